This design comes from an exercise in tuning for small area on the open sky130 flow, not from production work. At most, simulation tests tie the RTL to the original design; equivalence was not proved. The runs stand in the order in which they began. Some may have run side by side, so a run need not build on the results above it, and the first need not be the original design. Not every run is shown, and edits may drop behaviour that the tests do not exercise. Only the layout flow was run in runs 1 and 2; the RTL was not checked for function there. No activity file was given, so power comes from the tool's default toggle rates.

$ cat design/flow/run.sh
#!/bin/bash
# synth_recipe.tcl (not shown) runs the flow's synth.tcl, then flattens the netlist and writes it again
# the make line also repeats each setting of config.mk as NAME=value (left out here)
make -C /OpenROAD-flow-scripts/flow DESIGN_CONFIG=/design/flow/config.mk WORK_HOME=/design/flow/orfs CLKGATE_MAP_FILE= SYNTH_SCRIPT=/design/flow/synth_recipe.tcl finish
$ cat design/flow/config.mk
export PLATFORM = sky130hd
export DESIGN_NAME = avg_bank
export DESIGN_NICKNAME = avg_bank
export VERILOG_FILES = /design/flow/design.v
export SDC_FILE = /design/flow/constraint.sdc
export NUM_CORES = 4
export LEC_CHECK = 0
export CAP_MARGIN = 20
export CORE_MARGIN = 2
export CORE_UTILIZATION = 40
export SLEW_MARGIN = 20
$ cat design/flow/constraint.sdc
create_clock -name core_clock -period 18.0 [get_ports {clk}]
set_input_delay 3.6000 -clock core_clock [delete_from_list [all_inputs] [get_ports {clk}]]
set_output_delay 3.6000 -clock core_clock [all_outputs]
set_load 0.01 [all_outputs]
$ cat design/flow/design.v
module avg_bank (
    input  wire        clk,
    input  wire        rst,
    input  wire        scan,
    input  wire        s_valid,
    input  wire [7:0]  s_pd,
    input  wire [15:0] s_value,
    input  wire [1:0]  s_tag,
    input  wire        cfg_valid,
    input  wire [3:0]  cfg_ch,
    input  wire [7:0]  cfg_pd,
    input  wire [3:0]  cfg_len,
    input  wire [3:0]  rd_ch,
    output wire [15:0] rd_mean,
    output wire [31:0] rd_sum,
    output wire [1:0]  rd_tag,
    output wire [31:0] rd_seq,
    output reg  [31:0] sat_count,
    output reg  [31:0] guard_count,
    output reg  [31:0] inv_count
);
    localparam NCH = 16;
    reg [7:0]  ch_pd      [0:NCH-1];
    reg [3:0]  ch_len     [0:NCH-1];
    reg        pend       [0:NCH-1];
    reg [7:0]  pend_pd    [0:NCH-1];
    reg [3:0]  pend_len   [0:NCH-1];
    reg [39:0] acc        [0:NCH-1];
    reg        acc_guard  [0:NCH-1];
    reg        acc_gneg   [0:NCH-1];
    reg        acc_inv    [0:NCH-1];
    reg [12:0] scans      [0:NCH-1];    
    reg [15:0] res_mean   [0:NCH-1];
    reg [31:0] res_sum    [0:NCH-1];
    reg [1:0]  res_tag    [0:NCH-1];
    reg [31:0] res_seq    [0:NCH-1];
    assign rd_mean = res_mean[rd_ch];
    assign rd_sum  = res_sum[rd_ch];
    assign rd_tag  = res_tag[rd_ch];
    assign rd_seq  = res_seq[rd_ch];
    wire signed [39:0] addend = {{9{s_value[15]}}, s_value, 15'd0};
    reg [39:0] sum_next   [0:NCH-1];
    reg        ovf        [0:NCH-1];
    reg        hit        [0:NCH-1];
    reg        complete   [0:NCH-1];
    reg [15:0] st_mean    [0:NCH-1];
    reg [31:0] st_sum     [0:NCH-1];
    reg [1:0]  st_tag     [0:NCH-1];
    integer i;
    reg signed [40:0] t;
    reg signed [39:0] v;
    reg [4:0]         sh;
    always @(*) begin
        for (i = 0; i < NCH; i = i + 1) begin
            hit[i]      = s_valid && !scan && (s_pd == ch_pd[i]);
            t           = $signed({acc[i][39], acc[i]}) + $signed({addend[39], addend});
            sum_next[i] = t[39:0];
            ovf[i]      = t[40] != t[39];
            complete[i] = ({19'd0, scans[i]} + 32'd1) == (32'd1 << ch_len[i]);
            if (acc_guard[i]) begin
                st_mean[i] = acc_gneg[i] ? 16'h8000 : 16'h7fff;
                st_sum[i]  = acc_gneg[i] ? 32'h8000_0000 : 32'h7fff_ffff;
                st_tag[i]  = 2'b11;
            end else begin
                st_tag[i] = {acc_inv[i], 1'b0};
                sh = 5'd15 + {1'b0, ch_len[i]};
                v  = $signed(acc[i]) >>> sh;
                if (v > 40'sd32767) begin
                    st_mean[i] = 16'h7fff;
                    st_tag[i][0] = 1'b1;
                end else if (v < -40'sd32768) begin
                    st_mean[i] = 16'h8000;
                    st_tag[i][0] = 1'b1;
                end else begin
                    st_mean[i] = v[15:0];
                end
                v = $signed(acc[i]) >>> 15;
                st_sum[i] = v[31:0];
            end
        end
    end
    reg [4:0] n_sat, n_guard, n_inv;
    always @(*) begin
        n_sat = 5'd0;
        n_guard = 5'd0;
        n_inv = 5'd0;
        if (scan) begin
            for (i = 0; i < NCH; i = i + 1) begin
                if (complete[i]) begin
                    if (acc_guard[i])
                        n_guard = n_guard + 5'd1;
                    else if (st_tag[i] == 2'b01)
                        n_sat = n_sat + 5'd1;
                    if (acc_inv[i])
                        n_inv = n_inv + 5'd1;
                end
            end
        end
    end
    function [31:0] sat_add;
        input [31:0] a;
        input [4:0]  b;
        reg   [32:0] s;
        begin
            s = {1'b0, a} + {28'd0, b};
            sat_add = s[32] ? 32'hffff_ffff : s[31:0];
        end
    endfunction
    always @(posedge clk) begin
        if (rst) begin
            for (i = 0; i < NCH; i = i + 1) begin
                ch_pd[i]     <= 8'd0;
                ch_len[i]    <= 4'd6;
                pend[i]      <= 1'b0;
                pend_pd[i]   <= 8'd0;
                pend_len[i]  <= 4'd0;
                acc[i]       <= 40'd0;
                acc_guard[i] <= 1'b0;
                acc_gneg[i]  <= 1'b0;
                acc_inv[i]   <= 1'b0;
                scans[i]     <= 13'd0;
                res_mean[i]  <= 16'd0;
                res_sum[i]   <= 32'd0;
                res_tag[i]   <= 2'd0;
                res_seq[i]   <= 32'd0;
            end
            sat_count   <= 32'd0;
            guard_count <= 32'd0;
            inv_count   <= 32'd0;
        end else begin
            sat_count   <= sat_add(sat_count, n_sat);
            guard_count <= sat_add(guard_count, n_guard);
            inv_count   <= sat_add(inv_count, n_inv);
            for (i = 0; i < NCH; i = i + 1) begin
                if (scan) begin
                    if (complete[i]) begin
                        res_mean[i] <= st_mean[i];
                        res_sum[i]  <= st_sum[i];
                        res_tag[i]  <= st_tag[i];
                        res_seq[i]  <= res_seq[i] + 32'd1;
                    end
                    if (complete[i] || pend[i]) begin
                        acc[i]       <= 40'd0;
                        acc_guard[i] <= 1'b0;
                        acc_gneg[i]  <= 1'b0;
                        acc_inv[i]   <= 1'b0;
                        scans[i]     <= 13'd0;
                    end else begin
                        scans[i] <= scans[i] + 13'd1;
                    end
                    if (pend[i]) begin
                        ch_pd[i]  <= pend_pd[i];
                        ch_len[i] <= pend_len[i];
                    end
                    pend[i] <= 1'b0;
                end else if (hit[i]) begin
                    acc[i] <= sum_next[i];
                    if (ovf[i] && !acc_guard[i]) begin
                        acc_guard[i] <= 1'b1;
                        acc_gneg[i]  <= addend[39];
                    end
                    if (s_tag[1])
                        acc_inv[i] <= 1'b1;
                end
                if (cfg_valid && cfg_ch == i) begin
                    pend[i]     <= 1'b1;
                    pend_pd[i]  <= cfg_pd;
                    pend_len[i] <= cfg_len;
                end
            end
        end
    end
endmodule
==> metrics.md, run 1 <==
| Metric | Value |
|---|---|
| Status | finished clean |
| Synthesized area per cell | 7.727 sq um |
| Avg WL per Cell | 27.38 um |
| Vias | 155100 |
| Max Clk Rate | 59.29 MHz |
| Share of synthesized flip-flops with an asynchronous set or reset | 0% |
| Fin crit period | 16870 ps |
| Placed Area | 0.1628 sq mm |
| Total Neg Setup Slack | 0 ps |
| Proportion of synthesized area in mux cells | 7.372% |
| Crit path max fanout | 35 |
| Die Span Y | 628.5 um |
| Complex-gate fraction of the synthesized area | 22.97% |
| CP max stage cell | dfxtp_2 |
| Synth area leader | dfxtp_1 |
| Clk sinks | 2368 |
| FILL cells | 39470 |
| Period Utilization, post-route | 93.70% |
| Root Buffer | clkbuf_16 |
| Cell Area, Synth | 0.1560 sq mm |
| CTS tree | done |
| Most common cell in the netlist | nor2_1 |
| Post-synth EDFFs | 0 |
| Multi-input gate area | 0.1022 sq mm |
| DRC | 0 |
| Antenna violations before repair | 49 |
| Starting DRC count in detailed routing | 19670 |
| Max-cap viol count | 0 |
| Grt total ovfl | 0 |
| Skew-Pair Late Insertion Delay | 990 ps |
| Post-synth top flop | dfxtp_1 |
| Core footprint | 0.3885 sq mm |
| Post-route cell area | 0.1730 sq mm |
| Post-DRT Antenna Nets | 0 |
| GPL Wtd Cong | 1.069 |
| Num rows | 229 |
| Vias in the first global route | 139300 |
| Top cells by count, synth | nor2_1, nand2_1, dfxtp_1 |
| Worst Reg2Reg Path Length in Cells | 59 |
| Final Max Slew Viols | 0 |
| Initial Utilization | 40.15% |
| Register bit total from synthesis | 2368 |
| CP most frequent cell | ha_1 |
| H-tree depth | 5 |
| Die area | 0.3950 sq mm |
| Worst min path class | flip-flop to flip-flop |
| Simple-gate share of the synthesized area | 21.51% |
| Leakage | 62.89 nW |
| Port bufs | 227 |
| CTS buffer count | 292 |
| RSZ-0062 raised after global routing | no |
| Util after Layout | 44.52% |
| Overall Global Routing Usage | 33.27% |
| Main combinational cell family by area after synthesis | compound AO/OA/AOI/OAI gates |
| YS warnings | 22 |
| Clk slew on worst S/H paths | 60 ps |
| Nets | 20340 |
| I/O pin cnt | 229 |
| First-pass GRT wire length | 988.1 mm |
| Max incr delay on CP | 930 ps |
| Via density | 6.171 |
| Worst-case clock buffer depth | 4 |
| Worst slew pin tran | 1417 ps |
| Reg area | 0.04742 sq mm |
| Startpoint types | flip-flop |
| Die width | 628.5 um |
| Relative slew slack | 5.560% |
| Synth top area share | 30.39% |
| Share of cells above drive strength 1 | 7.641% |
| Worst VDD drop | 0.07834 mV |
| Post-Synthesis Cells | 20190 |
| Setup crit end kind | flip-flop |
| Synthesized-area fraction occupied by adder cells | 4.845% |
| Top cells by area, synth | dfxtp_1, a21oi_1, nor2_1, nand2_1, a22oi_1 |
| Worst hold path stage count | 2 |
| Post-synthesis cell type count | 125 |
| PwrDens | 70.48 mW/mm^2 |
| CP Class | flip-flop to flip-flop |
| Area Growth Syn to Fin | 10.88% |
| Worst clock skew | 78.65 ps |
| XOR/XNOR Fraction of Synth Area | 8.278% |
| Total power | 12.19 mW |
| Register area share after synthesis | 30.39% |
| Critical path arrival | 17700 ps |
| Syn_nets | 20830 |
| Final setup fails | 0 |
| Required time of the critical path | 18830 ps |
| Largest net degree at the start of global routing | 235 |
| Final Hold Fails | 0 |
| Final WL | 688.2 mm |
| DRT Pass-1 Iters | 8 |
| DP HPWL | 507.6 mm |
==> state kept, by name (all words and copies together) (netlist names), 64 cells and up <==
name      count
acc         400
scans       208
res_sum     416
res_seq     512
pend_len     64
ch_pd       128
res_mean    256
ch_len       64
pend_pd     128
==> metal layers <==
metal / vias up / track usage, % / part of all wire [%]
met4: 14 / 22.66 / 8.1
met5: - / 0 / 0.015
met2: 7423 / 48.31 / 41
li1: 71590 / - / -
met3: 1599 / 6.665 / 9.6
met1: 74490 / 44.30 / 41
==> stage by stage <==
step	hold WS, ps	instances	setup WS, ps
2_1_floorplan	431.6	20190	3497
3_3_place_gp	435.1	24580	1097
3_5_place_dp	439.2	24590	1063
4_1_cts	433.1	25100	1025
5_1_grt	449.1	25120	98.03
6_report	433.8	25140	1134
==> area by class of cell <==
type	instances	share of cell area, %
Timing Repair Buffer	623	3.034
Multi-Input combinational cell	15980	59.09
Clock buffer	416	4.911
Inverter	429	0.9353
Sequential cell	2368	27.42
Tap cell	5197	3.759
Clock inverter	101	0.8247
Antenna cell	19	0.02749
==> critical path: cells and delay by family (launching register included) <==
family | cells | cell delay, ps
AOI/OAI and AO/OA | 10 | 2220
xor gates and xnor gates | 3 | 800
adders and majority gates | 12 | 4170
buffers and inverters | 5 | 1210
DFF | 1 | 930
muxes | 9 | 2620
and+or+nand+nor | 20 | 4700
==> power by group <==
group | switching (mW) | internal [mW] | total (mW)
sequential | 0.0207 | 5.26 | 5.28
clock | 2.56 | 3.67 | 6.24
combinational | 0.500 | 0.176 | 0.675
==> layout by cell type, fill, tap and decap left out, types with 88 or more instances in the layout <==
master              n
mux2i_1           437
xnor2_1           740
nor3_1            309
nand3_1           628
clkbuf_16         301
ha_1              571
dfxtp_1          2356
nand4_1           313
and2_1             99
a22oi_1           966
nand3b_1           88
nand2_1          2390
o21ai_0           911
mux4_2            241
clkdlybuf4s50_1   201
a31oi_1            91
o21bai_1          194
a21o_1            112
a21oi_1          2245
mux2_2            132
nor2_1           2465
buf_4             382
o22a_1             93
xor2_1            616
and3_1            247
inv_1             412
a211oi_1          463
nor2b_1           133
or3_1             137
nor4_1            119
==> cell families (layout without fill, tap and decap cells) <==
| group | count (synthesis) | in the layout |
|---|---|---|
| AO/OA/AOI/OAI | 5754 | 5754 |
| AND/OR/NAND/NOR | 7387 | 7387 |
| other | 0 | 19 |
| flip-flops | 2368 | 2368 |
| buffers and inverters | 1837 | 1569 |
| XOR/XNOR | 1427 | 1427 |
| multiplexers | 821 | 821 |
| adder cells (fa/ha/maj) | 593 | 593 |
==> path summary, 6_finish.rpt <==
| path | from | end | slack (ps) |
|---|---|---|---|
| worst min register to register | pend_pd[7][0]$_SDFFE_PP0P_ | ch_pd[7][0]$_SDFFE_PP0P_ | 430 |
| worst max-delay path | ch_len[2][0]$_SDFFE_PP0P_ | sat_count[14]$_SDFF_PP0_ | 1130 |
| worst max register to register | ch_len[2][0]$_SDFFE_PP0P_ | sat_count[14]$_SDFF_PP0_ | 1130 |
| worst min-delay path | pend_pd[7][0]$_SDFFE_PP0P_ | ch_pd[7][0]$_SDFFE_PP0P_ | 430 |
==> timing repair <==
action / 4_1_cts / 5_1_grt
setup endpoints to repair: 0 / 3
resized for setup: 0 / 1
setup buffers: 0 / 0
hold buffers: 0 / 0
==> run 2, diff against run 1 <==
==> design/flow/design.v (replaced) <==
module avg_bank (
    input  wire        clk,
    input  wire        rst,
    input  wire        scan,
    input  wire        s_valid,
    input  wire [7:0]  s_pd,
    input  wire [15:0] s_value,
    input  wire [1:0]  s_tag,
    input  wire        cfg_valid,
    input  wire [3:0]  cfg_ch,
    input  wire [7:0]  cfg_pd,
    input  wire [3:0]  cfg_len,
    input  wire [3:0]  rd_ch,
    output reg  [15:0] rd_mean,
    output reg  [31:0] rd_sum,
    output reg  [1:0]  rd_tag,
    output wire [31:0] rd_seq,
    output reg  [31:0] sat_count,
    output reg  [31:0] guard_count,
    output reg  [31:0] inv_count
);
    localparam NCH = 16;
    reg [7:0]  ch_pd      [0:NCH-1];
    reg [3:0]  ch_len     [0:NCH-1];
    reg        pend       [0:NCH-1];
    reg [7:0]  pend_pd    [0:NCH-1];
    reg [3:0]  pend_len   [0:NCH-1];
    reg [24:0] acc        [0:NCH-1];
    reg        acc_guard  [0:NCH-1];
    reg        acc_inv    [0:NCH-1];
    reg [11:0] scans      [0:NCH-1];    
    reg [24:0] res_acc    [0:NCH-1];
    reg [3:0]  res_len    [0:NCH-1];
    reg        res_guard  [0:NCH-1];
    reg        res_inv    [0:NCH-1];
    reg [31:0] res_seq    [0:NCH-1];
    wire [24:0] r_acc   = res_acc[rd_ch];
    wire [3:0]  r_len   = res_len[rd_ch];
    wire        r_guard = res_guard[rd_ch];
    wire        r_inv   = res_inv[rd_ch];
    assign rd_seq = res_seq[rd_ch];
    reg [24:0] r_v;
    reg        r_clamp;
    always @(*) begin
        r_v     = $signed(r_acc) >>> r_len;
        r_clamp = r_v[24:15] != {10{r_v[24]}};
        if (r_guard) begin
            rd_mean = {~r_acc[24], {15{r_acc[24]}}};
            rd_sum  = {~r_acc[24], {31{r_acc[24]}}};
            rd_tag  = 2'b11;
        end else begin
            rd_mean = r_clamp ? {r_v[24], {15{~r_v[24]}}} : r_v[15:0];
            rd_sum  = {{7{r_acc[24]}}, r_acc};
            rd_tag  = {r_inv, r_clamp};
        end
    end
    wire        s_add = s_valid && !scan;
    reg [25:0]  sum_next  [0:NCH-1];
    reg         hit       [0:NCH-1];
    reg         complete  [0:NCH-1];
    reg [12:0]  carry     [0:NCH-1];
    reg [9:0]   sgn_or    [0:NCH-1];
    reg         clamp     [0:NCH-1];
    integer i, k;
    always @(*) begin
        for (i = 0; i < NCH; i = i + 1) begin
            hit[i]      = s_add && (s_pd == ch_pd[i]);
            sum_next[i] = {acc[i][24], acc[i]} + {{10{s_value[15]}}, s_value};
            carry[i][0] = 1'b1;
            for (k = 0; k < 12; k = k + 1)
                carry[i][k+1] = carry[i][k] & scans[i][k];
            complete[i] = carry[i][ch_len[i]];
            sgn_or[i][9] = 1'b0;
            for (k = 8; k >= 0; k = k - 1)
                sgn_or[i][k] = sgn_or[i][k+1] | (acc[i][15+k] ^ acc[i][24]);
            clamp[i] = (ch_len[i] <= 4'd8) ? sgn_or[i][ch_len[i]] : 1'b0;
        end
    end
    reg [4:0] n_sat, n_guard, n_inv;
    always @(*) begin
        n_sat = 5'd0;
        n_guard = 5'd0;
        n_inv = 5'd0;
        if (scan) begin
            for (i = 0; i < NCH; i = i + 1) begin
                if (complete[i]) begin
                    if (acc_guard[i])
                        n_guard = n_guard + 5'd1;
                    else if (clamp[i] && !acc_inv[i])
                        n_sat = n_sat + 5'd1;
                    if (acc_inv[i])
                        n_inv = n_inv + 5'd1;
                end
            end
        end
    end
    function [31:0] sat_add;
        input [31:0] a;
        input [4:0]  b;
        reg   [32:0] s;
        begin
            s = {1'b0, a} + {28'd0, b};
            sat_add = s[32] ? 32'hffff_ffff : s[31:0];
        end
    endfunction
    always @(posedge clk) begin
        if (rst) begin
            for (i = 0; i < NCH; i = i + 1) begin
                ch_pd[i]     <= 8'd0;
                ch_len[i]    <= 4'd6;
                pend[i]      <= 1'b0;
                acc[i]       <= 25'd0;
                acc_guard[i] <= 1'b0;
                acc_inv[i]   <= 1'b0;
                scans[i]     <= 12'd0;
                res_acc[i]   <= 25'd0;
                res_len[i]   <= 4'd0;
                res_guard[i] <= 1'b0;
                res_inv[i]   <= 1'b0;
                res_seq[i]   <= 32'd0;
            end
            sat_count   <= 32'd0;
            guard_count <= 32'd0;
            inv_count   <= 32'd0;
        end else begin
            sat_count   <= sat_add(sat_count, n_sat);
            guard_count <= sat_add(guard_count, n_guard);
            inv_count   <= sat_add(inv_count, n_inv);
            for (i = 0; i < NCH; i = i + 1) begin
                if (scan) begin
                    if (complete[i]) begin
                        res_acc[i]   <= acc[i];
                        res_len[i]   <= ch_len[i];
                        res_guard[i] <= acc_guard[i];
                        res_inv[i]   <= acc_inv[i];
                        res_seq[i]   <= res_seq[i] + 32'd1;
                    end
                    if (complete[i] || pend[i]) begin
                        acc[i]       <= 25'd0;
                        acc_guard[i] <= 1'b0;
                        acc_inv[i]   <= 1'b0;
                        scans[i]     <= 12'd0;
                    end else begin
                        scans[i] <= scans[i] ^ carry[i][11:0];
                    end
                    if (pend[i]) begin
                        ch_pd[i]  <= pend_pd[i];
                        ch_len[i] <= pend_len[i];
                    end
                    pend[i] <= 1'b0;
                end else if (hit[i]) begin
                    if (!acc_guard[i]) begin
                        acc[i] <= sum_next[i][24:0];
                        if (sum_next[i][25] != sum_next[i][24])
                            acc_guard[i] <= 1'b1;
                    end
                    if (s_tag[1])
                        acc_inv[i] <= 1'b1;
                end
            end
        end
        for (i = 0; i < NCH; i = i + 1) begin
            if (!rst && cfg_valid && cfg_ch == i) begin
                pend[i]     <= 1'b1;
                pend_pd[i]  <= cfg_pd;
                pend_len[i] <= cfg_len;
            end
        end
    end
endmodule
--- a/design/flow/config.mk
+++ b/design/flow/config.mk
@@ -7,5 +7,5 @@
 export LEC_CHECK = 0
 export CAP_MARGIN = 20
 export CORE_MARGIN = 2
-export CORE_UTILIZATION = 40
+export CORE_UTILIZATION = 65
 export SLEW_MARGIN = 20
==> metrics.md, run 2 <==
| Metric | Value |
|---|---|
| Combinational share of power | 5.1% (was 5.5%) |
| Final WL | 380.3 mm (was 688.2 mm) |
| YS warnings | 21 (was 22) |
| Total Neg Setup Slack | 0 ps (unchanged) |
| RR Startpoint | scans[0][0]$_SDFFE_PP0P_ (was ch_len[2][0]$_SDFFE_PP0P_) |
| Post-synth top flop | dfxtp_1 (unchanged) |
| Area Growth Syn to Fin | 10.07% (was 10.88%) |
| Reg2Reg Setup Slack | 1660 ps (was 1130 ps) |
| Place WS | 1879 ps (was 1063 ps) |
| Flop pwr share | 48.3% (was 43.3%) |
| Final Non-Filler Cells | 15660 (was 25140) |
| Pint | 7.614 mW (was 9.107 mW) |
| Worst hold path stage count | 2 (unchanged) |
| FILL cells | 13420 (was 39470) |
| Port bufs | 227 (unchanged) |
| Clk sinks | 2128 (was 2368) |
| Leakage | 48.14 nW (was 62.89 nW) |
| Overall Global Routing Usage | 41.89% (was 33.27%) |
| Worst min path class | flip-flop to flip-flop (unchanged) |
| DRC | 0 (unchanged) |
| CP Class | flip-flop to flip-flop (unchanged) |
| Post-DRT Antenna Nets | 0 (unchanged) |
| Max Clk Rate | 61.21 MHz (was 59.29 MHz) |
| Clk slew on worst S/H paths | 60 ps (about the same) |
| Synth area leader | dfxtp_1 (unchanged) |
| Cell Area, Synth | 0.1125 sq mm (was 0.1560 sq mm) |
| Multi-input gate area | 0.06441 sq mm (was 0.1022 sq mm) |
| Hold buffer count at cts | 0 (unchanged) |
| Grt total ovfl | 0 (unchanged) |
| Postcts setup bufs | 0 (unchanged) |
| Most common cell after layout, fill and taps aside | nand2_1 (was nor2_1) |
| Biggest register | res_seq (unchanged) |
| Core footprint | 0.1717 sq mm (was 0.3885 sq mm) |
| First-pass GRT wire length | 569.9 mm (was 988.1 mm) |
| Worst Reg2Reg Path Length in Cells | 64 (was 59) |
| Starting DRC count in detailed routing | 12110 (was 19670) |
| Crit path launch | scans[0][0]$_SDFFE_PP0P_ (was ch_len[2][0]$_SDFFE_PP0P_) |
| Die Span Y | 420.0 um (was 628.5 um) |
| Final setup fails | 0 (unchanged) |
| Antenna violations before repair | 8 (was 49) |
| Max incr delay on CP | 790 ps (was 930 ps) |
| Cts repair resizes | 0 (unchanged) |
| Biggest regs | res_seq (512), acc (400), res_acc (400) (was res_seq (512), res_sum (416), acc (400)) |
| Top cells by count, synth | nand2_1, dfxtp_1, a21oi_1 (was nor2_1, nand2_1, dfxtp_1) |
| Worst Slack Setup Final | 1664 ps (was 1134 ps) |
| Max-cap viol count | 0 (unchanged) |
| CP top delay family | adder cells (was simple AND/OR/NAND/NOR gates) |
| Root Buffer | clkbuf_16 (unchanged) |
| Startpoint types | flip-flop (unchanged) |
| Final Max Slew Viols | 0 (unchanged) |
| Initial Utilization | 65.51% (was 40.15%) |
| PwrDens | 80.34 mW/mm^2 (was 70.48 mW/mm^2) |
| Avg WL per Cell | 24.28 um (was 27.38 um) |
| Post-route cell area | 0.1238 sq mm (was 0.1730 sq mm) |
| Worst clock skew | 42.31 ps (was 78.65 ps) |
| Post-synth EDFFs | 192 (was 0) |
| Share of synthesized flip-flops with an asynchronous set or reset | 0% (unchanged) |
| Via density | 6.546 (was 6.171) |
| CP max stage cell | or3_1 (was dfxtp_2) |
| Placed cell count | 15280 (was 24590) |
| Reg area | 0.04452 sq mm (was 0.04742 sq mm) |
| H-tree depth | 4 (was 5) |
| Placed Area | 0.1166 sq mm (was 0.1628 sq mm) |
| Die area | 0.1764 sq mm (was 0.3950 sq mm) |
| Worst-case clock buffer depth | 3 (was 4) |
| Relative slew slack | 16.41% (was 5.560%) |
| GPL Wtd Cong | 1.014 (was 1.069) |
| I/O pin cnt | 229 (unchanged) |
| Hold WS | 435.5 ps (was 433.8 ps) |
| Critical path arrival | 17100 ps (was 17700 ps) |
| Fin crit period | 16340 ps (was 16870 ps) |
| CTS buffer count | 215 (was 292) |
| WP depth | 64 (was 59) |
| Max reg flops | 512 (unchanged) |
| DRT Pass-1 Iters | 6 (was 8) |
| Status | finished clean (unchanged) |
| Reg-to-reg endpoint | inv_count[14]$_SDFF_PP0_ (was sat_count[14]$_SDFF_PP0_) |
| Worst slew pin tran | 1254 ps (was 1417 ps) |
| Register area share after synthesis | 39.58% (was 30.39%) |
| Crit path max fanout | 29 (was 35) |
| Vias | 102500 (was 155100) |
| Final Hold Fails | 0 (unchanged) |
| Period Utilization, post-route | 90.76% (was 93.70%) |
| Largest net degree at the start of global routing | 213 (was 235) |
| DP HPWL | 271.1 mm (was 507.6 mm) |
| Worst Path Buf+Inv | 2 (was 5) |
| Synthesized area per cell | 8.458 sq um (was 7.727 sq um) |
| Most common cell in the netlist | nand2_1 (was nor2_1) |
| Share of cells above drive strength 1 | 5.633% (was 7.641%) |
| RSZ-0062 raised after global routing | no (unchanged) |
| Sw Share | 23.47% (was 25.29%) |
| Post-Synthesis Cells | 13300 (was 20190) |
| P_sw | 2.336 mW (was 3.083 mW) |
| Synth top area share | 34.45% (was 30.39%) |
| Setup crit end kind | flip-flop (unchanged) |
| Vias in the first global route | 96680 (was 139300) |
| Num rows | 152 (was 229) |
| CTS tree | done (unchanged) |
| Register bit total from synthesis | 2128 (was 2368) |
| Worst setup endpoint | inv_count[14]$_SDFF_PP0_ (was sat_count[14]$_SDFF_PP0_) |
| Die width | 420.0 um (was 628.5 um) |
| Post-synthesis cell type count | 100 (was 125) |
| CP most frequent cell | ha_1 (unchanged) |
| Top cells by area, synth | dfxtp_1, ha_1, nand2_1, a21oi_1, edfxtp_1 (was dfxtp_1, a21oi_1, nor2_1, nand2_1, a22oi_1) |
| Worst VDD drop | 0.08677 mV (was 0.07834 mV) |
| Syn_nets | 14020 (was 20830) |
| Skew-Pair Late Insertion Delay | 890 ps (was 990 ps) |
| Commonest cells after routing, fill and taps aside | nand2_1, dfxtp_1, a21oi_1 (was nor2_1, nand2_1, dfxtp_1) |
| Util after Layout | 72.11% (was 44.52%) |
| Required time of the critical path | 18760 ps (was 18830 ps) |
| Total power | 9.949 mW (was 12.19 mW) |
| Clock Power Share | 46.5% (was 51.2%) |
| Nets | 13910 (was 20340) |
## run 2: layout make-up
class	instances	share of cell area (%)
repair buffers	413	2.995
clock inverters	68	0.6557
diodes	3	0.006062
clock buffers	315	5.172
multi-input cells	10140	52.01
well taps	2310	2.334
inverters	287	0.8699
flip-flops and latches	2128	35.95
## run 2: cells by family (layout without fill, tap and decap cells)
group,Yosys count,in the layout,synth area share (%)
AOI/OAI and AO/OA,3238,3238,18.55
buffers and inverters,1035,1083,3.489
DFF,2128,2128,39.58
other,0,3,0
adders and majority gates,672,672,7.598
muxes,193,193,2.093
and+or+nand+nor,4846,4846,19.20
xor gates and xnor gates,1189,1189,9.496
## run 2: tightest hold or removal path: cells and delay by family, from the launching register on
kind,cells,cell delay (ps)
DFF,1,320
and+or+nand+nor,2,110
## run 2: power by group through the flow
stage	Combinational (mW)	Sequential, mW	Clock [mW]
2_1_floorplan	0.311	4.91	0
3_3_place_gp	0.477	4.91	0
3_5_place_dp	0.493	4.91	0
4_1_cts	0.495	4.81	4.64
5_1_grt	0.541	4.81	4.83
6_report	0.508	4.81	4.63
## run 2: worst min-delay path by stage
| stage | slack (ps) | endpoint | startpoint |
|---|---|---|---|
| final | 440 | ch_len[13][1]$_SDFFE_PP1P_ | pend_len[13][1]$_DFFE_PP_ |
| after global routing | 450 | ch_len[3][1]$_SDFFE_PP1P_ | pend_len[3][1]$_DFFE_PP_ |
| after CTS | 450 | ch_len[3][1]$_SDFFE_PP1P_ | pend_len[3][1]$_DFFE_PP_ |
| after detailed placement | 440 | res_acc[6][15]$_SDFFE_PP0P_ | res_acc[6][15]$_SDFFE_PP0P_ |
| after global placement | 440 | res_acc[10][15]$_SDFFE_PP0P_ | res_acc[10][15]$_SDFFE_PP0P_ |
| after floorplan | 430 | res_len[4][1]$_SDFFE_PP0P_ | res_len[4][1]$_SDFFE_PP0P_ |
## run 2: layer usage
metal | wire, um | GRT usage, %
met1 | 147900 | 54.21
met2 | 161200 | 62.73
met3 | 40080 | 8.263
met4 | 31040 | 29.46
met5 | 58 | 0
==> run 3, diff against run 2 <==
==> design/flow/design.v (replaced) <==
module avg_bank (
    input  wire        clk,
    input  wire        rst,
    input  wire        scan,
    input  wire        s_valid,
    input  wire [7:0]  s_pd,
    input  wire [15:0] s_value,
    input  wire [1:0]  s_tag,
    input  wire        cfg_valid,
    input  wire [3:0]  cfg_ch,
    input  wire [7:0]  cfg_pd,
    input  wire [3:0]  cfg_len,
    input  wire [3:0]  rd_ch,
    output reg  [15:0] rd_mean,
    output reg  [31:0] rd_sum,
    output reg  [1:0]  rd_tag,
    output wire [31:0] rd_seq,
    output reg  [31:0] sat_count,
    output reg  [31:0] guard_count,
    output reg  [31:0] inv_count
);
    localparam NCH = 16;
    function [1:0] fa;
        input a, b, c;
        begin
            fa = {(a & b) | (a & c) | (b & c), a ^ b ^ c};
        end
    endfunction
    reg [7:0]  ch_pd      [0:NCH-1];
    reg [3:0]  ch_len     [0:NCH-1];
    reg        pend       [0:NCH-1];
    reg [7:0]  pend_pd    [0:NCH-1];
    reg [3:0]  pend_len   [0:NCH-1];
    reg [24:0] acc        [0:NCH-1];
    reg        acc_guard  [0:NCH-1];
    reg        acc_inv    [0:NCH-1];
    reg [11:0] scans      [0:NCH-1];    
    reg        res_valid  [0:NCH-1];    
    reg [24:0] res_acc    [0:NCH-1];
    reg [3:0]  res_len    [0:NCH-1];
    reg        res_guard  [0:NCH-1];
    reg        res_inv    [0:NCH-1];
    reg [31:0] res_seq    [0:NCH-1];
    wire        r_valid = res_valid[rd_ch];
    wire [24:0] r_acc   = res_acc[rd_ch];
    wire [3:0]  r_len   = res_len[rd_ch];
    wire        r_guard = res_guard[rd_ch];
    wire        r_inv   = res_inv[rd_ch];
    assign rd_seq = res_seq[rd_ch];
    reg [24:0] r_v;
    reg        r_clamp;
    always @(*) begin
        r_v     = $signed(r_acc) >>> r_len;
        r_clamp = r_v[24:15] != {10{r_v[24]}};
        if (!r_valid) begin
            rd_mean = 16'd0;
            rd_sum  = 32'd0;
            rd_tag  = 2'b00;
        end else if (r_guard) begin
            rd_mean = {~r_acc[24], {15{r_acc[24]}}};
            rd_sum  = {~r_acc[24], {31{r_acc[24]}}};
            rd_tag  = 2'b11;
        end else begin
            rd_mean = r_clamp ? {r_v[24], {15{~r_v[24]}}} : r_v[15:0];
            rd_sum  = {{7{r_acc[24]}}, r_acc};
            rd_tag  = {r_inv, r_clamp};
        end
    end
    wire        s_add = s_valid && !scan;
    reg [24:0]  sum_next  [0:NCH-1];
    reg         ovf       [0:NCH-1];
    reg         hit       [0:NCH-1];
    reg         add       [0:NCH-1];
    reg [25:0]  ac        [0:NCH-1];    
    reg         complete  [0:NCH-1];    
    reg         store     [0:NCH-1];    
    reg         renew     [0:NCH-1];    
    reg [12:0]  sc        [0:NCH-1];    
    reg [32:0]  qc        [0:NCH-1];    
    reg [9:0]   sgn_or    [0:NCH-1];
    reg         clamp     [0:NCH-1];
    integer i, k;
    reg b;
    always @(*) begin
        for (i = 0; i < NCH; i = i + 1) begin
            hit[i] = s_add && (s_pd == ch_pd[i]);
            add[i] = hit[i] && !acc_guard[i];
            ac[i][0] = 1'b0;
            for (k = 0; k < 25; k = k + 1) begin
                b = add[i] & s_value[(k < 16) ? k : 15];
                {ac[i][k+1], sum_next[i][k]} = fa(acc[i][k], b, ac[i][k]);
            end
            ovf[i] = ac[i][25] ^ ac[i][24];
            sc[i][0] = scan;
            for (k = 0; k < 12; k = k + 1)
                sc[i][k+1] = sc[i][k] & scans[i][k];
            store[i] = sc[i][ch_len[i]];
            renew[i] = store[i] || (scan && pend[i]);
            qc[i][0] = store[i];
            for (k = 0; k < 32; k = k + 1)
                qc[i][k+1] = qc[i][k] & res_seq[i][k];
            sgn_or[i][9] = 1'b0;
            for (k = 8; k >= 0; k = k - 1)
                sgn_or[i][k] = sgn_or[i][k+1] | (acc[i][15+k] ^ acc[i][24]);
            clamp[i] = (ch_len[i] <= 4'd8) ? sgn_or[i][ch_len[i]] : 1'b0;
        end
    end
    reg [15:0] e_sat, e_guard, e_inv;
    always @(*) begin
        for (i = 0; i < NCH; i = i + 1) begin
            e_guard[i] = store[i] && acc_guard[i];
            e_sat[i]   = store[i] && !acc_guard[i] && clamp[i] && !acc_inv[i];
            e_inv[i]   = store[i] && acc_inv[i];
        end
    end
    function [4:0] popcount16;
        input [15:0] a;
        reg [1:0] f1, f2, f3, f4, f5, f6, f7, h1, f8, f9, f10, h2, f11, h3, h4;
        begin
            f1  = fa(a[0], a[1], a[2]);
            f2  = fa(a[3], a[4], a[5]);
            f3  = fa(a[6], a[7], a[8]);
            f4  = fa(a[9], a[10], a[11]);
            f5  = fa(a[12], a[13], a[14]);
            f6  = fa(f1[0], f2[0], f3[0]);
            f7  = fa(f4[0], f5[0], a[15]);
            h1  = fa(f6[0], f7[0], 1'b0);
            f8  = fa(f1[1], f2[1], f3[1]);
            f9  = fa(f4[1], f5[1], f6[1]);
            f10 = fa(f7[1], h1[1], f8[0]);
            h2  = fa(f10[0], f9[0], 1'b0);
            f11 = fa(f8[1], f9[1], f10[1]);
            h3  = fa(f11[0], h2[1], 1'b0);
            h4  = fa(f11[1], h3[1], 1'b0);
            popcount16 = {h4[1], h4[0], h3[0], h2[0], h1[0]};
        end
    endfunction
    function [31:0] sat_add;
        input [31:0] a;
        input [4:0]  n;
        reg   [32:0] c;
        reg   [31:0] s;
        integer j;
        begin
            c[0] = 1'b0;
            for (j = 0; j < 32; j = j + 1)
                {c[j+1], s[j]} = fa(a[j], (j < 5) ? n[j] : 1'b0, c[j]);
            sat_add = s | {32{c[32]}};
        end
    endfunction
    always @(posedge clk) begin
        if (rst) begin
            sat_count   <= 32'd0;
            guard_count <= 32'd0;
            inv_count   <= 32'd0;
        end else begin
            sat_count   <= sat_add(sat_count, popcount16(e_sat));
            guard_count <= sat_add(guard_count, popcount16(e_guard));
            inv_count   <= sat_add(inv_count, popcount16(e_inv));
        end
        for (i = 0; i < NCH; i = i + 1) begin
            if (rst) begin
                ch_pd[i]  <= 8'd0;
                ch_len[i] <= 4'd6;
            end else if (scan && pend[i]) begin
                ch_pd[i]  <= pend_pd[i];
                ch_len[i] <= pend_len[i];
            end
            if (rst)
                pend[i] <= 1'b0;
            else if (cfg_valid && cfg_ch == i)
                pend[i] <= 1'b1;
            else if (scan)
                pend[i] <= 1'b0;
            if (cfg_valid && cfg_ch == i) begin
                pend_pd[i]  <= cfg_pd;
                pend_len[i] <= cfg_len;
            end
            if (rst || renew[i]) begin
                acc[i]       <= 25'd0;
                acc_guard[i] <= 1'b0;
                acc_inv[i]   <= 1'b0;
                scans[i]     <= 12'd0;
            end else begin
                acc[i]       <= sum_next[i];
                acc_guard[i] <= acc_guard[i] | ovf[i];
                acc_inv[i]   <= acc_inv[i] | (hit[i] & s_tag[1]);
                scans[i]     <= scans[i] ^ sc[i][11:0];
            end
            if (rst) begin
                res_valid[i] <= 1'b0;
                res_seq[i]   <= 32'd0;
            end else begin
                res_valid[i] <= res_valid[i] | store[i];
                res_seq[i]   <= res_seq[i] ^ qc[i][31:0];
            end
            if (store[i]) begin
                res_acc[i]   <= acc[i];
                res_len[i]   <= ch_len[i];
                res_guard[i] <= acc_guard[i];
                res_inv[i]   <= acc_inv[i];
            end
        end
    end
endmodule
--- a/design/flow/config.mk
+++ b/design/flow/config.mk
@@ -8,4 +8,7 @@
 export CAP_MARGIN = 20
 export CORE_MARGIN = 2
 export CORE_UTILIZATION = 65
+export CTS_BUF_LIST = sky130_fd_sc_hd__clkbuf_16
+export CTS_CLUSTER_DIAMETER = 80
+export CTS_CLUSTER_SIZE = 30
 export SLEW_MARGIN = 20
==> metrics.md, run 3 <==
| Metric | Value |
|---|---|
| Biggest regs | res_seq (512), acc (400), res_acc (400) (unchanged) |
| Biggest register | res_seq (unchanged) |
| Cts repair resizes | 0 (unchanged) |
| Max incr delay on CP | 590 ps (was 790 ps) |
| Nets | 9515 (was 13910) |
| Commonest cells after routing, fill and taps aside | dfxtp_1, and2_1, ha_1 (was nand2_1, dfxtp_1, a21oi_1) |
| I/O pin cnt | 229 (unchanged) |
| Max Clk Rate | 61.72 MHz (was 61.21 MHz) |
| Post-synth top flop | dfxtp_1 (unchanged) |
| CP most frequent cell | ha_1 (unchanged) |
| Crit path max fanout | 30 (was 29) |
| Worst slew pin tran | 1326 ps (was 1254 ps) |
| Postcts setup bufs | 0 (unchanged) |
| Most common cell in the netlist | dfxtp_1 (was nand2_1) |
| Placed cell count | 10140 (was 15280) |
| Post-synth EDFFs | 688 (was 192) |
| Root Buffer | clkbuf_16 (unchanged) |
| YS warnings | 27 (was 21) |
| Die Span Y | 391.9 um (was 420.0 um) |
| Synthesized area per cell | 11.87 sq um (was 8.458 sq um) |
| CP max stage cell | fa_1 (was or3_1) |
| CTS buffer count | 107 (was 215) |
| Critical path arrival | 16850 ps (was 17100 ps) |
| Final Non-Filler Cells | 10350 (was 15660) |
| Initial Utilization | 65.36% (was 65.51%) |
| Leakage | 45.94 nW (was 48.14 nW) |
| Synth top area share | 29.81% (was 34.45%) |
| Via density | 6.161 (was 6.546) |
| Cell Area, Synth | 0.09778 sq mm (was 0.1125 sq mm) |
| Final WL | 273.1 mm (was 380.3 mm) |
| CTS tree | done (unchanged) |
| Vias | 63760 (was 102500) |
| Setup crit end kind | flip-flop (unchanged) |
| Relative slew slack | 11.58% (was 16.41%) |
| Port bufs | 227 (unchanged) |
| Antenna violations before repair | 8 (unchanged) |
| Core footprint | 0.1496 sq mm (was 0.1717 sq mm) |
| Post-synthesis cell type count | 91 (was 100) |
| Syn_nets | 9516 (was 14020) |
| Avg WL per Cell | 26.39 um (was 24.28 um) |
| FILL cells | 10780 (was 13420) |
| Die width | 391.9 um (was 420.0 um) |
| Startpoint types | input pin (was flip-flop) |
| Share of synthesized flip-flops with an asynchronous set or reset | 0% (unchanged) |
| Num rows | 142 (was 152) |
| Most common cell after layout, fill and taps aside | dfxtp_1 (was nand2_1) |
| Die area | 0.1536 sq mm (was 0.1764 sq mm) |
| Final Hold Fails | 0 (unchanged) |
| Final Max Slew Viols | 0 (unchanged) |
| Synth area leader | dfxtp_1 (unchanged) |
| Register bit total from synthesis | 2144 (was 2128) |
| GPL Wtd Cong | 0.9809 (was 1.014) |
| Max reg flops | 512 (unchanged) |
| Overall Global Routing Usage | 35.74% (was 41.89%) |
| Largest net degree at the start of global routing | 133 (was 213) |
| Final setup fails | 0 (unchanged) |
| Area Growth Syn to Fin | 8.589% (was 10.07%) |
| Worst-case clock buffer depth | 3 (unchanged) |
| Period Utilization, post-route | 90.02% (was 90.76%) |
| H-tree depth | 3 (was 4) |
| DRT Pass-1 Iters | 6 (unchanged) |
| PwrDens | 80.47 mW/mm^2 (was 80.34 mW/mm^2) |
| First-pass GRT wire length | 403.7 mm (was 569.9 mm) |
| Top cells by area, synth | dfxtp_1, edfxtp_1, ha_1, fa_1, and2_1 (was dfxtp_1, ha_1, nand2_1, a21oi_1, edfxtp_1) |
| Util after Layout | 70.98% (was 72.11%) |
| Worst clock skew | 40.09 ps (was 42.31 ps) |
| DRC | 0 (unchanged) |
| Hold buffer count at cts | 0 (unchanged) |
| Post-DRT Antenna Nets | 0 (unchanged) |
| Total Neg Setup Slack | 0 ps (unchanged) |
| Top cells by count, synth | dfxtp_1, and2_1, ha_1 (was nand2_1, dfxtp_1, a21oi_1) |
| Worst min path class | flip-flop to flip-flop (unchanged) |
| Post-Synthesis Cells | 8239 (was 13300) |
| Required time of the critical path | 18650 ps (was 18760 ps) |
| RSZ-0062 raised after global routing | no (unchanged) |
| Worst VDD drop | 0.08253 mV (was 0.08677 mV) |
| Skew-Pair Late Insertion Delay | 790 ps (was 890 ps) |
| Max-cap viol count | 0 (unchanged) |
| DP HPWL | 194.2 mm (was 271.1 mm) |
| Clk slew on worst S/H paths | 120 ps (was 60 ps) |
| Register area share after synthesis | 50.94% (was 39.58%) |
| Grt total ovfl | 0 (unchanged) |
| CP Class | input pin to flip-flop (was flip-flop to flip-flop) |
| Fin crit period | 16200 ps (was 16340 ps) |
| Clk sinks | 2144 (was 2128) |
| Starting DRC count in detailed routing | 6159 (was 12110) |
| Vias in the first global route | 61960 (was 96680) |
| Status | finished clean (unchanged) |
| Share of cells above drive strength 1 | 6.723% (was 5.633%) |
## run 3: cell types whose count changed after synthesis, moves of 410 or more
cell      before   now
a21oi_1     1388   304
and2_1        75   851
dfxtp_1     1936  1456
edfxtp_1     192   688
fa_1          19   429
nand2_1     2000   528
nor2_1      1274   415
nor2b_1       66   555
xnor2_1      522    91
xor2_1       646   123
## run 3: path summary, 6_finish.rpt
path                     startpoint                        end  slack (ps)  cells past startpoint
min            acc[3][0]$_SDFF_PP0_    res_acc[3][0]$_DFFE_PN_         440                      0
max reg2reg  scans[6][0]$_SDFF_PP0_  guard_count[6]$_SDFF_PP0_        4880                     57
min reg2reg    acc[3][0]$_SDFF_PP0_    res_acc[3][0]$_DFFE_PN_         440                      0
max                            scan  guard_count[6]$_SDFF_PP0_        1800                     58
## run 3: through the flow
step / cell area [sq um] / total power [mW] / hold slack (ps) / setup slack [ps]
6_report: 106200 / 8.544 / 437.7 / 1797
5_1_grt: 106200 / 8.766 / 437.0 / 1184
4_1_cts: 106100 / 8.568 / 436.9 / 1840
3_5_place_dp: 102200 / 5.581 / 414.3 / 1045
3_3_place_gp: 102200 / 5.576 / 411.7 / 1203
2_1_floorplan: 97780 / 5.382 / 406.4 / 1806
## run 3: logic make-up (layout without fill, tap and decap cells)
logic type	Yosys count	in the layout	synth area share, %
and+or+nand+nor	2802	2802	15.52
DFF	2144	2144	50.94
adders and majority gates	1226	1226	18.98
AOI/OAI and AO/OA	1097	1097	8.008
buffers and inverters	625	716	2.572
xor gates and xnor gates	214	214	1.917
muxes	131	131	2.065
other	0	3	0
## run 3: worst max-delay path: cells and delay by family
kind | cells | cell delay (ps)
AO/OA/AOI/OAI | 2 | 600
buffers and inverters | 5 | 600
adder cells (fa/ha/maj) | 46 | 10500
AND/OR/NAND/NOR | 4 | 1050
multiplexers | 1 | 460
## run 3: layout make-up
type | count | area (sq um) | area share (%)
diodes | 3 | 7.507 | 0.007070
repair buffers | 378 | 3374 | 3.178
flip-flops and latches | 2144 | 49810 | 46.91
inverters | 137 | 514.2 | 0.4843
multi-input cells | 5470 | 46040 | 43.37
clock inverters | 89 | 1105 | 1.041
clock buffers | 112 | 2803 | 2.640
well taps | 2016 | 2522 | 2.376
## run 3: where the power goes
| part | internal (mW) | total, mW | switching (mW) |
|---|---|---|---|
| clock | 1.28 | 3.06 | 1.78 |
| sequential | 4.99 | 5.00 | 0.0144 |
| combinational | 0.136 | 0.481 | 0.345 |
## run 3: layer usage
metal  global-route usage, %  up-vias  wire [um]  part of all wire [%]
met5                       0        -         39                 0.014
met4                   15.42        8      14290                   5.2
met3                   7.130      573      26000                   9.5
met2                   54.53     2807     120200                    44
met1                   49.91    31680     112600                    41
li1                        -    28690          -                     -
==> run 4, diff against run 3 <==
==> design/flow/flow/run.sh (new file) <==
#!/bin/bash
# Layout flow: the standard flow (standard.sh), with two changes to how
# the layout is made:
#  - the port buffers are the smallest buffer (buf_1), not the flow's pick;
#  - clock tree synthesis clusters up to 30 sinks within 80 um under each
#    clkbuf_16 leaf buffer and inserts no dummy loads.
# Synthesis, floorplan, power grid, tap cells, placement, routing and the
# constraints are the standard flow's. make's output goes to flow_make.log;
# each ORFS step's own log is under orfs/logs/.
set -euo pipefail
export BUFFER_PORTS_ARGS="-buffer_cell sky130_fd_sc_hd__buf_1"
export CTS_ARGS="-sink_clustering_enable -repair_clock_nets -dont_use_dummy_load -sink_clustering_size 30 -sink_clustering_max_diameter 80 -buf_list sky130_fd_sc_hd__clkbuf_16"
bash standard.sh finish > flow_make.log 2>&1
==> design/flow/standard.sh (new file) <==
#!/bin/bash
# synth_recipe.tcl (not shown) runs the flow's synth.tcl, then flattens the netlist and writes it again
# the make line also repeats each setting of config.mk as NAME=value (left out here)
make -C /OpenROAD-flow-scripts/flow DESIGN_CONFIG=/design/flow/config.mk WORK_HOME=/design/flow/orfs CLKGATE_MAP_FILE= SYNTH_SCRIPT=/design/flow/synth_recipe.tcl "${@:-finish}"
--- a/design/flow/config.mk
+++ b/design/flow/config.mk
@@ -8,7 +8,4 @@
 export CAP_MARGIN = 20
 export CORE_MARGIN = 2
 export CORE_UTILIZATION = 65
-export CTS_BUF_LIST = sky130_fd_sc_hd__clkbuf_16
-export CTS_CLUSTER_DIAMETER = 80
-export CTS_CLUSTER_SIZE = 30
 export SLEW_MARGIN = 20
removed: design/flow/run.sh
==> metrics.md, run 4 <==
| Metric | Value |
|---|---|
| Top cells by area, synth | dfxtp_1, edfxtp_1, ha_1, fa_1, and2_1 (unchanged) |
| YS warnings | 27 (unchanged) |
| CTS buffer count | 103 (was 107) |
| Initial Utilization | 65.36% (unchanged) |
| RSZ-0062 raised after global routing | no (unchanged) |
| Hold Crit Start | acc[1][2]$_SDFF_PP0_ (was acc[3][0]$_SDFF_PP0_) |
| Register area share after synthesis | 50.94% (unchanged) |
| CP most frequent cell | ha_1 (unchanged) |
| Die width | 391.9 um (unchanged) |
| Biggest regs | res_seq (512), acc (400), res_acc (400) (unchanged) |
| Final Max Slew Viols | 0 (unchanged) |
| DRT Pass-1 Iters | 7 (was 6) |
| Clk slew on worst S/H paths | 70 ps (was 120 ps) |
| DP HPWL | 193.6 mm (was 194.2 mm) |
| Hold Path Sink | res_acc[1][2]$_DFFE_PN_ (was res_acc[3][0]$_DFFE_PN_) |
| Clk sinks | 2144 (unchanged) |
| RR Startpoint | scans[3][0]$_SDFF_PP0_ (was scans[6][0]$_SDFF_PP0_) |
| Nets | 9529 (was 9515) |
| Avg WL per Cell | 26.21 um (was 26.39 um) |
| Skew-Pair Late Insertion Delay | 780 ps (was 790 ps) |
| Worst-case clock buffer depth | 3 (unchanged) |
| Postcts setup bufs | 0 (unchanged) |
| Final setup fails | 0 (unchanged) |
| Worst hold path stage count | 0 (unchanged) |
| I/O pin cnt | 229 (unchanged) |
| Overall Global Routing Usage | 35.52% (was 35.74%) |
| Worst min path class | flip-flop to flip-flop (unchanged) |
| Commonest cells after routing, fill and taps aside | dfxtp_1, and2_1, ha_1 (unchanged) |
| FILL cells | 11150 (was 10780) |
| Max-cap viol count | 0 (unchanged) |
| Post-Synthesis Cells | 8239 (unchanged) |
| Max incr delay on CP | 530 ps (was 590 ps) |
| Total Neg Setup Slack | 0 ps (unchanged) |
| Grt total ovfl | 0 (unchanged) |
| Setup crit end kind | flip-flop (unchanged) |
| Register bit total from synthesis | 2144 (unchanged) |
| Post-synth top flop | dfxtp_1 (unchanged) |
| Most common cell in the netlist | dfxtp_1 (unchanged) |
| Relative slew slack | 13.69% (was 11.58%) |
| H-tree depth | 3 (unchanged) |
| Final WL | 269.2 mm (was 273.1 mm) |
| Largest net degree at the start of global routing | 227 (was 133) |
| Post-synthesis cell type count | 91 (unchanged) |
| Synth top area share | 29.81% (unchanged) |
| Final Hold Fails | 0 (unchanged) |
| CP Class | input pin to flip-flop (unchanged) |
| Place WS | 991.8 ps (was 1045 ps) |
| Cell Area, Synth | 0.09778 sq mm (unchanged) |
| Worst clock skew | 75.33 ps (was 40.09 ps) |
| Root Buffer | clkbuf_16 (unchanged) |
| Num rows | 142 (unchanged) |
| Max Clk Rate | 61.47 MHz (was 61.72 MHz) |
| Antenna violations before repair | 17 (was 8) |
| Reg2Reg Setup Slack | 4840 ps (was 4880 ps) |
| Status | finished clean (unchanged) |
| Fin crit period | 16270 ps (was 16200 ps) |
| CTS tree | done (unchanged) |
| Top cells by count, synth | dfxtp_1, and2_1, ha_1 (unchanged) |
| Vias | 63240 (was 63760) |
| Port bufs | 227 (unchanged) |
| Worst VDD drop | 0.09125 mV (was 0.08253 mV) |
| Syn_nets | 9516 (unchanged) |
| GPL Wtd Cong | 1.026 (was 0.9809) |
| Required time of the critical path | 18550 ps (was 18650 ps) |
| Worst Slack Setup Final | 1731 ps (was 1797 ps) |
| Hold buffer count at cts | 0 (unchanged) |
| Max reg flops | 512 (unchanged) |
| Share of synthesized flip-flops with an asynchronous set or reset | 0% (unchanged) |
| Via density | 6.158 (was 6.161) |
| Leakage | 44.87 nW (was 45.94 nW) |
| Biggest register | res_seq (unchanged) |
| Worst Reg2Reg Path Length in Cells | 57 (unchanged) |
| Reg-to-reg endpoint | sat_count[21]$_SDFF_PP0_ (was guard_count[6]$_SDFF_PP0_) |
| Post-synth EDFFs | 688 (unchanged) |
| Cts repair resizes | 0 (unchanged) |
| Share of cells above drive strength 1 | 5.842% (was 6.723%) |
| Post-DRT Antenna Nets | 0 (unchanged) |
| Area Growth Syn to Fin | 6.004% (was 8.589%) |
| Critical path arrival | 16820 ps (was 16850 ps) |
| Crit path max fanout | 34 (was 30) |
| Starting DRC count in detailed routing | 5931 (was 6159) |
| Most common cell after layout, fill and taps aside | dfxtp_1 (unchanged) |
| Core footprint | 0.1496 sq mm (unchanged) |
| PwrDens | 76.97 mW/mm^2 (was 80.47 mW/mm^2) |
| Die area | 0.1536 sq mm (unchanged) |
| Worst slew pin tran | 1284 ps (was 1326 ps) |
| DRC | 0 (unchanged) |
| Startpoint types | input pin (unchanged) |
| Synth area leader | dfxtp_1 (unchanged) |
| Die Span Y | 391.9 um (unchanged) |
| First-pass GRT wire length | 401.8 mm (was 403.7 mm) |
| Synthesized area per cell | 11.87 sq um (unchanged) |
| Vias in the first global route | 62250 (was 61960) |
| Period Utilization, post-route | 90.38% (was 90.02%) |
| CP max stage cell | fa_1 (unchanged) |
-- run 4: layer usage --
layer  vias up  wire [um]  GRT usage [%]
li1      28600          -              -
met3       604      24630          7.392
met4        10      14520          15.94
met1     31370     110700          48.79
met2      2655     119100          54.54
met5         -        165         0.5104
-- run 4: how the worst max path moves through the flow --
stage / from / end / slack [ps] / depth (start not counted)
CTS: scan / sat_count[21]$_SDFF_PP0_ / 1740 / 58
finish: scan / sat_count[21]$_SDFF_PP0_ / 1730 / 58
global route: scan / sat_count[21]$_SDFF_PP0_ / 1050 / 58
global placement: scan / sat_count[19]$_SDFF_PP0_ / 1160 / 58
detailed placement: scan / inv_count[26]$_SDFF_PP0_ / 990 / 58
floorplan: scan / sat_count[11]$_SDFF_PP0_ / 1810 / 58
-- run 4: critical path, delay by kind of cell --
kind / cells / cell delay (ps)
AO/OA/AOI/OAI: 2 / 510
adder cells (fa/ha/maj): 46 / 10300
AND/OR/NAND/NOR: 4 / 920
buffers and inverters: 5 / 900
multiplexers: 1 / 460
-- run 4: kinds of logic (layout without fill, tap and decap cells) --
family / Yosys count / count (layout) / synth area share, %
simple gates: 2802 / 2802 / 15.52
flops: 2144 / 2144 / 50.94
fa+ha+maj: 1226 / 1226 / 18.98
compound gates: 1097 / 1097 / 8.008
buf+inv: 625 / 636 / 2.572
xor+xnor: 214 / 214 / 1.917
mux: 131 / 131 / 2.065
other cells: 0 / 4 / 0
-- run 4: area by class of cell --
cell class	instances	area [sq um]	share of cell area [%]
repair buffers	396	2170	2.093
multi-input cells	5470	46050	44.43
diodes	4	10.01	0.009657
clock buffers	103	2577	2.487
inverters	137	514.2	0.4961
flip-flops and latches	2144	49810	48.05
well taps	2016	2522	2.434
-- run 4: stage by stage --
step	power (mW)	area, sq um	hold slack [ps]	instances	util, %
2_1_floorplan	5.382	97780	406.4	8239	-
3_3_place_gp	5.563	101000	413.7	10160	67.52
3_5_place_dp	5.570	101000	414.3	10160	67.54
4_1_cts	7.996	103600	409.9	10270	69.26
5_1_grt	8.194	103600	423.1	10270	69.28
6_report	7.978	103700	410.4	10270	69.29
-- run 4: report_power, final --
group	total [mW]	switching, mW	internal, mW
Sequential	5.00	0.0149	4.99
Clock	2.51	1.49	1.02
Combinational	0.468	0.342	0.126
==> run 5, diff against run 4 <==
--- a/design/flow/design.v
+++ b/design/flow/design.v
@@ -47,11 +47,20 @@
     wire        r_guard = res_guard[rd_ch];
     wire        r_inv   = res_inv[rd_ch];
     assign rd_seq = res_seq[rd_ch];
-    reg [24:0] r_v;
+    reg [24:0] r_t1, r_t2, r_t4;
+    reg [15:0] r_v;
+    reg [9:0]  r_so;
     reg        r_clamp;
+    integer j;
     always @(*) begin
-        r_v     = $signed(r_acc) >>> r_len;
-        r_clamp = r_v[24:15] != {10{r_v[24]}};
+        r_t1 = r_len[0] ? {r_acc[24], r_acc[24:1]} : r_acc;
+        r_t2 = r_len[1] ? {{2{r_t1[24]}}, r_t1[24:2]} : r_t1;
+        r_t4 = r_len[2] ? {{4{r_t2[24]}}, r_t2[24:4]} : r_t2;
+        r_v  = r_len[3] ? r_t4[23:8] : r_t4[15:0];
+        r_so[9] = 1'b0;
+        for (j = 8; j >= 0; j = j - 1)
+            r_so[j] = r_so[j+1] | (r_acc[15+j] ^ r_acc[24]);
+        r_clamp = (r_len <= 4'd8) ? r_so[r_len] : 1'b0;
         if (!r_valid) begin
             rd_mean = 16'd0;
             rd_sum  = 32'd0;
@@ -61,7 +70,7 @@
             rd_sum  = {~r_acc[24], {31{r_acc[24]}}};
             rd_tag  = 2'b11;
         end else begin
-            rd_mean = r_clamp ? {r_v[24], {15{~r_v[24]}}} : r_v[15:0];
+            rd_mean = r_clamp ? {r_acc[24], {15{~r_acc[24]}}} : r_v;
             rd_sum  = {{7{r_acc[24]}}, r_acc};
             rd_tag  = {r_inv, r_clamp};
         end
@@ -75,10 +84,9 @@
     reg         complete  [0:NCH-1];    
     reg         store     [0:NCH-1];    
     reg         renew     [0:NCH-1];    
-    reg [12:0]  sc        [0:NCH-1];    
+    reg [15:0]  sc        [0:NCH-1];    
     reg [32:0]  qc        [0:NCH-1];    
-    reg [9:0]   sgn_or    [0:NCH-1];
-    reg         clamp     [0:NCH-1];
+    reg         clamp     [0:NCH-1];    
     integer i, k;
     reg b;
     always @(*) begin
@@ -94,15 +102,16 @@
             sc[i][0] = scan;
             for (k = 0; k < 12; k = k + 1)
                 sc[i][k+1] = sc[i][k] & scans[i][k];
+            for (k = 13; k < 16; k = k + 1)
+                sc[i][k] = sc[i][12];       
             store[i] = sc[i][ch_len[i]];
             renew[i] = store[i] || (scan && pend[i]);
             qc[i][0] = store[i];
             for (k = 0; k < 32; k = k + 1)
                 qc[i][k+1] = qc[i][k] & res_seq[i][k];
-            sgn_or[i][9] = 1'b0;
-            for (k = 8; k >= 0; k = k - 1)
-                sgn_or[i][k] = sgn_or[i][k+1] | (acc[i][15+k] ^ acc[i][24]);
-            clamp[i] = (ch_len[i] <= 4'd8) ? sgn_or[i][ch_len[i]] : 1'b0;
+            clamp[i] = 1'b0;
+            for (k = 0; k < 9; k = k + 1)
+                clamp[i] = clamp[i] | ((acc[i][15+k] ^ acc[i][24]) & ~scans[i][k]);
         end
     end
     reg [15:0] e_sat, e_guard, e_inv;
==> design/flow/flow/run.sh (replaced) <==
#!/bin/bash
# Layout flow: the standard flow (standard.sh, which runs the standard
# synthesis and ORFS from floorplan to finish), with three changes to how the
# layout is made:
#  - the port buffers are the smallest buffer (buf_1), not the flow's pick;
#  - clock tree synthesis clusters up to 25 sinks within 100 um under each
#    clkbuf_16 leaf buffer and inserts no dummy loads;
#  - after global routing, repair_timing -recover_power 100 downsizes gates
#    on paths with positive slack.
# make's output goes to flow_make.log; each ORFS step's own log is under
# orfs/logs/.
set -euo pipefail
export BUFFER_PORTS_ARGS="-buffer_cell sky130_fd_sc_hd__buf_1"
export CTS_ARGS="-sink_clustering_enable -repair_clock_nets -dont_use_dummy_load -sink_clustering_size 25 -sink_clustering_max_diameter 100 -buf_list sky130_fd_sc_hd__clkbuf_16"
export RECOVER_POWER=100
bash standard.sh finish > flow_make.log 2>&1
==> metrics.md, run 5 <==
| Metric | Value |
|---|---|
| Status | finished with violations (was finished clean) |
| Layout check faults | capacitance limit, slew limit |
| Most common cell in the netlist | dfxtp_1 (unchanged) |
| Period Utilization, post-route | 96.34% (was 90.38%) |
| Final Max Slew Viols | 1971 (was 0) |
| Die width | 390.5 um (was 391.9 um) |
| P_sw | 1.835 mW (was 1.843 mW) |
| DRT Pass-1 Iters | 6 (was 7) |
| Flop pwr share | 63.4% (was 62.7%) |
| Register bit total from synthesis | 2144 (unchanged) |
| Final Non-Filler Cells | 10060 (was 10270) |
| CP Class | input pin to output pin (was input pin to flip-flop) |
| Biggest regs | res_seq (512), acc (400), res_acc (400) (unchanged) |
| Final Hold Fails | 0 (unchanged) |
| Final WL | 287.5 mm (was 269.2 mm) |
| Max incr delay on CP | 2200 ps (was 530 ps) |
| Register area share after synthesis | 51.29% (was 50.94%) |
| Cell Area, Synth | 0.09711 sq mm (was 0.09778 sq mm) |
| Synthesized area per cell | 12.06 sq um (was 11.87 sq um) |
| Worst VDD drop | 0.09179 mV (was 0.09125 mV) |
| Vias in the first global route | 62420 (was 62250) |
| Max-cap viol count | 51 (was 0) |
| Overall Global Routing Usage | 37.90% (was 35.52%) |
| Vias | 63930 (was 63240) |
| DRC | 0 (unchanged) |
| YS warnings | 26 (was 27) |
| Grt total ovfl | 0 (unchanged) |
| Critical path arrival | 13740 ps (was 16820 ps) |
| Placed cell count | 9949 (was 10160) |
| Post-Synthesis Cells | 8053 (was 8239) |
| Crit path max fanout | 37 (was 34) |
| Startpoint types | input pin (unchanged) |
| Num rows | 141 (was 142) |
| Worst-case clock buffer depth | 3 (unchanged) |
| H-tree depth | 3 (unchanged) |
| Post-synth EDFFs | 688 (unchanged) |
| Required time of the critical path | 14400 ps (was 18550 ps) |
| Clock Power Share | 30.9% (was 31.4%) |
| Worst slew pin tran | 9645 ps (was 1284 ps) |
| Die Span Y | 390.5 um (was 391.9 um) |
| Nets | 9394 (was 9529) |
| Postcts setup bufs | 0 (unchanged) |
| Total power | 7.874 mW (was 7.978 mW) |
| Most common cell after layout, fill and taps aside | dfxtp_1 (unchanged) |
| Top cells by area, synth | dfxtp_1, edfxtp_1, ha_1, fa_1, and2_1 (unchanged) |
| Area Growth Syn to Fin | 5.064% (was 6.004%) |
| Top cells by count, synth | dfxtp_1, and2_1, ha_1 (unchanged) |
| Core footprint | 0.1480 sq mm (was 0.1496 sq mm) |
| Skew-Pair Late Insertion Delay | 770 ps (was 780 ps) |
| Fin crit period | 17340 ps (was 16270 ps) |
| Post-synth top flop | dfxtp_1 (unchanged) |
| First-pass GRT wire length | 418.4 mm (was 401.8 mm) |
| CP most frequent cell | clkbuf_1 (was ha_1) |
| Die area | 0.1525 sq mm (was 0.1536 sq mm) |
| Clk slew on worst S/H paths | 100 ps (was 70 ps) |
| Post-route cell area | 0.1020 sq mm (was 0.1037 sq mm) |
| Clk sinks | 2144 (unchanged) |
| Initial Utilization | 65.61% (was 65.36%) |
| PwrDens | 77.17 mW/mm^2 (was 76.97 mW/mm^2) |
| Total Neg Setup Slack | 0 ps (unchanged) |
| Placed Area | 0.1001 sq mm (was 0.1010 sq mm) |
| Hold buffer count at cts | 0 (unchanged) |
| Syn_nets | 9330 (was 9516) |
| Worst clock skew | 65.31 ps (was 75.33 ps) |
| DP HPWL | 207.4 mm (was 193.6 mm) |
| CTS tree | done (unchanged) |
| Via density | 6.358 (was 6.158) |
| Leakage | 43.68 nW (was 44.87 nW) |
| Max Clk Rate | 57.67 MHz (was 61.47 MHz) |
| Cts repair resizes | 0 (unchanged) |
| Post-DRT Antenna Nets | 0 (unchanged) |
| CTS buffer count | 95 (was 103) |
| Hold WS | 437.5 ps (was 410.4 ps) |
| Root Buffer | clkbuf_16 (unchanged) |
| Sw Share | 23.30% (was 23.10%) |
| CP max stage cell | clkbuf_1 (was fa_1) |
| Final setup fails | 0 (unchanged) |
| Port bufs | 227 (unchanged) |
| Pint | 6.039 mW (was 6.135 mW) |
| Synth top area share | 30.01% (was 29.81%) |
| Antenna violations before repair | 17 (unchanged) |
| Synth area leader | dfxtp_1 (unchanged) |
| RSZ-0062 raised after global routing | no (unchanged) |
| Share of synthesized flip-flops with an asynchronous set or reset | 0% (unchanged) |
| I/O pin cnt | 229 (unchanged) |
| Setup crit end kind | output pin (was flip-flop) |
| Worst min path class | flip-flop to flip-flop (unchanged) |
| Biggest register | res_seq (unchanged) |
| Starting DRC count in detailed routing | 6942 (was 5931) |
| GPL Wtd Cong | 0.9948 (was 1.026) |
| Combinational share of power | 5.7% (was 5.9%) |
| Share of cells above drive strength 1 | 4.313% (was 5.842%) |
| Relative slew slack | -543.0% (was 13.69%) |
| Commonest cells after routing, fill and taps aside | dfxtp_1, ha_1, edfxtp_1 (was dfxtp_1, and2_1, ha_1) |
| Post-synthesis cell type count | 92 (was 91) |
| Largest net degree at the start of global routing | 219 (was 227) |
| FILL cells | 11040 (was 11150) |
| Cells along the critical path | clkbuf_1, clkbuf_1, clkbuf_1, inv_1, o21ai_0, a32oi_1, o32ai_1, o2111ai_1, o31a_1, a311oi_4, a221oi_4, a311oi_1, buf_1 |
| Avg WL per Cell | 28.60 um (was 26.21 um) |
| Max reg flops | 512 (unchanged) |
run 5: power by group through the flow:
stage               Sequential, mW  Clock [mW]  Combinational (mW)
floorplan                     5.10           0               0.254
global placement              5.11           0               0.430
detailed placement            5.11           0               0.433
CTS                           4.99        2.44               0.435
global route                  5.00        2.60               0.461
finish                        5.00        2.43               0.445
run 5: area by class of cell:
cell class	instances	area [sq um]	area share [%]
repair buffers	398	1907	1.869
inverters	258	968.4	0.9492
multi-input cells	5220	44530	43.64
diodes	10	25.02	0.02453
flip-flops and latches	2144	49810	48.82
clock buffers	95	2377	2.330
well taps	1930	2415	2.367
run 5: cells by family after synthesis:
group	after synthesis	synth area share, %
compound gates	1053	7.805
xor+xnor	177	1.596
fa+ha+maj	1226	19.11
buf+inv	689	2.923
flops	2144	51.29
mux	157	2.538
simple gates	2607	14.74
run 5: path summary, 6_finish.rpt:
check | from | to | slack [ps] | cells past startpoint
setup / recovery | rd_ch[0] | rd_mean[14] | 660 | 13
hold reg to reg | acc[7][2]$_SDFF_PP0_ | res_acc[7][2]$_DFFE_PN_ | 440 | 0
setup reg to reg | scans[6][0]$_SDFF_PP0_ | inv_count[22]$_SDFF_PP0_ | 4500 | 56
hold / removal | acc[7][2]$_SDFF_PP0_ | res_acc[7][2]$_DFFE_PN_ | 440 | 0
run 5: metal layers:
metal / part of all wire [%] / wire, um / up-vias / global-route usage, %
met4: 5.3 / 15360 / 14 / 16.34
met2: 45 / 128200 / 3214 / 58.52
met1: 39 / 112300 / 32000 / 51.03
met5: 0.053 / 152 / - / 0
met3: 11 / 31510 / 641 / 9.533
li1: - / - / 28060 / -
run 5: metrics by stage:
stage | setup WS, ps | utilization [%]
after floorplan | 2331 | -
after global placement | 1066 | 67.64
after detailed placement | 933.6 | 67.66
after CTS | 1705 | 69.26
after global routing | 532.5 | 68.92
final | 658.7 | 68.93
run 5: critical path, delay by kind of cell:
| family | cells | cell delay, ps |
|---|---|---|
| buffers and inverters | 5 | 6660 |
| AO/OA/AOI/OAI | 8 | 3390 |
==> run 6, diff against run 5 <==
==> design/flow/flow/run.sh (replaced) <==
#!/bin/bash
# Layout flow: the standard flow (standard.sh, which runs the standard
# synthesis and ORFS from floorplan to finish), with two changes to how the
# layout is made:
#  - the port buffers are the smallest buffer (buf_1), not the flow's pick;
#  - clock tree synthesis clusters up to 25 sinks within 100 um under each
#    clkbuf_16 leaf buffer and inserts no dummy loads;
# make's output goes to flow_make.log; each ORFS step's own log is under
# orfs/logs/.
set -euo pipefail
export BUFFER_PORTS_ARGS="-buffer_cell sky130_fd_sc_hd__buf_1"
export CTS_ARGS="-sink_clustering_enable -repair_clock_nets -dont_use_dummy_load -sink_clustering_size 25 -sink_clustering_max_diameter 100 -buf_list sky130_fd_sc_hd__clkbuf_16"
bash standard.sh finish > flow_make.log 2>&1
==> metrics.md, run 6 <==
| Metric | Value |
|---|---|
| Share of synthesized flip-flops with an asynchronous set or reset | 0% (unchanged) |
| Worst-case clock buffer depth | 3 (unchanged) |
| Final WL | 287.8 mm (was 287.5 mm) |
| Worst min path class | flip-flop to flip-flop (unchanged) |
| Biggest regs | res_seq (512), acc (400), res_acc (400) (unchanged) |
| Post-synth EDFFs | 688 (unchanged) |
| Total Neg Setup Slack | 0 ps (unchanged) |
| Overall Global Routing Usage | 37.90% (unchanged) |
| Cts repair resizes | 0 (unchanged) |
| Fin crit period | 16350 ps (was 17340 ps) |
| Worst hold path stage count | 0 (unchanged) |
| Sw Share | 23.32% (was 23.30%) |
| Clock Power Share | 30.9% (about the same) |
| Reg2Reg Setup Slack | 4740 ps (was 4500 ps) |
| I/O pin cnt | 229 (unchanged) |
| Place WS | 933.6 ps (unchanged) |
| DRT Pass-1 Iters | 7 (was 6) |
| Synth area leader | dfxtp_1 (unchanged) |
| Period Utilization, post-route | 90.82% (was 96.34%) |
| Area Growth Syn to Fin | 5.636% (was 5.064%) |
| Register bit total from synthesis | 2144 (unchanged) |
| Initial Utilization | 65.61% (unchanged) |
| Avg WL per Cell | 28.63 um (was 28.60 um) |
| Clk sinks | 2144 (unchanged) |
| Clk slew on worst S/H paths | 90 ps (was 100 ps) |
| Die Span Y | 390.5 um (unchanged) |
| P_sw | 1.838 mW (was 1.835 mW) |
| Share of cells above drive strength 1 | 5.878% (was 4.313%) |
| Port bufs | 227 (unchanged) |
| Syn_nets | 9330 (unchanged) |
| Grt total ovfl | 0 (unchanged) |
| Skew-Pair Late Insertion Delay | 770 ps (about the same) |
| Leakage | 44.26 nW (was 43.68 nW) |
| Final Max Slew Viols | 0 (was 1971) |
| Die area | 0.1525 sq mm (unchanged) |
| CTS tree | done (unchanged) |
| Critical path arrival | 16970 ps (was 13740 ps) |
| DP HPWL | 207.4 mm (unchanged) |
| Max Clk Rate | 61.17 MHz (was 57.67 MHz) |
| Vias in the first global route | 62420 (unchanged) |
| Relative slew slack | 18.89% (was -543.0%) |
| CP most frequent cell | ha_1 (was clkbuf_1) |
| Worst Reg2Reg Path Length in Cells | 56 (unchanged) |
| Worst slew pin tran | 1217 ps (was 9645 ps) |
| Post-DRT Antenna Nets | 0 (unchanged) |
| GPL Wtd Cong | 0.9948 (unchanged) |
| Cell Area, Synth | 0.09711 sq mm (unchanged) |
| Pint | 6.043 mW (was 6.039 mW) |
| Most common cell in the netlist | dfxtp_1 (unchanged) |
| Biggest register | res_seq (unchanged) |
| RSZ-0062 raised after global routing | no (unchanged) |
| Total power | 7.881 mW (was 7.874 mW) |
| DRC | 0 (unchanged) |
| YS warnings | 26 (unchanged) |
| Register area share after synthesis | 51.29% (unchanged) |
| Setup crit end kind | flip-flop (was output pin) |
| Final setup fails | 0 (unchanged) |
| CTS buffer count | 95 (unchanged) |
| Postcts setup bufs | 0 (unchanged) |
| Starting DRC count in detailed routing | 6943 (was 6942) |
| Antenna violations before repair | 18 (was 17) |
| Nets | 9394 (unchanged) |
| Startpoint types | input pin (unchanged) |
| First-pass GRT wire length | 418.4 mm (unchanged) |
| Max incr delay on CP | 720 ps (was 2200 ps) |
| Top cells by count, synth | dfxtp_1, and2_1, ha_1 (unchanged) |
| H-tree depth | 3 (unchanged) |
| Post-synthesis cell type count | 92 (unchanged) |
| Commonest cells after routing, fill and taps aside | dfxtp_1, and2_1, ha_1 (was dfxtp_1, ha_1, edfxtp_1) |
| Worst clock skew | 67.37 ps (was 65.31 ps) |
| Largest net degree at the start of global routing | 219 (unchanged) |
| Max-cap viol count | 0 (was 51) |
| Combinational share of power | 5.8% (was 5.7%) |
| Max reg flops | 512 (unchanged) |
| Root Buffer | clkbuf_16 (unchanged) |
| Worst VDD drop | 0.09162 mV (was 0.09179 mV) |
| CP Class | input pin to flip-flop (was input pin to output pin) |
| Vias | 63730 (was 63930) |
| PwrDens | 76.83 mW/mm^2 (was 77.17 mW/mm^2) |
| Num rows | 141 (unchanged) |
| Status | finished clean (was finished with violations) |
| Core footprint | 0.1480 sq mm (unchanged) |
| Post-synth top flop | dfxtp_1 (unchanged) |
| Most common cell after layout, fill and taps aside | dfxtp_1 (unchanged) |
| Final Hold Fails | 0 (unchanged) |
| Flop pwr share | 63.4% (about the same) |
| Die width | 390.5 um (unchanged) |
| Hold buffer count at cts | 0 (unchanged) |
| Worst Slack Setup Final | 1653 ps (was 658.7 ps) |
| Post-Synthesis Cells | 8053 (unchanged) |
| CP max stage cell | mux4_2 (was clkbuf_1) |
| Synthesized area per cell | 12.06 sq um (unchanged) |
| Crit path max fanout | 28 (was 37) |
| FILL cells | 10910 (was 11040) |
| Via density | 6.340 (was 6.358) |
| Synth top area share | 30.01% (unchanged) |
| Required time of the critical path | 18620 ps (was 14400 ps) |
| Top cells by area, synth | dfxtp_1, edfxtp_1, ha_1, fa_1, and2_1 (unchanged) |
==> run 6: cell counts after synthesis <==
Identical to the previous run, type by type.
==> run 6: logic make-up after synthesis <==
family	after synthesis	synth area share [%]
buffers and inverters	689	2.923
adder cells (fa/ha/maj)	1226	19.11
multiplexers	157	2.538
AND/OR/NAND/NOR	2607	14.74
AO/OA/AOI/OAI	1053	7.805
XOR/XNOR	177	1.596
flip-flops	2144	51.29
==> run 6: metal layers <==
metal / vias to the layer above / track usage [%] / wire [um]
li1: 28050 / - / -
met1: 31960 / 51.03 / 113600
met2: 3085 / 58.52 / 128300
met3: 613 / 9.533 / 30710
met4: 16 / 16.34 / 15100
met5: - / 0 / 126
==> run 6: through the flow <==
stage | instances | area (sq um) | hold WS (ps) | utilization, %
after floorplan | 8053 | 97110 | 408.2 | -
after global placement | 9946 | 100100 | 412.6 | 67.64
after detailed placement | 9949 | 100100 | 414.2 | 67.66
after CTS | 10040 | 102500 | 438.4 | 69.26
after global routing | 10050 | 102600 | 454.2 | 69.29
final | 10050 | 102600 | 438.3 | 69.31
==> run 6: worst paths after layout <==
path / end / start
max reg2reg: guard_count[11]$_SDFF_PP0_ / scans[6][0]$_SDFF_PP0_
max: guard_count[11]$_SDFF_PP0_ / scan
min: res_acc[5][2]$_DFFE_PN_ / acc[5][2]$_SDFF_PP0_
min reg2reg: res_acc[5][2]$_DFFE_PN_ / acc[5][2]$_SDFF_PP0_
==> run 6: critical path: cells and delay by family <==
family        cells  cell delay [ps]
simple gates      4             1060
buf+inv           5              610
fa+ha+maj        46            10450
mux               2             1190
==> run 6: power by group through the flow <==
stage / logic (mW) / clock network [mW] / registers [mW]
after global placement: 0.430 / 0 / 5.11
after floorplan: 0.254 / 0 / 5.10
final: 0.454 / 2.43 / 4.99
after global routing: 0.469 / 2.60 / 5.00
after detailed placement: 0.433 / 0 / 5.11
after CTS: 0.435 / 2.44 / 4.99
==> run 6: area by class of cell <==
class / count / area (sq um) / area share (%)
antenna: 7 / 17.52 / 0.01708
clock buffer: 95 / 2377 / 2.317
inverter: 258 / 968.4 / 0.9440
multi-input combinational: 5220 / 44780 / 43.65
sequential: 2144 / 49810 / 48.55
tap: 1930 / 2415 / 2.354
timing repair buffer: 398 / 2217 / 2.161
==> run 7, diff against run 6 <==
--- a/design/flow/design.v
+++ b/design/flow/design.v
@@ -20,6 +20,8 @@
     output reg  [31:0] inv_count
 );
     localparam NCH = 16;
+    localparam [3:0] RES_NONE  = 4'd14;    
+    localparam [3:0] RES_GUARD = 4'd15;    
     function [1:0] fa;
         input a, b, c;
         begin
@@ -35,16 +37,14 @@
     reg        acc_guard  [0:NCH-1];
     reg        acc_inv    [0:NCH-1];
     reg [11:0] scans      [0:NCH-1];    
-    reg        res_valid  [0:NCH-1];    
     reg [24:0] res_acc    [0:NCH-1];
-    reg [3:0]  res_len    [0:NCH-1];
-    reg        res_guard  [0:NCH-1];
+    reg [3:0]  res_len    [0:NCH-1];    
     reg        res_inv    [0:NCH-1];
     reg [31:0] res_seq    [0:NCH-1];
-    wire        r_valid = res_valid[rd_ch];
     wire [24:0] r_acc   = res_acc[rd_ch];
     wire [3:0]  r_len   = res_len[rd_ch];
-    wire        r_guard = res_guard[rd_ch];
+    wire        r_valid = r_len != RES_NONE;
+    wire        r_guard = r_len == RES_GUARD;
     wire        r_inv   = res_inv[rd_ch];
     assign rd_seq = res_seq[rd_ch];
     reg [24:0] r_t1, r_t2, r_t4;
@@ -197,16 +197,15 @@
                 scans[i]     <= scans[i] ^ sc[i][11:0];
             end
             if (rst) begin
-                res_valid[i] <= 1'b0;
+                res_len[i]   <= RES_NONE;
                 res_seq[i]   <= 32'd0;
             end else begin
-                res_valid[i] <= res_valid[i] | store[i];
+                if (store[i])
+                    res_len[i] <= acc_guard[i] ? RES_GUARD : ch_len[i];
                 res_seq[i]   <= res_seq[i] ^ qc[i][31:0];
             end
             if (store[i]) begin
                 res_acc[i]   <= acc[i];
-                res_len[i]   <= ch_len[i];
-                res_guard[i] <= acc_guard[i];
                 res_inv[i]   <= acc_inv[i];
             end
         end
==> metrics.md, run 7 <==
| Metric | Value |
|---|---|
| Status | finished clean (unchanged) |
| DP HPWL | 205.6 mm (was 207.4 mm) |
| Clk slew on worst S/H paths | 100 ps (was 90 ps) |
| Total Neg Setup Slack | 0 ps (unchanged) |
| Flop pwr share | 62.9% (was 63.4%) |
| First-pass GRT wire length | 412.8 mm (was 418.4 mm) |
| Root Buffer | clkbuf_16 (unchanged) |
| Syn_nets | 9436 (was 9330) |
| Worst clock skew | 62.83 ps (was 67.37 ps) |
| Worst Reg2Reg Path Length in Cells | 54 (was 56) |
| GPL Wtd Cong | 0.9860 (was 0.9948) |
| H-tree depth | 3 (unchanged) |
| Share of cells above drive strength 1 | 5.693% (was 5.878%) |
| Worst VDD drop | 0.09416 mV (was 0.09162 mV) |
| RR Startpoint | scans[12][0]$_SDFF_PP0_ (was scans[6][0]$_SDFF_PP0_) |
| Nets | 9465 (was 9394) |
| Most common cell after layout, fill and taps aside | dfxtp_1 (unchanged) |
| Top cells by area, synth | dfxtp_1, edfxtp_1, ha_1, fa_1, and2_1 (unchanged) |
| Core footprint | 0.1475 sq mm (was 0.1480 sq mm) |
| Postcts setup bufs | 0 (unchanged) |
| Post-synth top flop | dfxtp_1 (unchanged) |
| Overall Global Routing Usage | 37.36% (was 37.90%) |
| FILL cells | 10930 (was 10910) |
| Combinational share of power | 6.4% (was 5.8%) |
| Worst slew pin tran | 1123 ps (was 1217 ps) |
| Multi-input gate area | 0.04542 sq mm (was 0.04478 sq mm) |
| Clock Power Share | 30.7% (was 30.9%) |
| Initial Utilization | 65.33% (was 65.61%) |
| Top cells by count, synth | dfxtp_1, and2_1, ha_1 (unchanged) |
| YS warnings | 24 (was 26) |
| Total power | 7.792 mW (was 7.881 mW) |
| CTS tree | done (unchanged) |
| Setup crit end kind | flip-flop (unchanged) |
| RSZ-0062 raised after global routing | no (unchanged) |
| Reg area | 0.04837 sq mm (was 0.04981 sq mm) |
| Starting DRC count in detailed routing | 6014 (was 6943) |
| Startpoint types | input pin (unchanged) |
| Avg WL per Cell | 27.82 um (was 28.63 um) |
| Hold Crit Start | acc[12][2]$_SDFF_PP0_ (was acc[5][2]$_SDFF_PP0_) |
| Antenna violations before repair | 20 (was 18) |
| Most common cell in the netlist | dfxtp_1 (unchanged) |
| Final WL | 281.7 mm (was 287.8 mm) |
| Worst min path class | flip-flop to flip-flop (unchanged) |
| Via density | 6.238 (was 6.340) |
| Period Utilization, post-route | 91.16% (was 90.82%) |
| Post-DRT Antenna Nets | 0 (unchanged) |
| Leakage | 44.26 nW (about the same) |
| Synth area leader | dfxtp_1 (unchanged) |
| Reg-to-reg endpoint | inv_count[25]$_SDFF_PP0_ (was guard_count[11]$_SDFF_PP0_) |
| Hold Path Sink | res_acc[12][2]$_DFFE_PN_ (was res_acc[5][2]$_DFFE_PN_) |
| Num rows | 141 (unchanged) |
| Clk sinks | 2112 (was 2144) |
| Share of synthesized flip-flops with an asynchronous set or reset | 0% (unchanged) |
| Die width | 389.0 um (was 390.5 um) |
| I/O pin cnt | 229 (unchanged) |
| Register bit total from synthesis | 2112 (was 2144) |
| CP max stage cell | mux4_2 (unchanged) |
| Cell Area, Synth | 0.09636 sq mm (was 0.09711 sq mm) |
| Die area | 0.1513 sq mm (was 0.1525 sq mm) |
| Grt total ovfl | 0 (unchanged) |
| Post-synthesis cell type count | 93 (was 92) |
| Max reg flops | 512 (unchanged) |
| Commonest cells after routing, fill and taps aside | dfxtp_1, and2_1, ha_1 (unchanged) |
| Max incr delay on CP | 520 ps (was 720 ps) |
| Post-synth EDFFs | 608 (was 688) |
| Biggest register | res_seq (unchanged) |
| Worst-case clock buffer depth | 3 (unchanged) |
| Fin crit period | 16410 ps (was 16350 ps) |
| PwrDens | 76.62 mW/mm^2 (was 76.83 mW/mm^2) |
| Skew-Pair Late Insertion Delay | 760 ps (was 770 ps) |
| Pint | 5.959 mW (was 6.043 mW) |
| Vias | 63150 (was 63730) |
| Critical path arrival | 17000 ps (was 16970 ps) |
| Synth top area share | 31.25% (was 30.01%) |
| Die Span Y | 389.0 um (was 390.5 um) |
| Biggest regs | res_seq (512), acc (400), res_acc (400) (unchanged) |
| Relative slew slack | 25.14% (was 18.89%) |
| Port bufs | 227 (unchanged) |
| Worst hold path stage count | 0 (unchanged) |
| Cts repair resizes | 0 (unchanged) |
| Final Max Slew Viols | 0 (unchanged) |
| Max-cap viol count | 0 (unchanged) |
| Sw Share | 23.53% (was 23.32%) |
| Final Hold Fails | 0 (unchanged) |
| Synthesized area per cell | 11.81 sq um (was 12.06 sq um) |
| Final setup fails | 0 (unchanged) |
| CP most frequent cell | ha_1 (unchanged) |
| CTS buffer count | 94 (was 95) |
| Vias in the first global route | 62330 (was 62420) |
| Register area share after synthesis | 50.19% (was 51.29%) |
| DRC | 0 (unchanged) |
| DRT Pass-1 Iters | 9 (was 7) |
| P_sw | 1.833 mW (was 1.838 mW) |
| Reg2Reg Setup Slack | 4610 ps (was 4740 ps) |
| CP Class | input pin to flip-flop (unchanged) |
| Crit path max fanout | 38 (was 28) |
| Area Growth Syn to Fin | 5.543% (was 5.636%) |
| Largest net degree at the start of global routing | 220 (was 219) |
| Post-Synthesis Cells | 8159 (was 8053) |
| Required time of the critical path | 18590 ps (was 18620 ps) |
| Max Clk Rate | 60.95 MHz (was 61.17 MHz) |
| Hold buffer count at cts | 0 (unchanged) |
-- run 7: changes by cell type in the layout (fill, tap and decap cells not counted), sizes merged, moves of 10 or more --
cell / change
o21ai: -25
nand3: -19
a22o: -15
nor2: +48
edfxtp: -80
a211oi: +25
nor3b: +47
nand2: +10
dfxtp: +48
nor3: +14
o21bai: +49
nand3b: -16
-- run 7: area by class of cell --
class                      instances  area share [%]
tap                             1930           2.374
timing repair buffer             395           2.128
antenna                            7         0.01722
clock buffer                      94           2.313
inverter                         256          0.9449
sequential                      2112           47.56
multi-input combinational       5329           44.67
-- run 7: power by group through the flow --
stage	combinational, mW	sequential (mW)	clock [mW]
3_5_place_dp	0.483	5.01	0
2_1_floorplan	0.289	5.00	0
6_report	0.500	4.90	2.39
4_1_cts	0.485	4.90	2.41
3_3_place_gp	0.479	5.01	0
5_1_grt	0.523	4.90	2.57
-- run 7: cell families after synthesis --
family | count (synthesis) | synth area share (%)
simple gates | 2700 | 15.35
buf+inv | 718 | 3.041
compound gates | 1068 | 8.006
mux | 154 | 2.500
fa+ha+maj | 1226 | 19.26
flops | 2112 | 50.19
xor+xnor | 181 | 1.645
-- run 7: worst max-delay path: cells and delay by family --
kind	cells	cell delay, ps
fa+ha+maj	46	10210
buf+inv	6	1230
mux	2	980
simple gates	4	950
-- run 7: metrics by stage --
step,area (sq um),std cells,setup WS [ps],utilization [%],hold WS [ps]
4_1_cts,101700,10120,1654,68.92,440.9
5_1_grt,101700,10120,1008,68.95,453.4
3_5_place_dp,99300,10020,885.2,67.33,418.8
6_report,101700,10120,1592,68.96,439.3
2_1_floorplan,96360,8159,1882,-,408.2
3_3_place_gp,99300,10020,1115,67.33,413.3
-- run 7: how the worst max path moves through the flow --
stage | slack (ps) | to | depth (start not counted) | start
3_3_place_gp | 1120 | guard_count[13]$_SDFF_PP0_ | 56 | scan
5_1_grt | 1010 | inv_count[30]$_SDFF_PP0_ | 55 | scan
3_5_place_dp | 890 | inv_count[25]$_SDFF_PP0_ | 55 | scan
6_report | 1590 | sat_count[20]$_SDFF_PP0_ | 58 | scan
2_1_floorplan | 1880 | guard_count[21]$_SDFF_PP0_ | 59 | scan
4_1_cts | 1650 | inv_count[25]$_SDFF_PP0_ | 55 | scan
-- run 7: per-layer routing --
metal,up-vias,wire length (um),track usage [%]
met2,2804,125600,57.48
met1,31470,111300,49.99
met5,-,28,0
met4,4,15690,17.60
li1,28230,-,-
met3,641,29000,9.213

-- afterwards: timing with drivers on the ports --
The flow's constraints put no driver on any port. The routed layouts listed below were extracted and timed again, unchanged, in two steps.
Step 1 (the two cells are an assumption about what drives the block):
set clk [get_ports {clk}]
set_driving_cell -lib_cell sky130_fd_sc_hd__clkbuf_16 $clk
set_driving_cell -lib_cell sky130_fd_sc_hd__buf_2 [delete_from_list [all_inputs] $clk]
Step 2, shift: input delay + t, output delay - t, t = (earliest + latest rising clock arrival at the registers) / 2. This alone moves slack from input paths to output paths.
a / b / c = no drivers / after step 1 / after step 2; a / b = the first two.
| run | shift t [ns] | setup slack, ns | hold WS [ns] | worst setup path at the end | cell pins on the clock port's net |
|---|---|---|---|---|---|
| run 1 | 1.075 | 1.134 / 1.134 / 1.134 | 0.434 / 0.434 / 0.434 | register to register | 1 |
| run 2 | 0.960 | 1.664 / 1.664 / 1.664 | 0.435 / 0.435 / 0.435 | register to register | 1 |
| run 3 | 0.855 | 1.797 / 1.853 / 0.997 | 0.438 / 0.438 / 0.438 | input to register | 1 |
| run 4 | 0.836 | 1.731 / 1.801 / 0.965 | 0.410 / 0.410 / 0.410 | input to register | 1 |
| run 5 | 0.823 | 0.659 / 0.625 / 0.042 | 0.437 / 0.437 / 0.437 | input to register | 1 |
| run 6 | 0.826 | 1.653 / 1.723 / 0.898 | 0.438 / 0.438 / 0.438 | input to register | 1 |
| run 7 | 0.810 | 1.592 / 1.656 / 0.845 | 0.439 / 0.439 / 0.439 | input to register | 1 |
The setup slack of run 3, which loses most, moves by +0.056 ns with the drivers and by -0.800 ns with both steps.
